Background: an optimization exercise with open tools, aiming at small area and a short achievable clock period. Do not read the settings as production practice. At most, simulation tests tie the RTL to the original design; equivalence was not proved. Order is by start time. A run may have started before the one above it ended, and the first run may already hold edits. Not every run is shown, and edits may drop behaviour that the tests do not exercise. No functional check of the RTL was part of runs 2 to 6.

<file path="flow/design.v">
module chk_unit (
    input  wire        clk,
    input  wire        rst,         
    input  wire        start,       
    input  wire [2:0]  sel,         
    input  wire        in_valid,    
    input  wire [63:0] in_data,     
    input  wire [2:0]  in_nbm1,     
    output wire [63:0] crc_out,     
    output wire        crc_err      
);
    localparam [2:0] CHK_CRC8   = 3'd1;
    localparam [2:0] CHK_CRC16  = 3'd2;
    localparam [2:0] CHK_CRC32  = 3'd3;
    localparam [2:0] CHK_CRC32C = 3'd4;
    localparam [2:0] CHK_CRC64  = 3'd5;
    localparam [7:0]  POLY8    = 8'h1D;
    localparam [15:0] POLY16   = 16'h1021;
    localparam [31:0] POLY32R  = 32'hEDB8_8320;
    localparam [31:0] POLY32CR = 32'h82F6_3B78;
    localparam [63:0] POLY64R  = 64'hC96C_5795_D787_0F42;
    reg [2:0]  code;
    reg [63:0] state;
    wire [2:0]  code_now = start ? sel : code;
    reg  [63:0] init_now;
    always @(*) begin
        case (code_now)
            CHK_CRC8:   init_now = 64'h0000_0000_0000_00FF;
            CHK_CRC16:  init_now = 64'h0000_0000_0000_FFFF;
            CHK_CRC32:  init_now = 64'h0000_0000_FFFF_FFFF;
            CHK_CRC32C: init_now = 64'h0000_0000_FFFF_FFFF;
            CHK_CRC64:  init_now = 64'hFFFF_FFFF_FFFF_FFFF;
            default:    init_now = 64'h0;
        endcase
    end
    wire [63:0] base = start ? init_now : state;
    reg [7:0]  s8;
    reg [15:0] s16;
    reg [31:0] s32, s32c;
    reg [63:0] s64;
    reg [7:0]  b;
    integer    k, i;
    always @(*) begin
        s8   = base[7:0];
        s16  = base[15:0];
        s32  = base[31:0];
        s32c = base[31:0];
        s64  = base;
        for (k = 0; k < 8; k = k + 1) begin
            if (k <= in_nbm1) begin
                b = in_data[8*k +: 8];
                for (i = 7; i >= 0; i = i - 1) begin
                    s8  = {s8[6:0], 1'b0}  ^ ((s8[7]  ^ b[i]) ? POLY8  : 8'h0);
                    s16 = {s16[14:0], 1'b0} ^ ((s16[15] ^ b[i]) ? POLY16 : 16'h0);
                end
                for (i = 0; i < 8; i = i + 1) begin
                    s32  = {1'b0, s32[31:1]}  ^ ((s32[0]  ^ b[i]) ? POLY32R  : 32'h0);
                    s32c = {1'b0, s32c[31:1]} ^ ((s32c[0] ^ b[i]) ? POLY32CR : 32'h0);
                    s64  = {1'b0, s64[63:1]}  ^ ((s64[0]  ^ b[i]) ? POLY64R  : 64'h0);
                end
            end
        end
    end
    reg [63:0] fed;
    always @(*) begin
        case (code_now)
            CHK_CRC8:   fed = {56'h0, s8};
            CHK_CRC16:  fed = {48'h0, s16};
            CHK_CRC32:  fed = {32'h0, s32};
            CHK_CRC32C: fed = {32'h0, s32c};
            CHK_CRC64:  fed = s64;
            default:    fed = 64'h0;
        endcase
    end
    always @(posedge clk) begin
        if (rst) begin
            code  <= CHK_CRC32C;
            state <= 64'h0000_0000_FFFF_FFFF;
        end else begin
            if (start)
                code <= sel;
            if (in_valid)
                state <= fed;
            else if (start)
                state <= init_now;
        end
    end
    reg [63:0] fin;
    always @(*) begin
        case (code)
            CHK_CRC8:   fin = {56'h0, state[7:0] ^ 8'hFF};
            CHK_CRC16:  fin = {48'h0, state[15:0]};
            CHK_CRC32:  fin = {32'h0, ~state[31:0]};
            CHK_CRC32C: fin = {32'h0, ~state[31:0]};
            CHK_CRC64:  fin = ~state;
            default:    fin = 64'h0;
        endcase
    end
    assign crc_out = fin;
    assign crc_err = (code < CHK_CRC8) || (code > CHK_CRC64);
endmodule
</file>
<file path="flow/run.sh">
#!/bin/bash
# synth_recipe.tcl (not shown) runs the flow's synth.tcl, then flattens the netlist and writes it again
# the make line also repeats each setting of config.mk as NAME=value (left out here)
make -C /OpenROAD-flow-scripts/flow DESIGN_CONFIG=/design/flow/config.mk WORK_HOME=/design/flow/orfs CLKGATE_MAP_FILE= SYNTH_SCRIPT=/design/flow/synth_recipe.tcl finish
</file>
<file path="flow/config.mk">
export PLATFORM = sky130hd
export DESIGN_NAME = chk_unit
export DESIGN_NICKNAME = chk_unit
export VERILOG_FILES = /design/flow/design.v
export SDC_FILE = /design/flow/constraint.sdc
export NUM_CORES = 4
export LEC_CHECK = 0
export CAP_MARGIN = 20
export CORE_MARGIN = 2
export CORE_UTILIZATION = 40
export SLEW_MARGIN = 20
</file>
<file path="flow/constraint.sdc">
create_clock -name core_clock -period 18.0 [get_ports {clk}]
set_input_delay 3.6000 -clock core_clock [delete_from_list [all_inputs] [get_ports {clk}]]
set_output_delay 3.6000 -clock core_clock [all_outputs]
set_load 0.01 [all_outputs]
</file>
==> impl_metrics.py, run 1 <==
metrics = {
    "sta": {
        "totalNegativeSetupSlack_ps": 0,
        "min_period_ps": 17600,
        "max_freq_mhz": 56.8,
        "clock_skew_ps": 17.7,
        "setup_viol": 0,
        "drv_slew": 0,
        "slew_headroom_pct": 10.2,
        "hold_violations": 0,
        "min_period_over_period_pct": 97.8,
        "rsz0062_at_grt": "no",
        "tightest_slew_ps": 1330,
    },
    "logic_synthesis": {
        "synth_area_leaders": "xnor2_1 (31%), xnor3_1 (14%), xor2_1 (13%)",
        "ys.flop_type": "dfxtp_1",
        "synth_top_area_share_pct": 30.8,
        "synth_seq_cells": 67,
        "syn_inst": 5750,
        "netlist_area_um2": 47600,
        "async_flop_share_pct": 0,
        "yosysWarnings": 1,
        "yosysUniqueCellTypes": 88,
        "avgSynthCellArea_um2": 8.28,
        "synth_edf_count": 0,
        "ys_seq_area_share_pct": 2.82,
        "synth.net_count": 5824,
        "synth_top_area_cell": "xnor2_1",
    },
    "clocking": {
        "cts_tree": "done",
        "cts.sinks": 67,
        "cts.htree.levels": 3,
        "root_buffer": "clkbuf_16",
        "cts-resized-gates": 0,
        "clockBufferDepth": 2,
        "clkSlewWorstSetupHoldPaths_ps": 70,
        "clock_latency_ps": 380,
        "post_cts_buffers": 0,
        "cts_made_buffers": 9,
        "postCtsHoldBufs": 0,
    },
    "global_route": {
        "grt_max_degree": 83,
        "grt_use_total_pct": 37.1,
        "grt_first_pass_wirelength_mm": 322,
        "antenna_found_initial": 10,
        "grtUsageMet1_pct": 51.1,
        "grtUsageMet3_pct": 10.2,
        "overflow": 0,
        "grt_pass1_vias": 40700,
        "use_met2_pct": 53.1,
        "top_usage_layer": "met2",
    },
    "placement": {
        "io_buffers": 138,
        "gp_congestion": 1.08,
        "detailed_place_hpwl_mm": 190,
    },
    "layout": {
        "num-nets-final": 5911,
        "final_common_cell": "xnor2_1",
        "layout-drive-gt1-share_pct": 9.93,
        "final_cell_mix": "xnor2_1 (1667), xor2_1 (686), nor2_1 (553), nand2_1 (451), a21oi_1 (430)",
        "synthToLayoutAreaGrowth_pct": 9.69,
    },
    "routing": {
        "route.detailed.drc": 0,
        "ant_nets": 0,
        "drt-initial-drc-count": 6292,
        "viasPerCell": 5.89,
        "wl_per_cell_um": 31.5,
        "firstDrtPassIters": 6,
        "drt_wl_total_mm": 232,
        "vias": 43500,
    },
    "setup_path": {
        "ff2ff_path_depth": 38,
        "cp_common_cell": "xnor3_1",
        "end_kind": "flop",
        "crit_type": "in -> reg",
        "critPathMaxStageDelay_ps": 870,
        "start_kind": "primary input",
        "reg2reg_from": "state[4]$_SDFF_PP1_",
        "worst-path-max-fanout": 11,
        "crit_arrival_ps": 17770,
        "r2r_end": "state[0]$_SDFF_PP1_",
        "crit_slowest_cell": "clkdlybuf4s50_1",
        "r2r_slack_ps": 3910,
        "cp.required_ps": 18170,
    },
    "hold_path": {
        "worst_hold_path.num_cells": 2,
        "min_path_type": "reg -> reg",
        "hold_end": "state[32]$_SDFF_PP0_",
        "hp-start": "state[32]$_SDFF_PP0_",
    },
    "run": {
        "drv_cap": 0,
    },
    "outcome": {
        "status": "no timing/DRC/antenna violations",
    },
    "floorplan": {
        "dieArea_um2": 122000,
        "dieWidth_um": 349,
        "fp.dieH_um": 349,
        "num_rows": 126,
        "initial_utilization_pct": 40.3,
        "ioPinCount": 139,
        "fp.coreArea_um2": 118000,
    },
}
## how the worst max path moves through the flow
stage / startpoint / endpoint / slack [ps]
floorplan: in_data[0] / state[23]$_SDFF_PP1_ / 2610
global placement: sel[2] / state[0]$_SDFF_PP1_ / 620
detailed placement: sel[2] / state[20]$_SDFF_PP1_ / 490
CTS: sel[2] / state[20]$_SDFF_PP1_ / 820
global route: sel[2] / state[26]$_SDFF_PP1_ / 160
finish: sel[2] / state[0]$_SDFF_PP1_ / 400
## flip-flops by register name, summed over array words and instances, names as in the netlist
register,count
state,64
code,3
## cell type report
| cell class | instances | area (um2) |
|---|---|---|
| Multi-Input combinational cell | 5299 | 44900 |
| Tap cell | 1536 | 1920 |
| Timing Repair Buffer | 445 | 3680 |
| Fill cell | 11800 | 65900 |
| Antenna cell | 3 | 7.51 |
| Sequential cell | 67 | 1340 |
| Clock inverter | 6 | 113 |
| Clock buffer | 10 | 239 |
| Inverter | 15 | 56.3 |
## cell families (layout without fill, tap and decap cells)
group | after synthesis | after routing | synth area share, %
buffers and inverters | 384 | 476 | 3.30
other | 0 | 3 | 0
muxes | 230 | 230 | 5.20
DFF | 67 | 67 | 2.82
and+or+nand+nor | 1114 | 1114 | 9.31
AOI/OAI and AO/OA | 1106 | 1106 | 13.4
xor gates and xnor gates | 2849 | 2849 | 66.0
## worst max-delay path, delay by kind of cell
| kind | cells | cell delay [ps] |
|---|---|---|
| AO/OA/AOI/OAI | 7 | 2650 |
| AND/OR/NAND/NOR | 1 | 480 |
| XOR/XNOR | 22 | 8020 |
| multiplexers | 3 | 760 |
| buffers and inverters | 6 | 2230 |
## cells in the mapped netlist (7+ instances only)
cell,instances
xor2_1,687
nand2_1,456
dfxtp_1,67
xnor2_4,20
a21boi_0,28
a21o_1,7
xnor2_1,1675
mux2_2,35
nor2b_1,8
buf_4,9
a221oi_1,19
o211ai_1,14
nor3_1,8
o21ai_1,12
mux2i_4,8
nor2_1,557
a21oi_2,7
a21oi_1,431
o31ai_1,7
o21ai_2,7
mux2i_2,7
o22ai_1,23
o21ai_0,423
xnor2_2,51
xor2_4,11
xnor3_2,14
nand2b_1,16
clkbuf_1,216
xor2_2,26
mux2i_1,179
buf_1,94
inv_1,10
xnor3_1,302
or2_2,13
o21a_1,13
and2_1,17
a31oi_1,7
a221o_1,9
nand3_1,15
o221ai_1,20
buf_2,45
xor3_1,61
a211oi_1,26
## stage by stage
step	worst slack [ps]	instance area [um2]	hold WS, ps	utilization [%]	cells
global placement	623	51800	551	43.9	7360
global route	157	52200	596	44.2	7378
floorplan	2610	47600	497	-	5750
CTS	818	52200	576	44.2	7377
detailed placement	490	51800	563	43.9	7361
finish	399	52200	582	44.2	7381
## metal layers
metal / vias up / wire [um]
li1: 19200 / -
met2: 2741 / 94000
met5: - / 76
met4: 10 / 13700
met3: 477 / 28900
met1: 21100 / 95700
Power of run 1 is left out: the tool's default activity adds up to more than one toggle a clock period on the data nets, which glitch-free logic cannot reach.
--- run 2: outline of the changes from run 1 ---
flow/design.v: 101 -> 1431 lines; modules unchanged: 0
  chk_unit: edited, 101 -> 1431 lines, shown in part
==> module chk_unit as of run 2, first 51 of 1431 lines <==
module chk_unit (
    input  wire        clk,
    input  wire        rst,         
    input  wire        start,       
    input  wire [2:0]  sel,         
    input  wire        in_valid,    
    input  wire [63:0] in_data,     
    input  wire [2:0]  in_nbm1,     
    output wire [63:0] crc_out,     
    output wire        crc_err      
);
    reg [2:0]  code;
    reg [63:0] r;
    wire [2:0] code_now = start ? sel : code;
    wire [63:0] dd, ddr;
    genvar gk, gi;
    generate
        for (gk = 0; gk < 8; gk = gk + 1) begin : g_mask
            assign dd[8*gk +: 8] = (gk <= in_nbm1) ? in_data[8*gk +: 8] : 8'h00;
            for (gi = 0; gi < 8; gi = gi + 1) begin : g_rev
                assign ddr[8*gk + gi] = dd[8*gk + 7 - gi];
            end
        end
    endgenerate
    wire [63:0] v1, a1;
    wire [7:0] b1 = start ? 8'h00 : r[7:0];
    wire [7:0] s1;
    assign s1[0] = ~b1[7];
    assign s1[1] = ~b1[6];
    assign s1[2] = ~b1[5];
    assign s1[3] = ~b1[4];
    assign s1[4] = ~b1[3];
    assign s1[5] = ~b1[2];
    assign s1[6] = ~b1[1];
    assign s1[7] = ~b1[0];
    assign v1 = {ddr[63:8], ddr[7:0] ^ s1};
    assign a1[0] = v1[2] ^ v1[3] ^ v1[4] ^ v1[8];
    assign a1[1] = v1[3] ^ v1[4] ^ v1[5] ^ v1[9];
    assign a1[2] = v1[0] ^ v1[4] ^ v1[5] ^ v1[6] ^ v1[10];
    assign a1[3] = v1[1] ^ v1[5] ^ v1[6] ^ v1[7] ^ v1[11];
    assign a1[4] = v1[3] ^ v1[4] ^ v1[6] ^ v1[7] ^ v1[12];
    assign a1[5] = v1[0] ^ v1[2] ^ v1[3] ^ v1[5] ^ v1[7] ^ v1[13];
    assign a1[6] = v1[0] ^ v1[1] ^ v1[2] ^ v1[6] ^ v1[14];
    assign a1[7] = v1[1] ^ v1[2] ^ v1[3] ^ v1[7] ^ v1[15];
    assign a1[8] = v1[16];
    assign a1[9] = v1[17];
    assign a1[10] = v1[18];
    assign a1[11] = v1[19];
    assign a1[12] = v1[20];
    assign a1[13] = v1[21];
    assign a1[14] = v1[22];
==> impl_metrics.py, run 2 <==
metrics = {
    "outcome": {
        "status": "no timing/DRC/antenna violations",
    },
    "logic_synthesis": {
        "yosysWarnings": 1,
        "yosysUniqueCellTypes": 82,
        "synth_area_leaders": "xnor2_1 (31%), xnor3_1 (25%), xor2_1 (10%)",
        "synth_top_area_cell": "xnor2_1",
        "ys_seq_area_share_pct": 3.42,
        "synth.net_count": 4051,
        "ys.flop_type": "dfxtp_1",
        "synthTopCellsByCount": "xnor2_1 (1405), xor2_1 (460), xnor3_1 (433)",
        "syn_inst": 3977,
        "synth_edf_count": 0,
        "synth_top_area_share_pct": 31.3,
        "synth_seq_cells": 67,
        "avgSynthCellArea_um2": 9.87,
        "async_flop_share_pct": 0,
        "netlist_area_um2": 39300,
        "yosysMostFrequentCell": "xnor2_1",
    },
    "setup_path": {
        "worst-path-max-fanout": 16,
        "reg2reg_from": "r[7]$_SDFFE_PP0P_",
        "crit_type": "in -> reg",
        "end_kind": "flop",
        "cp-startpoint": "in_data[6]",
        "start_kind": "primary input",
        "cp.required_ps": 18210,
        "crit_arrival_ps": 12350,
    },
    "routing": {
        "ant_nets": 0,
        "drt-initial-drc-count": 5525,
        "vias": 32300,
        "viasPerCell": 6.08,
        "wl_per_cell_um": 37.1,
        "route.detailed.drc": 0,
        "firstDrtPassIters": 6,
        "drt_wl_total_mm": 197,
    },
    "floorplan": {
        "initial_utilization_pct": 40.5,
        "dieWidth_um": 317,
        "dieArea_um2": 101000,
        "ioPinCount": 139,
        "num_rows": 114,
        "fp.dieH_um": 317,
        "fp.coreArea_um2": 97000,
    },
    "sta": {
        "fin_ws_ps": 5860,
        "max_freq_mhz": 82.4,
        "slew_headroom_pct": 12.0,
        "tightest_slew_ps": 1310,
        "min_period_ps": 12140,
        "clock_skew_ps": 14.4,
        "setup_viol": 0,
        "drv_slew": 0,
        "min_period_over_period_pct": 67.5,
        "hold_violations": 0,
        "hold_ws_ps": 540,
        "totalNegativeSetupSlack_ps": 0,
        "rsz0062_at_grt": "no",
    },
    "global_route": {
        "grt_use_total_pct": 38.4,
        "grt_pass1_vias": 30300,
        "overflow": 0,
        "grt_first_pass_wirelength_mm": 264,
        "grt_max_degree": 162,
        "antenna_found_initial": 5,
    },
    "layout": {
        "final_common_cell": "xnor2_1",
        "regMostFlops": "r",
        "fillers": 9466,
        "final_cell_mix": "xnor2_1 (1397), xor2_1 (460), xnor3_1 (433), nand2_1 (252), nor2_1 (239)",
        "synthToLayoutAreaGrowth_pct": 8.32,
        "layout-drive-gt1-share_pct": 8.42,
        "stdcell_area_um2": 42500,
        "top_regs": "r (64), code (3)",
        "largest_register_ffs": 64,
        "num-nets-final": 4105,
    },
    "run": {
        "drv_cap": 0,
    },
    "clocking": {
        "postCtsHoldBufs": 0,
        "root_buffer": "clkbuf_16",
        "cts.sinks": 67,
        "cts.htree.levels": 3,
        "cts-resized-gates": 0,
        "post_cts_buffers": 0,
        "clock_latency_ps": 370,
        "clkSlewWorstSetupHoldPaths_ps": 60,
        "cts_tree": "done",
        "clockBufferDepth": 2,
        "cts_made_buffers": 9,
    },
    "placement": {
        "placed_area_um2": 42200,
        "pre_cts_slack_ps": 5710,
        "io_buffers": 138,
        "gp_congestion": 1.07,
        "detailed_place_hpwl_mm": 161,
    },
    "hold_path": {
        "min_path_type": "reg -> reg",
        "hp-start": "r[30]$_SDFFE_PP0P_",
    },
}
run 2: changes by cell type in the layout (fill, tap and decap cells not counted), moves of 199 or more:
cell     delta
nand2_1   -199
o21ai_0   -315
xnor2_1   -270
a21oi_1   -308
xor2_1    -226
nor2_1    -314
run 2: layer usage:
layer / part of all wire, % / up-vias / wire, um / global-route usage, %
li1: - / 13400 / - / -
met5: 0.0066 / - / 13 / 0
met1: 40 / 16100 / 78800 / 52.6
met2: 40 / 2421 / 79700 / 54.7
met4: 5.9 / 2 / 11700 / 17.8
met3: 14 / 437 / 26900 / 12.0
run 2: cells by family (layout without fill, tap and decap cells):
group | Yosys count | count (layout) | share of synthesized area [%]
buffers and inverters | 220 | 279 | 2.62
and+or+nand+nor | 615 | 615 | 6.79
other | 0 | 3 | 0
AOI/OAI and AO/OA | 471 | 471 | 8.06
xor gates and xnor gates | 2457 | 2457 | 75.0
muxes | 147 | 147 | 4.16
DFF | 67 | 67 | 3.42
run 2: layout make-up:
| cell class | instances | area (um2) | share of cell area, % |
|---|---|---|---|
| multi-input combinational | 3690 | 37000 | 87.0 |
| timing repair buffer | 254 | 2280 | 5.36 |
| tap | 1276 | 1600 | 3.75 |
| sequential | 67 | 1340 | 3.16 |
| clock buffer | 11 | 253 | 0.594 |
| clock inverter | 5 | 36.3 | 0.0853 |
| inverter | 9 | 33.8 | 0.0794 |
| antenna | 3 | 7.51 | 0.0177 |
run 2: critical path, stage by stage:
cell and delay (ps):
clkdlybuf4s50_1 1010, xor2_4 360, xor2_4 810, xnor3_1 1080, xnor3_1 750, xnor3_1 570
xor2_1 360, xnor2_1 150, a21oi_2 750, xor2_2 410, xnor3_1 370, mux2_2 500
xnor2_1 550, xor2_1 300, xnor2_1 200, a221oi_1 380, a221oi_1 120
run 2: worst paths after layout:
check | to | slack [ps] | cells after the start
worst min-delay path | r[30]$_SDFFE_PP0P_ | 540 | 1
worst min register to register | r[30]$_SDFFE_PP0P_ | 540 | 1
worst max-delay path | r[22]$_SDFFE_PP0P_ | 5860 | 17
worst max register to register | r[22]$_SDFFE_PP0P_ | 9040 | 17
run 2: per-stage QoR:
| stage | instances | util [%] |
|---|---|---|
| 2_1_floorplan | 3977 | - |
| 3_3_place_gp | 5296 | 43.5 |
| 3_5_place_dp | 5296 | 43.5 |
| 4_1_cts | 5312 | 43.8 |
| 5_1_grt | 5312 | 43.8 |
| 6_report | 5315 | 43.8 |
Power of run 2 is left out for the same reason.
--- run 3: outline of the changes from run 2 ---
flow/design.v: 1431 -> 1435 lines; modules unchanged: 0
  chk_unit: edited, 1431 -> 1435 lines, shown in part
==> module chk_unit as of run 3, first 51 of 1435 lines <==
module chk_unit (
    input  wire        clk,
    input  wire        rst,         
    input  wire        start,       
    input  wire [2:0]  sel,         
    input  wire        in_valid,    
    input  wire [63:0] in_data,     
    input  wire [2:0]  in_nbm1,     
    output wire [63:0] crc_out,     
    output wire        crc_err      
);
    reg [2:0]  code;
    reg [63:0] x;
    reg [1:0]  p;
    wire [2:0] code_now = start ? sel : code;
    wire [63:0] dd, ddr;
    genvar gk, gi;
    generate
        for (gk = 0; gk < 8; gk = gk + 1) begin : g_mask
            assign dd[8*gk +: 8] = (in_valid && gk <= in_nbm1) ? in_data[8*gk +: 8] : 8'h00;
            for (gi = 0; gi < 8; gi = gi + 1) begin : g_rev
                assign ddr[8*gk + gi] = dd[8*gk + 7 - gi];
            end
        end
    endgenerate
    wire [63:0] g1_8, mg1_8;
    assign g1_8[0] = x[2] ^ x[3] ^ x[4] ^ x[8];
    assign g1_8[1] = x[3] ^ x[4] ^ x[5] ^ x[9];
    assign g1_8[2] = x[0] ^ x[4] ^ x[5] ^ x[6] ^ x[10];
    assign g1_8[3] = x[1] ^ x[5] ^ x[6] ^ x[7] ^ x[11];
    assign g1_8[4] = x[3] ^ x[4] ^ x[6] ^ x[7] ^ x[12];
    assign g1_8[5] = x[0] ^ x[2] ^ x[3] ^ x[5] ^ x[7] ^ x[13];
    assign g1_8[6] = x[0] ^ x[1] ^ x[2] ^ x[6] ^ x[14];
    assign g1_8[7] = x[1] ^ x[2] ^ x[3] ^ x[7] ^ x[15];
    assign g1_8[8] = x[16];
    assign g1_8[9] = x[17];
    assign g1_8[10] = x[18];
    assign g1_8[11] = x[19];
    assign g1_8[12] = x[20];
    assign g1_8[13] = x[21];
    assign g1_8[14] = x[22];
    assign g1_8[15] = x[23];
    assign g1_8[16] = x[24];
    assign g1_8[17] = x[25];
    assign g1_8[18] = x[26];
    assign g1_8[19] = x[27];
    assign g1_8[20] = x[28];
    assign g1_8[21] = x[29];
    assign g1_8[22] = x[30];
    assign g1_8[23] = x[31];
    assign g1_8[24] = x[32];
==> impl_metrics.py, run 3 <==
metrics = {
    "global_route": {
        "grt_max_degree": 108,
        "antenna_found_initial": 17,
        "grt_use_total_pct": 50.3,
        "grt_pass1_vias": 39900,
        "grt_first_pass_wirelength_mm": 382,
        "overflow": 0,
    },
    "setup_path": {
        "cp_num_buf_inv": 1,
        "path_cells": "clkdlybuf4s50_1 -> a21o_1 -> and2_1 -> nand2_1 -> xnor2_2 -> xnor2_1 -> xor2_1 -> xnor2_1 -> xnor3_1 -> a21oi_1 -> xnor3_1 -> xnor3_1 -> xnor2_1 -> a221oi_1 -> o221ai_1",
        "start_kind": "primary input",
        "crit_type": "in -> reg",
        "end_kind": "flop",
        "cp.required_ps": 18230,
        "crit_slowest_cell": "clkdlybuf4s50_1",
        "worst-path-max-fanout": 22,
        "crit_arrival_ps": 11220,
        "critPathMaxStageDelay_ps": 1040,
        "crit_family": "XOR/XNOR gates",
    },
    "logic_synthesis": {
        "yosysUniqueCellTypes": 110,
        "avgSynthCellArea_um2": 8.52,
        "synth-xor-area-share_pct": 62.7,
        "synth_seq_cells": 69,
        "synth_area_leaders": "xnor2_1 (31%), xnor3_1 (15%), xor2_1 (10%)",
        "synth_comb_area_leader": "XOR/XNOR gates",
        "synth_edf_count": 0,
        "synth_simple_gate_area_share_pct": 11.2,
        "synth_top_area_share_pct": 30.6,
        "ys_seq_area_share_pct": 3.12,
        "yosysMostFrequentCell": "xnor2_1",
        "yosysWarnings": 1,
        "synth_compound_area_share_pct": 15.0,
        "ys.flop_type": "dfxtp_1",
        "synth_top_area_cell": "xnor2_1",
        "synthMuxAreaShare_pct": 4.32,
        "syn_inst": 5191,
        "async_flop_share_pct": 0,
        "synthAdderAreaFrac_pct": 0.0283,
        "synthTopCellsByCount": "xnor2_1 (1544), xor2_1 (529), nor2_1 (433)",
        "synth.net_count": 5266,
        "netlist_area_um2": 44200,
    },
    "layout": {
        "num-nets-final": 5320,
        "regMostFlops": "x",
        "layout-drive-gt1-share_pct": 9.96,
        "final_common_cell": "xnor2_1",
        "final_cell_mix": "xnor2_1 (1531), xor2_1 (525), nor2_1 (429), nand2_1 (362), xnor3_1 (304)",
        "synthToLayoutAreaGrowth_pct": 9.79,
        "largest_register_ffs": 64,
        "top_regs": "x (64), code (3), p (2)",
    },
    "floorplan": {
        "ioPinCount": 139,
        "fp.coreArea_um2": 110000,
        "dieArea_um2": 113000,
        "dieWidth_um": 337,
        "fp.dieH_um": 337,
        "num_rows": 122,
        "initial_utilization_pct": 40.1,
    },
    "routing": {
        "wl_per_cell_um": 43.1,
        "route.detailed.drc": 0,
        "drt_wl_total_mm": 291,
        "drt-initial-drc-count": 7596,
        "viasPerCell": 6.49,
        "firstDrtPassIters": 8,
        "ant_nets": 0,
        "vias": 43800,
    },
    "outcome": {
        "status": "no timing/DRC/antenna violations",
    },
    "sta": {
        "min_period_over_period_pct": 61.0,
        "max_freq_mhz": 91.0,
        "hold_violations": 0,
        "min_period_ps": 10990,
        "tightest_slew_ps": 1420,
        "drv_slew": 0,
        "rsz0062_at_grt": "no",
        "clock_skew_ps": 16.3,
        "totalNegativeSetupSlack_ps": 0,
        "setup_viol": 0,
        "slew_headroom_pct": 5.36,
    },
    "clocking": {
        "post_cts_buffers": 0,
        "cts_tree": "done",
        "clock_latency_ps": 390,
        "cts.sinks": 69,
        "cts_made_buffers": 9,
        "cts-resized-gates": 0,
        "cts.htree.levels": 3,
        "clkSlewWorstSetupHoldPaths_ps": 80,
        "root_buffer": "clkbuf_16",
        "postCtsHoldBufs": 0,
        "clockBufferDepth": 2,
    },
    "placement": {
        "gp_congestion": 1.10,
        "io_buffers": 138,
        "detailed_place_hpwl_mm": 232,
    },
    "run": {
        "drv_cap": 0,
    },
    "hold_path": {
        "min_path_type": "reg -> reg",
    },
}
run 3: logic make-up (layout without fill, tap and decap cells):
family                   count (synthesis)  after routing
AO/OA/AOI/OAI                          979            979
XOR/XNOR                              2506           2506
adder cells (fa/ha/maj)                  1              1
buffers and inverters                  362            421
flip-flops                              69             69
multiplexers                           165            165
other                                    0             12
AND/OR/NAND/NOR                       1109           1109
run 3: through the flow:
| stage | hold WS [ps] | cell area (um2) | setup slack, ps | std cells | util, % |
|---|---|---|---|---|---|
| floorplan | 702 | 44200 | 9240 | 5191 | - |
| global placement | 665 | 48000 | 6720 | 6714 | 43.5 |
| detailed placement | 678 | 48000 | 6840 | 6715 | 43.6 |
| CTS | 689 | 48300 | 7220 | 6731 | 43.9 |
| global route | 722 | 48500 | 6960 | 6738 | 44.1 |
| finish | 702 | 48600 | 7010 | 6750 | 44.1 |
run 3: layer usage:
metal	global-route usage [%]	share of wire, %	vias up
met3	17.7	13	879
met2	69.0	39	3664
li1	-	-	17800
met4	39.2	9.8	8
met5	0	0.022	-
met1	63.8	38	21500
run 3: final cells by class:
type / instances / area (um2)
multi-input cells: 4760 / 41600
repair buffers: 389 / 3330
diodes: 12 / 30.0
inverters: 16 / 60.1
flip-flops and latches: 69 / 1400
well taps: 1488 / 1860
clock buffers: 9 / 225
fillers: 11100 / 61600
clock inverters: 7 / 73.8
run 3: worst paths after layout:
check | start | end | slack, ps | cells after the start
min reg2reg | code[1]$_SDFF_PP0_ | code[1]$_SDFF_PP0_ | 700 | 3
max | in_nbm1[2] | x[15]$_SDFF_PP1_ | 7010 | 15
min | code[1]$_SDFF_PP0_ | code[1]$_SDFF_PP0_ | 700 | 3
max reg2reg | p[0]$_SDFF_PP0_ | x[12]$_SDFF_PP1_ | 8130 | 21
run 3: worst reg2reg max path, cell delays in order (launching register included):
cell and delay, ps:
dfxtp_4 790, buf_4 740, buf_4 500, buf_4 630, nor2_1 260, buf_4 260, a21oi_2 600, xnor2_1 420
xnor2_1 270, a211oi_1 920, xnor2_2 450, xnor2_1 490, xnor3_1 440, xnor2_1 150, mux2i_1 600, xnor2_1 190
xnor2_1 320, xnor2_1 160, nor2_1 70, xnor2_1 230, a2111oi_1 1030, o211ai_1 170
Power of run 3 is left out for the same reason.
==> run 4: changes to the inputs <==
==> flow/flow/run.sh (new file) <==
#!/bin/bash
# Standard layout, with repair_timing aiming well below the clock period
# (the constraints and the period are unchanged).
set -euo pipefail
MARGIN=$(cat flow/margin.txt)
bash standard.sh SETUP_SLACK_MARGIN=$MARGIN finish > standard_make.log 2>&1
==> flow/flow/margin.txt (new file) <==
12
==> flow/standard.sh (new file) <==
#!/bin/bash
# synth_recipe.tcl (not shown) runs the flow's synth.tcl, then flattens the netlist and writes it again
# the make line also repeats each setting of config.mk as NAME=value (left out here)
make -C /OpenROAD-flow-scripts/flow DESIGN_CONFIG=/design/flow/config.mk WORK_HOME=/design/flow/orfs CLKGATE_MAP_FILE= SYNTH_SCRIPT=/design/flow/synth_recipe.tcl "${@:-finish}"
removed: flow/run.sh
==> impl_metrics.py, run 4 <==
metrics = {
    "setup_path": {
        "crit_type": "reg -> out",
        "worst-path-max-fanout": 48,
        "cp-startpoint": "p[0]$_SDFF_PP0_",
        "ff2ff_path_depth": 43,
        "critPathCapture": "crc_out[6]",
        "end_kind": "primary output",
        "cp.required_ps": 14400,
        "start_kind": "flop",
        "crit_arrival_ps": 4900,
        "r2r_slack_ps": 10100,
        "r2r_end": "x[27]$_SDFF_PP1_",
        "reg2reg_from": "x[0]$_SDFF_PP1_",
    },
    "sta": {
        "min_period_ps": 8500,
        "tightest_slew_ps": 1530,
        "slew_headroom_pct": -2.40,
        "hold_violations": 0,
        "clock_skew_ps": 29.2,
        "setup_viol": 0,
        "min_period_over_period_pct": 47.2,
        "rsz0062_at_grt": "yes",
        "max_freq_mhz": 118,
        "drv_slew": 9,
        "totalNegativeSetupSlack_ps": 0,
    },
    "logic_synthesis": {
        "netlist_area_um2": 44200,
        "yosysUniqueCellTypes": 110,
        "synthTopCellsByCount": "xnor2_1 (1544), xor2_1 (529), nor2_1 (433)",
        "synth_top_area_share_pct": 30.6,
        "synth_area_leaders": "xnor2_1 (31%), xnor3_1 (15%), xor2_1 (10%)",
        "syn_inst": 5191,
        "synth_edf_count": 0,
        "yosysMostFrequentCell": "xnor2_1",
        "async_flop_share_pct": 0,
        "yosysWarnings": 1,
        "ys_seq_area_share_pct": 3.12,
        "ys.flop_type": "dfxtp_1",
        "avgSynthCellArea_um2": 8.52,
        "synth_top_area_cell": "xnor2_1",
        "synth.net_count": 5266,
        "synth_seq_cells": 69,
    },
    "placement": {
        "detailed_place_hpwl_mm": 215,
        "placed_area_um2": 49300,
        "gp_congestion": 1.13,
        "io_buffers": 138,
    },
    "layout": {
        "num-nets-final": 6445,
        "regMostFlops": "x",
        "final_common_cell": "xnor2_1",
        "final_cell_mix": "xnor2_1 (1150), buf_4 (895), nor2_1 (382), xor2_1 (347), nand2_1 (316)",
        "top_regs": "x (64), code (3), p (2)",
        "stdcell_area_um2": 72300,
        "largest_register_ffs": 64,
        "layout-drive-gt1-share_pct": 45.2,
        "synthToLayoutAreaGrowth_pct": 63.4,
    },
    "clocking": {
        "cts_tree": "done",
        "clock_latency_ps": 430,
        "cts_made_buffers": 9,
        "cts.htree.levels": 3,
        "clkSlewWorstSetupHoldPaths_ps": 100,
        "cts.sinks": 69,
        "clockBufferDepth": 2,
        "root_buffer": "clkbuf_16",
    },
    "floorplan": {
        "dieWidth_um": 337,
        "fp.dieH_um": 337,
        "fp.coreArea_um2": 110000,
        "dieArea_um2": 113000,
        "num_rows": 122,
        "ioPinCount": 139,
        "initial_utilization_pct": 40.1,
    },
    "routing": {
        "drt-initial-drc-count": 10600,
        "wl_per_cell_um": 42.3,
        "route.detailed.drc": 0,
        "drt_wl_total_mm": 334,
        "vias": 54200,
        "firstDrtPassIters": 11,
        "ant_nets": 0,
        "viasPerCell": 6.86,
    },
    "global_route": {
        "grt_use_total_pct": 54.2,
        "grt_first_pass_wirelength_mm": 417,
        "overflow": 0,
        "grt_pass1_vias": 47400,
        "antenna_found_initial": 31,
        "grt_max_degree": 125,
    },
    "outcome": {
        "status": "finished with violations",
        "violatedChecks": "max-capacitance violations, max-slew violations",
    },
    "hold_path": {
        "min_path_type": "reg -> reg",
        "hp-start": "code[1]$_SDFF_PP0_",
    },
    "run": {
        "drv_cap": 1,
    },
}
-- run 4: cell counts after synthesis --
No cell type changed its count.
-- run 4: logic make-up (layout without fill, tap and decap cells) --
group | count (synthesis) | in the layout | synth area share [%]
buf+inv | 362 | 1541 | 3.61
simple gates | 1109 | 1112 | 11.2
fa+ha+maj | 1 | 1 | 0.0283
mux | 165 | 165 | 4.32
flops | 69 | 69 | 3.12
other cells | 0 | 34 | 0
compound gates | 979 | 981 | 15.0
xor+xnor | 2506 | 2506 | 62.7
-- run 4: worst min-delay path by stage --
stage	to	slack, ps	cells after the start
floorplan	code[1]$_SDFF_PP0_	700	3
global placement	code[2]$_SDFF_PP1_	800	2
detailed placement	code[1]$_SDFF_PP0_	820	2
CTS	code[1]$_SDFF_PP0_	660	2
global route	code[1]$_SDFF_PP0_	700	2
finish	code[1]$_SDFF_PP0_	670	2
-- run 4: worst max-delay path, stage by stage (launching register included) --
cell and delay [ps]:
dfxtp_4 450, buf_4 180, buf_6 240, nor2b_2 1090, a21oi_4 80, buf_12 210
xnor2_4 210, buf_6 140, xnor3_2 330, o211ai_1 690, o211ai_1 330, a21oi_2 290
buf_2 170
-- run 4: per-stage QoR --
stage | hold slack, ps | utilization (%) | setup slack [ps] | instances
after floorplan | 702 | - | 10020 | 5191
after global placement | 800 | 44.7 | 7120 | 6646
after detailed placement | 815 | 44.8 | 7050 | 6647
after CTS | 656 | 59.4 | 10160 | 7484
after global routing | 698 | 65.5 | 9780 | 7873
final | 675 | 65.6 | 9500 | 7897
-- run 4: per-layer routing --
metal	up-vias	GRT usage, %	part of all wire (%)
met2	5825	72.3	37
li1	20000	-	-
met4	40	45.1	12
met1	26000	62.3	33
met3	2269	29.9	17
met5	-	4.77	0.59
-- run 4: cell type report --
cell class / instances / area [um2]
Timing Repair Buffer: 1509 / 15600
Clock inverter: 7 / 62.6
Multi-Input combinational cell: 4765 / 52900
Tap cell: 1488 / 1860
Fill cell: 8376 / 37900
Clock buffer: 9 / 225
Antenna cell: 34 / 85.1
Inverter: 16 / 72.6
Sequential cell: 69 / 1430
-- run 4: timing repair --
item	CTS	global route
pin swaps	474	425
hold buffers	0	0
setup endpoints to repair	129	129
resized for setup	1590	679
setup buffers	797	371
gates cloned	24	5
Power of run 4 is left out for the same reason.
==> run 5: too many edits to list; what changed since run 4 <==
flow/design.v: 1435 -> 971 lines; modules unchanged: 0
  chk_unit: edited, 1435 -> 971 lines, shown in part
==> module chk_unit, changes in run 5, first 48 of 2353 lines <==
@@ -12,1412 +12,948 @@
     reg [2:0]  code;
     reg [63:0] x;
-    reg [1:0]  p;
+    reg [2:0]  p;
     wire [2:0] code_now = start ? sel : code;
-    wire [63:0] dd, ddr;
+    wire [5:1] oh, ohn;
+    genvar gc;
+    generate
+        for (gc = 1; gc <= 5; gc = gc + 1) begin : g_oh
+            assign oh[gc]  = (code == gc);
+            assign ohn[gc] = (code_now == gc);
+        end
+    endgenerate
+    wire refl_n = ohn[3] | ohn[4] | ohn[5];
+    wire [63:0] dd;
     genvar gk, gi;
     generate
         for (gk = 0; gk < 8; gk = gk + 1) begin : g_mask
-            assign dd[8*gk +: 8] = (in_valid && gk <= in_nbm1) ? in_data[8*gk +: 8] : 8'h00;
             for (gi = 0; gi < 8; gi = gi + 1) begin : g_rev
-                assign ddr[8*gk + gi] = dd[8*gk + 7 - gi];
+                assign dd[8*gk + gi] = (in_valid && gk <= in_nbm1) &&
+                    (refl_n ? in_data[8*gk + gi] : in_data[8*gk + 7 - gi]);
             end
         end
     endgenerate
-    wire [63:0] g1_8, mg1_8;
-    assign g1_8[0] = x[2] ^ x[3] ^ x[4] ^ x[8];
-    assign g1_8[1] = x[3] ^ x[4] ^ x[5] ^ x[9];
-    assign g1_8[2] = x[0] ^ x[4] ^ x[5] ^ x[6] ^ x[10];
-    assign g1_8[3] = x[1] ^ x[5] ^ x[6] ^ x[7] ^ x[11];
-    assign g1_8[4] = x[3] ^ x[4] ^ x[6] ^ x[7] ^ x[12];
-    assign g1_8[5] = x[0] ^ x[2] ^ x[3] ^ x[5] ^ x[7] ^ x[13];
-    assign g1_8[6] = x[0] ^ x[1] ^ x[2] ^ x[6] ^ x[14];
-    assign g1_8[7] = x[1] ^ x[2] ^ x[3] ^ x[7] ^ x[15];
-    assign g1_8[8] = x[16];
-    assign g1_8[9] = x[17];
-    assign g1_8[10] = x[18];
-    assign g1_8[11] = x[19];
-    assign g1_8[12] = x[20];
-    assign g1_8[13] = x[21];
-    assign g1_8[14] = x[22];
-    assign g1_8[15] = x[23];
-    assign g1_8[16] = x[24];
-    assign g1_8[17] = x[25];
-    assign g1_8[18] = x[26];
removed: flow/flow/run.sh
removed: flow/flow/margin.txt
removed: flow/standard.sh
==> flow/run.sh (new file) <==
#!/bin/bash
# synth_recipe.tcl (not shown) runs the flow's synth.tcl, then flattens the netlist and writes it again
# the make line also repeats each setting of config.mk as NAME=value (left out here)
make -C /OpenROAD-flow-scripts/flow DESIGN_CONFIG=/design/flow/config.mk WORK_HOME=/design/flow/orfs CLKGATE_MAP_FILE= SYNTH_SCRIPT=/design/flow/synth_recipe.tcl finish
==> impl_metrics.py, run 5 <==
metrics = {
    "outcome": {
        "status": "no timing/DRC/antenna violations",
    },
    "sta": {
        "tightest_slew_ps": 1250,
        "hold_violations": 0,
        "setup_viol": 0,
        "max_freq_mhz": 74.4,
        "hold_ws_ps": 953,
        "clock_skew_ps": 13.8,
        "min_period_ps": 13440,
        "min_period_over_period_pct": 74.7,
        "drv_slew": 0,
        "totalNegativeSetupSlack_ps": 0,
        "rsz0062_at_grt": "no",
        "slew_headroom_pct": 16.4,
    },
    "clocking": {
        "cts_made_buffers": 9,
        "postCtsHoldBufs": 0,
        "clkSlewWorstSetupHoldPaths_ps": 60,
        "cts.htree.levels": 3,
        "root_buffer": "clkbuf_16",
        "cts_tree": "done",
        "cts-resized-gates": 0,
        "clock_latency_ps": 350,
        "cts.sinks": 70,
        "post_cts_buffers": 0,
        "clockBufferDepth": 2,
    },
    "global_route": {
        "grt_pass1_vias": 30500,
        "grt_max_degree": 74,
        "overflow": 0,
        "grt_use_total_pct": 42.8,
        "grt_first_pass_wirelength_mm": 255,
        "antenna_found_initial": 8,
    },
    "routing": {
        "drt_wl_total_mm": 189,
        "route.detailed.drc": 0,
        "ant_nets": 0,
        "viasPerCell": 6.33,
        "wl_per_cell_um": 35.6,
        "drt-initial-drc-count": 5848,
        "vias": 33500,
        "firstDrtPassIters": 6,
    },
    "placement": {
        "detailed_place_hpwl_mm": 147,
        "io_buffers": 138,
        "gp_congestion": 1.11,
    },
    "floorplan": {
        "fp.dieH_um": 290,
        "initial_utilization_pct": 40.6,
        "dieWidth_um": 290,
        "num_rows": 104,
        "fp.coreArea_um2": 80800,
        "ioPinCount": 139,
        "dieArea_um2": 84300,
    },
    "run": {
        "drv_cap": 0,
    },
    "setup_path": {
        "crit_type": "reg -> out",
        "r2r_slack_ps": 4910,
        "end_kind": "primary output",
        "crit_arrival_ps": 9840,
        "cp.required_ps": 14400,
        "worst-path-max-fanout": 15,
        "start_kind": "flop",
    },
    "layout": {
        "num-nets-final": 4301,
        "post-route-util_pct": 44.6,
        "fillers": 8254,
        "layout-drive-gt1-share_pct": 8.93,
        "top_regs": "x (64), code (3), p (3)",
        "final_common_cell": "xnor2_1",
        "largest_register_ffs": 64,
        "final_cell_mix": "xnor2_1 (1263), xor2_1 (382), nor2_1 (376), nand2_1 (329), a21oi_1 (220)",
        "synthToLayoutAreaGrowth_pct": 9.93,
        "regMostFlops": "x",
    },
    "logic_synthesis": {
        "ys_seq_area_share_pct": 4.27,
        "synth_top_area_share_pct": 34.1,
        "synth_area_leaders": "xnor2_1 (34%), xor2_1 (10%), xnor3_1 (8.0%)",
        "async_flop_share_pct": 0,
        "synth_seq_cells": 70,
        "netlist_area_um2": 32800,
        "synth_top_area_cell": "xnor2_1",
        "avgSynthCellArea_um2": 7.79,
        "yosysUniqueCellTypes": 107,
        "yosysWarnings": 1,
        "synth_edf_count": 0,
        "yosysMostFrequentCell": "xnor2_1",
        "synth.net_count": 4281,
        "synthTopCellsByCount": "xnor2_1 (1277), xor2_1 (384), nor2_1 (381)",
        "ys.flop_type": "dfxtp_1",
        "syn_inst": 4207,
    },
    "hold_path": {
        "min_path_type": "reg -> reg",
    },
}
## run 5: cells by family (layout without fill, tap and decap cells)
logic type,after synthesis,count (layout),synth area share (%)
XOR/XNOR,1865,1865,57.6
flip-flops,70,70,4.27
multiplexers,99,99,3.19
other,0,4,0
buffers and inverters,310,335,4.08
AO/OA/AOI/OAI,807,807,16.3
AND/OR/NAND/NOR,1056,1056,14.6
## run 5: area by class of cell
| class | instances | area, um2 | area share [%] |
|---|---|---|---|
| flip-flops and latches | 70 | 1410 | 3.92 |
| clock inverters | 6 | 68.8 | 0.191 |
| inverters | 15 | 56.3 | 0.156 |
| diodes | 4 | 10.0 | 0.0278 |
| clock buffers | 10 | 239 | 0.663 |
| repair buffers | 304 | 2620 | 7.26 |
| well taps | 1060 | 1330 | 3.68 |
| multi-input cells | 3827 | 30300 | 84.1 |
## run 5: metrics by stage
| stage | setup WS, ps | cell area, um2 | cells |
|---|---|---|---|
| 2_1_floorplan | 8100 | 32800 | 4207 |
| 3_3_place_gp | 5220 | 35700 | 5274 |
| 3_5_place_dp | 5260 | 35700 | 5274 |
| 4_1_cts | 4850 | 36000 | 5290 |
| 5_1_grt | 4280 | 36000 | 5293 |
| 6_report | 4560 | 36000 | 5296 |
## run 5: worst paths after layout
kind                 startpoint  cells past startpoint                 end
max            x[12]$_SDFF_PP1_                     24          crc_out[2]
max reg2reg    x[12]$_SDFF_PP1_                     29     x[4]$_SDFF_PP1_
min          code[2]$_SDFF_PP1_                      3  code[2]$_SDFF_PP1_
min reg2reg  code[2]$_SDFF_PP1_                      3  code[2]$_SDFF_PP1_
## run 5: critical path, cell delays in order (launching register included)
cell and delay (ps):
dfxtp_1 1020, xnor2_1 330, xnor2_1 740, xnor2_1 200, o22ai_1 120, o2111a_1 310
or3_1 660, o21ai_1 380, nand2_1 570, xnor3_1 570, a221oi_2 410, nor3_1 150
nor2_2 700, xnor2_4 320, xor2_1 290, nor2_1 60, a221oi_1 880, o21ai_0 270
xor2_1 230, mux2i_1 250, nand2_1 110, o21ai_0 90, a21oi_1 90, o21ai_0 160
clkdlybuf4s50_1 560
## run 5: per-layer routing
| metal | vias to the layer above | track usage (%) | part of all wire (%) |
|---|---|---|---|
| met4 | 10 | 25.9 | 7.5 |
| met2 | 2666 | 62.9 | 41 |
| met1 | 16000 | 56.3 | 39 |
| met5 | - | 0 | 0.034 |
| li1 | 14200 | - | - |
| met3 | 629 | 10.8 | 13 |
Power of run 5 is left out for the same reason.
==> run 6: changes to the inputs <==
--- a/flow/config.mk
+++ b/flow/config.mk
@@ -6,6 +6,6 @@
 export NUM_CORES = 4
 export LEC_CHECK = 0
-export CAP_MARGIN = 20
+export CAP_MARGIN = 60
 export CORE_MARGIN = 2
 export CORE_UTILIZATION = 40
-export SLEW_MARGIN = 20
+export SLEW_MARGIN = 60
==> impl_metrics.py, run 6 <==
metrics = {
    "global_route": {
        "antenna_found_initial": 8,
        "grt_first_pass_wirelength_mm": 256,
        "grt_use_total_pct": 43.0,
        "overflow": 0,
        "grt_max_degree": 74,
        "grt_pass1_vias": 30600,
    },
    "setup_path": {
        "r2r_slack_ps": 6510,
        "start_kind": "flop",
        "crit_arrival_ps": 8890,
        "cp_common_cell": "a21oi_1",
        "cp.required_ps": 14400,
        "crit_type": "reg -> out",
        "cp_num_buf_inv": 6,
        "critPathMaxStageDelay_ps": 560,
        "end_kind": "primary output",
        "crit_slowest_cell": "clkdlybuf4s50_1",
        "r2r_end": "x[5]$_SDFF_PP1_",
        "worst-path-max-fanout": 27,
        "reg2reg_from": "code[0]$_SDFF_PP0_",
        "crit_family": "buffers and inverters",
        "ff2ff_path_depth": 33,
    },
    "logic_synthesis": {
        "netlist_area_um2": 32800,
        "avgSynthCellArea_um2": 7.79,
        "synth.net_count": 4281,
        "yosysWarnings": 1,
        "ys_seq_area_share_pct": 4.27,
        "yosysUniqueCellTypes": 107,
        "syn_inst": 4207,
        "synth_top_area_share_pct": 34.1,
        "synthTopCellsByCount": "xnor2_1 (1277), xor2_1 (384), nor2_1 (381)",
        "synth_edf_count": 0,
        "synth_seq_cells": 70,
        "synth_top_area_cell": "xnor2_1",
        "async_flop_share_pct": 0,
        "ys.flop_type": "dfxtp_1",
        "synth_area_leaders": "xnor2_1 (34%), xor2_1 (10%), xnor3_1 (8.0%)",
        "yosysMostFrequentCell": "xnor2_1",
    },
    "clocking": {
        "post_cts_buffers": 0,
        "clkSlewWorstSetupHoldPaths_ps": 60,
        "cts_made_buffers": 9,
        "cts.htree.levels": 3,
        "postCtsHoldBufs": 0,
        "cts-resized-gates": 0,
        "clockBufferDepth": 2,
        "clock_latency_ps": 340,
        "root_buffer": "clkbuf_16",
        "cts_tree": "done",
        "cts.sinks": 70,
    },
    "sta": {
        "drv_slew": 0,
        "tightest_slew_ps": 736,
        "slew_headroom_pct": 50.9,
        "min_period_over_period_pct": 69.4,
        "rsz0062_at_grt": "no",
        "clock_skew_ps": 8.95,
        "hold_violations": 0,
        "setup_viol": 0,
        "totalNegativeSetupSlack_ps": 0,
        "min_period_ps": 12490,
        "max_freq_mhz": 80.0,
    },
    "layout": {
        "synthToLayoutAreaGrowth_pct": 17.2,
        "regMostFlops": "x",
        "final_cell_mix": "xnor2_1 (1182), nor2_1 (372), xor2_1 (341), nand2_1 (325), a21oi_1 (182)",
        "largest_register_ffs": 64,
        "top_regs": "x (64), code (3), p (3)",
        "fillers": 8083,
        "layout-drive-gt1-share_pct": 15.3,
        "final_common_cell": "xnor2_1",
        "num-nets-final": 4343,
        "post-route-util_pct": 47.5,
    },
    "placement": {
        "io_buffers": 138,
        "detailed_place_hpwl_mm": 148,
        "gp_congestion": 1.11,
    },
    "floorplan": {
        "fp.coreArea_um2": 80800,
        "fp.dieH_um": 290,
        "dieArea_um2": 84300,
        "ioPinCount": 139,
        "initial_utilization_pct": 40.6,
        "num_rows": 104,
        "dieWidth_um": 290,
    },
    "hold_path": {
        "hp-start": "code[0]$_SDFF_PP0_",
        "worst_hold_path.num_cells": 3,
        "hold_end": "code[0]$_SDFF_PP0_",
        "min_path_type": "reg -> reg",
    },
    "routing": {
        "route.detailed.drc": 0,
        "drt_wl_total_mm": 189,
        "ant_nets": 0,
        "viasPerCell": 6.32,
        "wl_per_cell_um": 35.4,
        "vias": 33700,
        "drt-initial-drc-count": 5771,
        "firstDrtPassIters": 7,
    },
    "run": {
        "drv_cap": 0,
    },
    "outcome": {
        "status": "no timing/DRC/antenna violations",
    },
}
## run 6: cell type report
| type | count | area, um2 | share of cell area, % |
|---|---|---|---|
| Multi-Input combinational cell | 3827 | 32200 | 83.8 |
| Tap cell | 1060 | 1330 | 3.45 |
| Inverter | 15 | 56.3 | 0.147 |
| Timing Repair Buffer | 346 | 3070 | 8.00 |
| Clock buffer | 10 | 229 | 0.596 |
| Sequential cell | 70 | 1420 | 3.69 |
| Antenna cell | 6 | 15.0 | 0.0391 |
| Clock inverter | 6 | 109 | 0.283 |
## run 6: cells by family after synthesis
group | share of synthesized area (%)
xor+xnor | 57.6
mux | 3.19
flops | 4.27
buf+inv | 4.08
compound gates | 16.3
simple gates | 14.6
## run 6: worst max-delay path by stage
| stage | cells past startpoint | slack (ps) | end | start |
|---|---|---|---|---|
| 2_1_floorplan | 25 | 8100 | crc_out[2] | x[7]$_SDFF_PP1_ |
| 3_3_place_gp | 24 | 5220 | crc_out[2] | x[12]$_SDFF_PP1_ |
| 3_5_place_dp | 25 | 6130 | crc_out[3] | x[1]$_SDFF_PP1_ |
| 4_1_cts | 25 | 5750 | crc_out[3] | x[1]$_SDFF_PP1_ |
| 5_1_grt | 28 | 5270 | crc_out[5] | code[0]$_SDFF_PP0_ |
| 6_report | 28 | 5510 | crc_out[5] | code[0]$_SDFF_PP0_ |
## run 6: worst reg2reg max path, delay by kind of cell, from the launching register on
kind | cells | cell delay [ps]
AO/OA/AOI/OAI | 5 | 1610
XOR/XNOR | 11 | 4360
buffers and inverters | 6 | 2160
flip-flops | 1 | 310
multiplexers | 1 | 470
AND/OR/NAND/NOR | 10 | 2470
## run 6: routing by layer
| metal | global-route usage (%) | wire, um |
|---|---|---|
| met2 | 63.3 | 78400 |
| met1 | 57.7 | 74400 |
| met3 | 9.28 | 22800 |
| met5 | 0 | 10 |
| met4 | 25.1 | 13500 |
## run 6: per-stage QoR
step                cells  hold slack, ps  area (um2)  setup WS, ps
global route         5334             907       38400          5270
detailed placement   5308             854       37600          6130
global placement     5274             899       35700          5220
floorplan            4207             665       32800          8100
CTS                  5324             864       37900          5750
finish               5340             909       38400          5510
Power of run 6 is left out for the same reason.
## Run 7: large edit since run 6, in outline
flow/design.v: 971 -> 991 lines; modules unchanged: 0
  chk_unit: edited, 971 -> 991 lines, shown in part
==> module chk_unit as of run 7, first 40 of 991 lines <==
module chk_unit (
    input  wire        clk,
    input  wire        rst,         
    input  wire        start,       
    input  wire [2:0]  sel,         
    input  wire        in_valid,    
    input  wire [63:0] in_data,     
    input  wire [2:0]  in_nbm1,     
    output wire [63:0] crc_out,     
    output wire        crc_err      
);
    reg [2:0]  code;
    reg [63:0] x;
    reg [1:0]  p;
    wire [2:0] code_now = start ? sel : code;
    wire [5:1] oh, ohn;
    genvar gc;
    generate
        for (gc = 1; gc <= 5; gc = gc + 1) begin : g_oh
            assign oh[gc]  = (code == gc);
            assign ohn[gc] = (code_now == gc);
        end
    endgenerate
    wire refl_n = ohn[3] | ohn[4] | ohn[5];
    wire [63:0] dd;
    genvar gk, gi;
    generate
        for (gk = 0; gk < 8; gk = gk + 1) begin : g_mask
            for (gi = 0; gi < 8; gi = gi + 1) begin : g_rev
                assign dd[8*gk + gi] = (in_valid && gk <= in_nbm1) &&
                    (refl_n ? in_data[8*gk + gi] : in_data[8*gk + 7 - gi]);
            end
        end
    endgenerate
    wire g_32_e1 = oh[1] & p[0];
    wire [7:0] g_32_fb1;
    assign g_32_fb1[0] = g_32_e1 & (x[1] ^ x[4] ^ x[7] ^ x[8] ^ x[15] ^ x[16] ^ x[17] ^ x[19] ^ x[22] ^ x[26] ^ x[27] ^ x[28]);
    assign g_32_fb1[1] = g_32_e1 & (x[2] ^ x[5] ^ x[8] ^ x[9] ^ x[16] ^ x[17] ^ x[18] ^ x[20] ^ x[23] ^ x[27] ^ x[28] ^ x[29]);
    assign g_32_fb1[2] = g_32_e1 & (x[0] ^ x[3] ^ x[6] ^ x[9] ^ x[10] ^ x[17] ^ x[18] ^ x[19] ^ x[21] ^ x[24] ^ x[28] ^ x[29] ^ x[30]);
    assign g_32_fb1[3] = g_32_e1 & (x[0] ^ x[1] ^ x[4] ^ x[7] ^ x[10] ^ x[11] ^ x[18] ^ x[19] ^ x[20] ^ x[22] ^ x[25] ^ x[29] ^ x[30] ^ x[31]);
removed: flow/run.sh
==> flow/flow/run.sh (new file) <==
#!/bin/bash
# Standard layout, with repair_timing aiming well below the clock period
# (the constraints and the period are unchanged).
set -euo pipefail
MARGIN=$(cat flow/margin.txt)
bash standard.sh SETUP_SLACK_MARGIN=$MARGIN finish > standard_make.log 2>&1
==> flow/flow/margin.txt (new file) <==
8
==> flow/standard.sh (new file) <==
#!/bin/bash
# synth_recipe.tcl (not shown) runs the flow's synth.tcl, then flattens the netlist and writes it again
# the make line also repeats each setting of config.mk as NAME=value (left out here)
make -C /OpenROAD-flow-scripts/flow DESIGN_CONFIG=/design/flow/config.mk WORK_HOME=/design/flow/orfs CLKGATE_MAP_FILE= SYNTH_SCRIPT=/design/flow/synth_recipe.tcl "${@:-finish}"
--- a/flow/config.mk
+++ b/flow/config.mk
@@ -6,6 +6,6 @@
 export NUM_CORES = 4
 export LEC_CHECK = 0
-export CAP_MARGIN = 60
+export CAP_MARGIN = 20
 export CORE_MARGIN = 2
 export CORE_UTILIZATION = 40
-export SLEW_MARGIN = 60
+export SLEW_MARGIN = 20
==> impl_metrics.py, run 7 <==
metrics = {
    "floorplan": {
        "fp.coreArea_um2": 80300,
        "ioPinCount": 139,
        "dieWidth_um": 288,
        "initial_utilization_pct": 40.2,
        "num_rows": 104,
        "dieArea_um2": 83000,
        "fp.dieH_um": 288,
    },
    "global_route": {
        "grt_first_pass_wirelength_mm": 243,
        "grt_max_degree": 74,
        "antenna_found_initial": 2,
        "overflow": 0,
        "grt_pass1_vias": 28300,
        "grt_use_total_pct": 42.3,
    },
    "setup_path": {
        "start_kind": "flop",
        "crit_type": "reg -> out",
        "crit_arrival_ps": 6470,
        "crit_family": "XOR/XNOR gates",
        "cp.required_ps": 14400,
        "path_cells": "buf_4 -> xnor3_1 -> xnor2_1 -> xnor3_1 -> nor2_1 -> xnor2_1 -> xnor2_1 -> xnor2_1 -> a21oi_1 -> xor3_1 -> xor2_1 -> and3_1 -> a21oi_1 -> o22ai_1 -> clkdlybuf4s50_1",
        "cp_common_cell": "xnor2_1",
        "worst-path-max-fanout": 18,
        "crit_slowest_cell": "xnor3_1",
        "r2r_slack_ps": 8390,
        "end_kind": "primary output",
        "critPathMaxStageDelay_ps": 720,
        "cp_num_buf_inv": 2,
    },
    "layout": {
        "num-nets-final": 3993,
        "layout-drive-gt1-share_pct": 13.2,
        "final_cell_mix": "xnor2_1 (1069), xor2_1 (379), nand2_1 (333), nor2_1 (295), buf_4 (209)",
        "regMostFlops": "x",
        "synthToLayoutAreaGrowth_pct": 14.1,
        "fillers": 8034,
        "top_regs": "x (64), code (3), p (2)",
        "largest_register_ffs": 64,
        "final-instance-count-excl-fill": 4984,
        "diodes": 0,
        "final_common_cell": "xnor2_1",
    },
    "outcome": {
        "status": "no timing/DRC/antenna violations",
    },
    "sta": {
        "hold_violations": 0,
        "hold_ws_ps": 792,
        "drv_slew": 0,
        "totalNegativeSetupSlack_ps": 0,
        "rsz0062_at_grt": "yes",
        "clock_skew_ps": 22.6,
        "slew_headroom_pct": 13.3,
        "min_period_ps": 10070,
        "max_freq_mhz": 99.3,
        "setup_viol": 0,
        "min_period_over_period_pct": 55.9,
        "tightest_slew_ps": 1290,
    },
    "clocking": {
        "postCtsHoldBufs": 0,
        "cts.sinks": 69,
        "clkSlewWorstSetupHoldPaths_ps": 80,
        "clock_latency_ps": 370,
        "root_buffer": "clkbuf_16",
        "clockBufferDepth": 2,
        "cts.htree.levels": 3,
        "cts_tree": "done",
        "cts_made_buffers": 9,
    },
    "run": {
        "drv_cap": 0,
    },
    "logic_synthesis": {
        "yosysMostFrequentCell": "xnor2_1",
        "ys_seq_area_share_pct": 4.28,
        "synthTopCellsByCount": "xnor2_1 (1094), xor2_1 (396), nand2_1 (337)",
        "async_flop_share_pct": 0,
        "synth.net_count": 3876,
        "synth_edf_count": 0,
        "avgSynthCellArea_um2": 8.50,
        "synth_top_area_cell": "xnor2_1",
        "netlist_area_um2": 32300,
        "yosysWarnings": 1,
        "yosysUniqueCellTypes": 89,
        "synth_area_leaders": "xnor2_1 (30%), xnor3_1 (13%), xor2_1 (11%)",
        "syn_inst": 3802,
        "ys.flop_type": "dfxtp_1",
        "synth_top_area_share_pct": 29.7,
        "synth_seq_cells": 69,
    },
    "hold_path": {
        "min_path_type": "reg -> reg",
    },
    "routing": {
        "ant_nets": 0,
        "firstDrtPassIters": 6,
        "wl_per_cell_um": 36.1,
        "viasPerCell": 6.16,
        "vias": 30700,
        "drt_wl_total_mm": 180,
        "route.detailed.drc": 0,
        "drt-initial-drc-count": 4814,
    },
    "placement": {
        "gp_congestion": 1.11,
        "io_buffers": 138,
        "detailed_place_hpwl_mm": 140,
        "placed_cells": 4901,
    },
}
[run 7: cell count changes in the layout (fill, tap and decap cells not counted), moves of 26 or more]
cell / change
xnor2_1: -113
nor2_1: -77
xnor3_1: +70
buf_4: +47
xnor2_2: -42
xor2_1: +38
and2_1: -26
[run 7: per-stage QoR]
| stage | area (um2) | setup slack [ps] | utilization, % |
|---|---|---|---|
| global route | 36800 | 7980 | 45.9 |
| global placement | 35100 | 6290 | 43.7 |
| finish | 36800 | 7930 | 45.9 |
| detailed placement | 35100 | 6300 | 43.7 |
| CTS | 36100 | 7910 | 45.0 |
| floorplan | 32300 | 8880 | - |
[run 7: worst min-delay path, delay by kind of cell (launching register included)]
kind,cells,cell delay (ps)
mux,1,170
simple gates,1,50
flops,1,300
buf+inv,1,230
[run 7: worst paths after layout]
check | start | end | depth (start not counted)
setup / recovery | x[19]$_SDFF_PP1_ | crc_out[1] | 15
hold / removal | code[1]$_SDFF_PP0_ | code[1]$_SDFF_PP0_ | 3
setup reg to reg | x[19]$_SDFF_PP1_ | x[9]$_SDFF_PP1_ | 28
hold reg to reg | code[1]$_SDFF_PP0_ | code[1]$_SDFF_PP0_ | 3
[run 7: cell families (layout without fill, tap and decap cells)]
| group | Yosys count | in the layout | share of synthesized area, % |
|---|---|---|---|
| and+or+nand+nor | 830 | 830 | 11.0 |
| muxes | 81 | 81 | 2.54 |
| AOI/OAI and AO/OA | 698 | 698 | 14.0 |
| xor gates and xnor gates | 1848 | 1848 | 64.2 |
| buffers and inverters | 276 | 398 | 4.02 |
| DFF | 69 | 69 | 4.28 |
[run 7: cell type report]
class,count,area [um2],share of cell area (%)
repair buffers,363,3200,8.70
well taps,1060,1330,3.60
multi-input cells,3457,30500,82.9
clock inverters,5,66.3,0.180
inverters,19,72.6,0.197
clock buffers,11,243,0.659
flip-flops and latches,69,1390,3.77
[run 7: layer usage]
layer,global-route usage [%],routed length (um),up-vias
met1,55.8,69600,14900
met5,0,12,-
met4,27.4,15100,2
met3,7.01,19000,549
met2,63.8,76200,2274
li1,-,-,12900
[run 7: timing repair]
action,CTS,global route
setup endpoints to repair,114,80
pin swaps,16,15
setup buffers,27,40
gates resized for setup,79,63
gates cloned,0,0
Power of run 7 is left out for the same reason.
## Run 8: large edit since run 7, in outline
flow/design.v: 991 -> 918 lines; modules unchanged: 0
  chk_unit: edited, 991 -> 918 lines, shown in part
==> module chk_unit, changes in run 8, first 37 of 1064 lines <==
@@ -10,505 +10,432 @@
     output wire        crc_err      
 );
-    reg [2:0]  code;
+    reg [5:1]  oh;                  
     reg [63:0] x;
     reg [1:0]  p;
-    wire [2:0] code_now = start ? sel : code;
-    wire [5:1] oh, ohn;
+    wire [5:1] ohn;                 
     genvar gc;
     generate
         for (gc = 1; gc <= 5; gc = gc + 1) begin : g_oh
-            assign oh[gc]  = (code == gc);
-            assign ohn[gc] = (code_now == gc);
+            assign ohn[gc] = start ? (sel == gc) : oh[gc];
         end
     endgenerate
-    wire refl_n = ohn[3] | ohn[4] | ohn[5];
     wire [63:0] dd;
-    genvar gk, gi;
+    genvar gk;
     generate
         for (gk = 0; gk < 8; gk = gk + 1) begin : g_mask
-            for (gi = 0; gi < 8; gi = gi + 1) begin : g_rev
-                assign dd[8*gk + gi] = (in_valid && gk <= in_nbm1) &&
-                    (refl_n ? in_data[8*gk + gi] : in_data[8*gk + 7 - gi]);
-            end
+            assign dd[8*gk +: 8] = (in_valid && gk <= in_nbm1) ? in_data[8*gk +: 8] : 8'h00;
         end
     endgenerate
-    wire g_32_e1 = oh[1] & p[0];
-    wire [7:0] g_32_fb1;
-    assign g_32_fb1[0] = g_32_e1 & (x[1] ^ x[4] ^ x[7] ^ x[8] ^ x[15] ^ x[16] ^ x[17] ^ x[19] ^ x[22] ^ x[26] ^ x[27] ^ x[28]);
-    assign g_32_fb1[1] = g_32_e1 & (x[2] ^ x[5] ^ x[8] ^ x[9] ^ x[16] ^ x[17] ^ x[18] ^ x[20] ^ x[23] ^ x[27] ^ x[28] ^ x[29]);
-    assign g_32_fb1[2] = g_32_e1 & (x[0] ^ x[3] ^ x[6] ^ x[9] ^ x[10] ^ x[17] ^ x[18] ^ x[19] ^ x[21] ^ x[24] ^ x[28] ^ x[29] ^ x[30]);
-    assign g_32_fb1[3] = g_32_e1 & (x[0] ^ x[1] ^ x[4] ^ x[7] ^ x[10] ^ x[11] ^ x[18] ^ x[19] ^ x[20] ^ x[22] ^ x[25] ^ x[29] ^ x[30] ^ x[31]);
==> flow/flow/run.sh (replaced) <==
#!/bin/bash
# Standard layout (standard.sh), with two changes to how it is made:
# repair_timing aims for setup slack of flow/margin.txt ns (the clock period
# and the constraints are unchanged), and the port buffers are buf_2 cells,
# which the resizer may size, instead of clkdlybuf4s50_1.
set -euo pipefail
MARGIN=$(cat flow/margin.txt)
bash standard.sh SETUP_SLACK_MARGIN=$MARGIN \
    "BUFFER_PORTS_ARGS=-buffer_cell sky130_fd_sc_hd__buf_2" \
    finish > standard_make.log 2>&1
==> flow/flow/margin.txt (replaced) <==
9.5
==> impl_metrics.py, run 8 <==
metrics = {
    "floorplan": {
        "ioPinCount": 139,
        "fp.coreArea_um2": 83300,
        "dieArea_um2": 86200,
        "initial_utilization_pct": 40.3,
        "dieWidth_um": 294,
        "num_rows": 106,
        "fp.dieH_um": 294,
    },
    "logic_synthesis": {
        "yosysUniqueCellTypes": 77,
        "synth_comb_area_leader": "XOR/XNOR gates",
        "synth_simple_gate_area_share_pct": 11.9,
        "synthAdderAreaFrac_pct": 0,
        "ys_seq_area_share_pct": 4.24,
        "synth-xor-area-share_pct": 68.8,
        "yosysWarnings": 1,
        "synth_edf_count": 0,
        "synth_top_area_share_pct": 38.0,
        "synthTopCellsByCount": "xnor2_1 (1454), xor2_1 (483), nor2_1 (446)",
        "synthMuxAreaShare_pct": 2.88,
        "avgSynthCellArea_um2": 8.21,
        "synth_seq_cells": 71,
        "syn_inst": 4082,
        "synth_top_area_cell": "xnor2_1",
        "async_flop_share_pct": 0,
        "synth_compound_area_share_pct": 8.10,
        "synth.net_count": 4156,
        "netlist_area_um2": 33500,
        "yosysMostFrequentCell": "xnor2_1",
        "ys.flop_type": "dfxtp_1",
        "synth_area_leaders": "xnor2_1 (38%), xor2_1 (13%), xnor3_1 (12%)",
    },
    "global_route": {
        "overflow": 0,
        "antenna_found_initial": 7,
        "grt_use_total_pct": 47.5,
        "grt_max_degree": 76,
        "grt_pass1_vias": 30100,
        "grt_first_pass_wirelength_mm": 275,
    },
    "outcome": {
        "status": "no timing/DRC/antenna violations",
    },
    "routing": {
        "drt-initial-drc-count": 4789,
        "ant_nets": 0,
        "vias": 32000,
        "firstDrtPassIters": 9,
        "drt_wl_total_mm": 209,
        "viasPerCell": 6.02,
        "route.detailed.drc": 0,
        "wl_per_cell_um": 39.3,
    },
    "layout": {
        "top_regs": "x (64), oh (5), p (2)",
        "num-nets-final": 4297,
        "largest_register_ffs": 64,
        "synthToLayoutAreaGrowth_pct": 14.1,
        "final-instance-count-excl-fill": 5312,
        "final_common_cell": "xnor2_1",
        "final_cell_mix": "xnor2_1 (1390), xor2_1 (449), nor2_1 (444), nand2_1 (322), buf_4 (231)",
        "layout-drive-gt1-share_pct": 16.3,
        "regMostFlops": "x",
    },
    "sta": {
        "drv_slew": 0,
        "clock_skew_ps": 21.0,
        "tightest_slew_ps": 1270,
        "setup_viol": 0,
        "slew_headroom_pct": 14.9,
        "hold_violations": 0,
        "min_period_over_period_pct": 47.6,
        "rsz0062_at_grt": "yes",
        "min_period_ps": 8560,
        "totalNegativeSetupSlack_ps": 0,
        "max_freq_mhz": 117,
    },
    "placement": {
        "gp_congestion": 1.11,
        "detailed_place_hpwl_mm": 159,
        "placed_cells": 5205,
        "io_buffers": 138,
    },
    "setup_path": {
        "path_cells": "buf_4 -> xnor2_2 -> xnor2_1 -> xor2_1 -> xor2_1 -> xnor2_1 -> nor2_1 -> xnor2_1 -> a221oi_1 -> xnor2_1 -> nor2_1 -> buf_2",
        "crit_type": "reg -> out",
        "cp.required_ps": 14400,
        "critPathMaxStageDelay_ps": 620,
        "worst-path-max-fanout": 23,
        "crit_arrival_ps": 4960,
        "start_kind": "flop",
        "end_kind": "primary output",
        "cp_common_cell": "xnor2_1",
        "crit_slowest_cell": "xnor2_1",
    },
    "clocking": {
        "clock_latency_ps": 380,
        "clockBufferDepth": 2,
        "postCtsHoldBufs": 0,
        "cts_made_buffers": 9,
        "cts.sinks": 71,
        "clkSlewWorstSetupHoldPaths_ps": 70,
        "root_buffer": "clkbuf_16",
        "cts.htree.levels": 3,
        "cts_tree": "done",
    },
    "run": {
        "drv_cap": 0,
    },
    "hold_path": {
        "min_path_type": "reg -> reg",
    },
}
run 8: cell types whose count changed after synthesis, sizes merged, moves of 15 or more:
cell    delta
a21oi     -61
o21bai    -35
a22oi     -33
o22ai     -74
clkbuf    -19
xnor2    +315
nor2     +141
buf       +39
o31ai     -15
xor2      +97
xor3      -17
xnor3     -18
run 8: cell families after synthesis:
logic type | after synthesis
mux | 94
flops | 71
compound gates | 448
buf+inv | 288
simple gates | 956
xor+xnor | 2225
run 8: area by class of cell:
class | count | area (um2)
fillers | 8345 | 45000
multi-input cells | 3724 | 32100
flip-flops and latches | 71 | 1440
clock inverters | 7 | 62.6
repair buffers | 406 | 3000
diodes | 4 | 10.0
inverters | 11 | 43.8
clock buffers | 9 | 225
well taps | 1080 | 1350
run 8: path summary, 6_finish.rpt:
path	from	to	slack, ps	depth (start not counted)
worst max-delay path	x[1]$_SDFF_PP1_	crc_out[23]	9440	12
worst min-delay path	oh[1]$_SDFF_PP0_	oh[1]$_SDFF_PP0_	980	4
worst max register to register	x[22]$_SDFF_PP1_	x[2]$_SDFF_PP1_	9450	24
worst min register to register	oh[1]$_SDFF_PP0_	oh[1]$_SDFF_PP0_	980	4
run 8: timing repair:
action / CTS / global route
resized for setup: 131 / 69
pin swaps: 21 / 16
setup buffers: 62 / 21
gates cloned: 1 / 0
setup endpoints to repair: 72 / 52
run 8: stage by stage:
stage / hold slack, ps / util (%) / area, um2 / setup slack, ps
2_1_floorplan: 767 / - / 33500 / 9520
3_3_place_gp: 917 / 43.0 / 35800 / 7800
3_5_place_dp: 930 / 43.0 / 35800 / 7720
4_1_cts: 940 / 45.1 / 37600 / 9440
5_1_grt: 991 / 45.9 / 38200 / 9450
6_report: 975 / 45.9 / 38300 / 9440
run 8: critical path, delay by kind of cell (launching register included):
family	cells	cell delay, ps
xor+xnor	7	3220
buf+inv	2	650
flops	1	310
simple gates	2	160
compound gates	1	140
run 8: per-layer routing:
layer	part of all wire [%]	wire, um	vias up	GRT usage (%)
met2	42	87500	2416	71.6
met5	0.016	34	-	0
met4	12	25600	6	45.1
li1	-	-	13300	-
met3	10	21500	858	11.3
met1	35	74000	15400	55.2
Power of run 8 is left out for the same reason.
## Run 9: large edit since run 8, in outline
flow/design.v: 918 -> 918 lines; modules unchanged: 0
  chk_unit: edited, 918 -> 918 lines, shown in part
==> module chk_unit as of run 9, first 49 of 918 lines <==
module chk_unit (
    input  wire        clk,
    input  wire        rst,         
    input  wire        start,       
    input  wire [2:0]  sel,         
    input  wire        in_valid,    
    input  wire [63:0] in_data,     
    input  wire [2:0]  in_nbm1,     
    output wire [63:0] crc_out,     
    output wire        crc_err      
);
    reg [5:1]  oh;                  
    reg [63:0] x;
    reg [1:0]  p;
    wire [5:1] ohn;                 
    genvar gc;
    generate
        for (gc = 1; gc <= 5; gc = gc + 1) begin : g_oh
            assign ohn[gc] = start ? (sel == gc) : oh[gc];
        end
    endgenerate
    wire [63:0] dd;
    genvar gk;
    generate
        for (gk = 0; gk < 8; gk = gk + 1) begin : g_mask
            assign dd[8*gk +: 8] = (in_valid && gk <= in_nbm1) ? in_data[8*gk +: 8] : 8'h00;
        end
    endgenerate
    wire sa0 = ~p[0] & ~p[1];
    wire sa8 = ~p[0] & p[1];
    wire sa40 = p[0] & p[1];
    wire s8_e1 = oh[1] & sa8;
    wire [7:0] s8_fb1;
    assign s8_fb1[0] = s8_e1 & (x[0] ^ x[4] ^ x[5] ^ x[6]);
    assign s8_fb1[1] = s8_e1 & (x[1] ^ x[5] ^ x[6] ^ x[7]);
    assign s8_fb1[2] = s8_e1 & (x[0] ^ x[2] ^ x[4] ^ x[5] ^ x[7]);
    assign s8_fb1[3] = s8_e1 & (x[0] ^ x[1] ^ x[3] ^ x[4]);
    assign s8_fb1[4] = s8_e1 & (x[0] ^ x[1] ^ x[2] ^ x[6]);
    assign s8_fb1[5] = s8_e1 & (x[1] ^ x[2] ^ x[3] ^ x[7]);
    assign s8_fb1[6] = s8_e1 & (x[2] ^ x[3] ^ x[4]);
    assign s8_fb1[7] = s8_e1 & (x[3] ^ x[4] ^ x[5]);
    wire s8_e2 = oh[2] & sa8;
    wire [15:0] s8_fb2;
    assign s8_fb2[0] = s8_e2 & (x[3] ^ x[7]);
    assign s8_fb2[1] = s8_e2 & (x[4]);
    assign s8_fb2[2] = s8_e2 & (x[5]);
    assign s8_fb2[3] = s8_e2 & (x[6]);
    assign s8_fb2[4] = s8_e2 & (x[0] ^ x[4] ^ x[7]);
    assign s8_fb2[5] = s8_e2 & (x[1] ^ x[5]);
==> impl_metrics.py, run 9 <==
metrics = {
    "run": {
        "drv_cap": 0,
    },
    "logic_synthesis": {
        "netlist_area_um2": 29400,
        "async_flop_share_pct": 0,
        "syn_inst": 3519,
        "yosysUniqueCellTypes": 78,
        "ys.flop_type": "dfxtp_1",
        "synth_top_area_share_pct": 39.5,
        "synth_top_area_cell": "xnor2_1",
        "synthTopCellsByCount": "xnor2_1 (1328), xor2_1 (415), nand2_1 (212)",
        "avgSynthCellArea_um2": 8.36,
        "synth_seq_cells": 71,
        "synth.net_count": 3593,
        "yosysWarnings": 1,
        "yosysMostFrequentCell": "xnor2_1",
        "synth_edf_count": 0,
        "synth_area_leaders": "xnor2_1 (40%), xor2_1 (12%), xnor3_1 (9.6%)",
        "ys_seq_area_share_pct": 4.83,
    },
    "clocking": {
        "cts.htree.levels": 3,
        "root_buffer": "clkbuf_16",
        "clock_latency_ps": 380,
        "clockBufferDepth": 2,
        "postCtsHoldBufs": 0,
        "cts_made_buffers": 9,
        "clkSlewWorstSetupHoldPaths_ps": 80,
        "cts.sinks": 71,
        "cts_tree": "done",
    },
    "sta": {
        "totalNegativeSetupSlack_ps": 0,
        "min_period_over_period_pct": 49.2,
        "min_period_ps": 8850,
        "slew_headroom_pct": 19.4,
        "clock_skew_ps": 18.9,
        "setup_viol": 0,
        "tightest_slew_ps": 1200,
        "hold_violations": 0,
        "rsz0062_at_grt": "yes",
        "drv_slew": 0,
        "max_freq_mhz": 113,
    },
    "outcome": {
        "status": "no timing/DRC/antenna violations",
    },
    "setup_path": {
        "worst-path-max-fanout": 19,
        "path_cells": "buf_4 -> xnor2_1 -> xnor2_1 -> xnor2_2 -> xnor2_1 -> xor2_1 -> o22ai_1 -> xnor2_1 -> and2_1 -> buf_2",
        "cp_common_cell": "xnor2_1",
        "start_kind": "flop",
        "crit_type": "reg -> out",
        "crit_family": "XOR/XNOR gates",
        "crit_slowest_cell": "xnor2_1",
        "crit_arrival_ps": 5250,
        "critPathMaxStageDelay_ps": 1030,
        "cp_num_buf_inv": 2,
        "cp.required_ps": 14400,
        "end_kind": "primary output",
    },
    "routing": {
        "firstDrtPassIters": 9,
        "ant_nets": 0,
        "drt_wl_total_mm": 188,
        "drt-initial-drc-count": 4967,
        "viasPerCell": 6.36,
        "wl_per_cell_um": 40.8,
        "route.detailed.drc": 0,
        "vias": 29400,
    },
    "layout": {
        "synthToLayoutAreaGrowth_pct": 14.0,
        "num-nets-final": 3725,
        "top_regs": "x (64), oh (5), p (2)",
        "final_common_cell": "xnor2_1",
        "largest_register_ffs": 64,
        "final_cell_mix": "xnor2_1 (1263), xor2_1 (396), buf_4 (215), nand2_1 (211), nor2_1 (195)",
        "layout-drive-gt1-share_pct": 16.7,
        "regMostFlops": "x",
    },
    "global_route": {
        "overflow": 0,
        "grt_first_pass_wirelength_mm": 248,
        "grt_pass1_vias": 27100,
        "grt_max_degree": 90,
        "grt_use_total_pct": 48.7,
        "antenna_found_initial": 4,
    },
    "floorplan": {
        "fp.coreArea_um2": 72800,
        "initial_utilization_pct": 40.4,
        "dieArea_um2": 75700,
        "num_rows": 99,
        "dieWidth_um": 275,
        "ioPinCount": 139,
        "fp.dieH_um": 275,
    },
    "placement": {
        "io_buffers": 138,
        "detailed_place_hpwl_mm": 142,
        "gp_congestion": 1.10,
    },
    "hold_path": {
        "min_path_type": "reg -> reg",
    },
}
run 9: changes by cell type after synthesis, sizes merged, moves of 20 or more:
cell / delta
xor2: -82
a22oi: +20
a21oi: -39
nor2: -249
a222oi: +24
nand2: -118
o221ai: +29
o22ai: +34
nand2b: +33
xnor2: -134
a221oi: +20
buf: -28
xnor3: -51
run 9: final cells by class:
type,instances,area (um2)
fill,7381,39300
multi-input combinational,3180,27900
timing repair buffer,377,2650
sequential,71,1430
tap,959,1200
clock buffer,9,225
clock inverter,7,61.3
inverter,12,52.6
antenna,3,7.51
run 9: stage by stage:
step / std cells / utilization, % / cell area [um2] / hold slack (ps) / worst slack, ps
finish: 4618 / 46.0 / 33500 / 976 / 9150
global route: 4615 / 46.0 / 33500 / 979 / 9430
CTS: 4579 / 44.8 / 32700 / 929 / 9420
detailed placement: 4542 / 43.6 / 31800 / 912 / 7620
global placement: 4542 / 43.6 / 31800 / 891 / 7600
floorplan: 3519 / - / 29400 / 619 / 9530
run 9: final timing paths:
check                                       from                to  slack [ps]  depth (start not counted)
worst min register to register  oh[4]$_SDFF_PP1_  oh[4]$_SDFF_PP1_         980                          4
worst max-delay path            x[20]$_SDFF_PP1_       crc_out[51]        9150                         10
worst min-delay path            oh[4]$_SDFF_PP1_  oh[4]$_SDFF_PP1_         980                          4
worst max register to register  x[32]$_SDFF_PP0_  x[46]$_SDFF_PP0_        9450                         25
run 9: metal layers:
metal | wire length (um) | vias to the layer above | part of all wire (%) | global-route usage, %
li1 | - | 11900 | - | -
met1 | 65400 | 14100 | 35 | 57.1
met2 | 78500 | 2530 | 42 | 72.4
met3 | 22200 | 860 | 12 | 13.0
met4 | 22300 | 6 | 12 | 44.5
met5 | 43 | - | 0.023 | 0
run 9: cell families (layout without fill, tap and decap cells):
group,Yosys count,in the layout,share of synthesized area (%)
buffers and inverters,270,405,4.01
other,0,3,0
muxes,81,81,2.77
AOI/OAI and AO/OA,544,545,12.3
xor gates and xnor gates,1951,1952,66.9
DFF,71,71,4.83
and+or+nand+nor,602,602,9.16
run 9: repair_timing:
item | 4_1_cts | 5_1_grt
gates cloned | 0 | 2
pin swaps | 10 | 10
setup endpoints to repair | 74 | 50
setup buffers | 21 | 32
gates resized for setup | 63 | 69
run 9: tightest hold or removal path, cell delays in order, from the launching register on:
cell and delay, ps:
dfxtp_1 310, buf_4 250, a21oi_1 120, buf_4 190
nand2b_1 70
Power of run 9 is left out for the same reason.

## what the ideal ports hide
The results above use ideal ports. As a check the final layouts listed here were re-extracted and re-timed, cells and wires unchanged.
Step 1 sets driving cells, clkbuf_16 on the clock port and buf_2 on the other inputs (assumed; they add their load-dependent delay and slew).
Step 2 also shifts input and output timing later by t, the mid clock arrival at the registers, as if the neighbouring blocks saw the same clock.
Three values: ideal ports, drivers, drivers and shift; two values: the first two.
run | t (ns) | slack for setup (ns) | hold WS [ns] | clock arrival spread, ns | worst slew at a driven data input, ns
run 1 | 0.417 | 0.399 / 0.420 / 0.003 | 0.582 / 0.582 / 0.582 | 0.018 / 0.018 | 0.06
run 2 | 0.401 | 5.857 / 5.857 / 5.456 | 0.540 / 0.540 / 0.540 | 0.014 / 0.014 | 0.06
run 3 | 0.473 | 7.012 / 7.073 / 6.601 | 0.702 / 0.702 / 0.702 | 0.017 / 0.017 | 0.09
run 4 | 0.500 | 9.499 / 9.415 / 9.107 | 0.675 / 0.675 / 0.675 | 0.029 / 0.030 | 0.36
run 5 | 0.392 | 4.561 / 4.508 / 4.900 | 0.953 / 0.953 / 0.953 | 0.013 / 0.014 | 0.09
run 6 | 0.377 | 5.506 / 5.461 / 5.837 | 0.909 / 0.909 / 0.909 | 0.009 / 0.009 | 0.10
run 7 | 0.401 | 7.933 / 7.888 / 7.687 | 0.792 / 0.792 / 0.792 | 0.022 / 0.022 | 0.08
run 8 | 0.422 | 9.437 / 9.381 / 9.143 | 0.975 / 0.975 / 0.975 | 0.021 / 0.021 | 0.07
run 9 | 0.426 | 9.151 / 9.097 / 9.130 | 0.976 / 0.976 / 0.976 | 0.019 / 0.019 | 0.09
For run 3, which loses most, drivers alone change the setup slack by +0.061 ns; drivers and shift together by -0.411 ns.
